Background: an optimization exercise with open tools, aiming at small area, a short achievable clock period and few clock cycles per item. Do not read the settings as production practice.
The RTL was checked by simulation tests, not by an equivalence proof against the original design.
The runs stand in the order in which they began. Some may have run side by side, so a run need not build on the results above it, and the first need not be the original design.
Some runs may be left out. An edit can pass the tests and still lose a function that they never use.

## run.sh

```bash
#!/bin/bash
# synth_recipe.tcl (not shown) runs the flow's synth.tcl, then flattens the netlist and writes it again
# the make line also repeats each setting of config.mk as NAME=value (left out here)
make -C /OpenROAD-flow-scripts/flow DESIGN_CONFIG=/design/flow/config.mk WORK_HOME=/design/flow/orfs CLKGATE_MAP_FILE= SYNTH_SCRIPT=/design/flow/synth_recipe.tcl finish
```

## config.mk

```make
export PLATFORM = sky130hd
export DESIGN_NAME = zw96_blend
export DESIGN_NICKNAME = zw96_blend
export VERILOG_FILES = /design/flow/design.v
export SDC_FILE = /design/flow/constraint.sdc
export NUM_CORES = 4
export LEC_CHECK = 0
export CAP_MARGIN = 20
export CORE_MARGIN = 2
export CORE_UTILIZATION = 40
export PLACE_DENSITY = 0.6
export SLEW_MARGIN = 20
```

## constraint.sdc

```tcl
create_clock -name core_clock -period 45.0 [get_ports {clk}]
set_input_delay 9.0000 -clock core_clock [delete_from_list [all_inputs] [get_ports {clk}]]
set_output_delay 9.0000 -clock core_clock [all_outputs]
set_load 0.01 [all_outputs]
```

## design.v

```verilog
module zw96_blend (
    input  wire           clk,
    input  wire           rst,
    input  wire           in_valid,
    output wire           in_ready,
    input  wire [13:0]    bg_r,
    input  wire [13:0]    bg_g,
    input  wire [13:0]    bg_b,
    input  wire [7:0]     layer_en,      
    input  wire [8*14-1:0] a_pix,        
    input  wire [8*14-1:0] a_glob,       
    input  wire [8*14-1:0] c_r,
    input  wire [8*14-1:0] c_g,
    input  wire [8*14-1:0] c_b,
    output reg            out_valid,
    output reg  [13:0]    out_r,
    output reg  [13:0]    out_g,
    output reg  [13:0]    out_b,
    output reg  [8*14-1:0] out_w,        
    output reg  [7:0]     out_contrib    
);
    localparam [13:0] FULL = 14'd16383;
    function [13:0] mul;
        input [13:0] x;
        input [13:0] y;
        reg   [27:0] n;
        begin
            n   = x * y + 28'd8191;
            mul = n / 28'd16383;
        end
    endfunction
    reg  [7:0]      en_q;
    reg  [8*14-1:0] a_pix_q, a_glob_q, c_r_q, c_g_q, c_b_q;
    reg             busy;
    reg  [2:0]      step;
    reg  [13:0]     acc_r, acc_g, acc_b;
    reg  [13:0]     tr;
    reg  [8*14-1:0] w_q;
    assign in_ready = !busy;
    wire [2:0]  k = step;
    wire [2:0]  j = 3'd7 - step;
    wire [13:0] ak = en_q[k] ? mul(a_pix_q[14*k +: 14], a_glob_q[14*k +: 14]) : 14'd0;
    wire [13:0] aj = en_q[j] ? mul(a_pix_q[14*j +: 14], a_glob_q[14*j +: 14]) : 14'd0;
    wire [13:0] nr = mul(c_r_q[14*k +: 14], ak) + mul(acc_r, FULL - ak);
    wire [13:0] ng = mul(c_g_q[14*k +: 14], ak) + mul(acc_g, FULL - ak);
    wire [13:0] nb = mul(c_b_q[14*k +: 14], ak) + mul(acc_b, FULL - ak);
    wire [13:0] wj  = mul(aj, tr);
    wire [13:0] ntr = mul(FULL - aj, tr);
    integer i;
    always @(posedge clk) begin
        if (rst) begin
            busy      <= 1'b0;
            step      <= 3'd0;
            out_valid <= 1'b0;
        end else begin
            out_valid <= 1'b0;
            if (!busy) begin
                if (in_valid) begin
                    en_q     <= layer_en;
                    a_pix_q  <= a_pix;
                    a_glob_q <= a_glob;
                    c_r_q    <= c_r;
                    c_g_q    <= c_g;
                    c_b_q    <= c_b;
                    acc_r    <= bg_r;
                    acc_g    <= bg_g;
                    acc_b    <= bg_b;
                    tr       <= FULL;
                    step     <= 3'd0;
                    busy     <= 1'b1;
                end
            end else begin
                acc_r <= nr;
                acc_g <= ng;
                acc_b <= nb;
                tr    <= ntr;
                w_q[14*j +: 14] <= wj;
                step  <= step + 3'd1;
                if (step == 3'd7) begin
                    busy      <= 1'b0;
                    out_valid <= 1'b1;
                    out_r     <= nr;
                    out_g     <= ng;
                    out_b     <= nb;
                    for (i = 0; i < 8; i = i + 1) begin
                        out_w[14*i +: 14] <= (i == 0) ? wj : w_q[14*i +: 14];
                        out_contrib[i]    <= ((i == 0) ? wj : w_q[14*i +: 14]) >= 14'h0100;
                    end
                end
            end
        end
    end
endmodule
```

==> flow_metrics.py, run 1 <==
metrics = {
    "global_route": {
        "grt_usage_pct": 27.0,
        "grt_pass1_vias": 154000,
        "grt_start_max_net_pins": 173,
        "grt_pass1_wl_mm": 913,
        "overflow": 0,
        "antenna_found_initial": 39,
    },
    "final_layout": {
        "design_area_sq_mm": 0.189,
        "areaGrowthSynthToFinish_pct": 12.8,
        "instances_no_fill": 26400,
        "drive_above_1_share_pct": 9.40,
        "fin_nets": 23800,
        "fill_cells": 41100,
    },
    "sta": {
        "hold_viol_final": 0,
        "setup_viol": 0,
        "hold-worst-slack_ns": 0.445,
        "slew_viol_final": 0,
        "period_share_pct": 95.6,
        "slew_headroom_pct": 22.0,
        "finalCriticalPeriod_ns": 43.03,
        "fin_worst_skew_ns": 0.127,
        "fmax_ghz": 0.0232,
        "tightest_slew_ns": 1.17,
    },
    "yosys": {
        "synthFlopType": "edfxtp_1",
        "yosysSeqAreaShare_pct": 15.9,
        "ys_types": 156,
        "synth_area_per_cell_sq_um": 8.36,
        "synth_top_area_cell": "fa_1",
        "yosysWarnings": 1,
        "yosysMostFrequentCell": "nand2_1",
        "netlist_area_sq_mm": 0.168,
        "syn-num-nets": 23100,
        "synth_area_leaders": "fa_1 (19%), edfxtp_1 (16%), ha_1 (6.7%), nand2_1 (6.1%), inv_1 (4.1%)",
        "yosysTopAreaCellShare_pct": 18.6,
        "synth_edf_count": 884,
        "ys_seq_elements": 889,
        "synth_common_cells": "nand2_1 (2,716), inv_1 (1,849), fa_1 (1,556)",
        "async_reset_ff_share_pct": 0,
        "synthCells": 20100,
    },
    "critical_path": {
        "slowest_stage": "or4_4",
        "setup.worst_path.class": "reg -> reg",
        "crit_cells": 140,
        "cp_slowest_stage_delay_ns": 0.68,
        "r2r_slack_ns": 1.97,
        "critPathBufInv": 11,
        "reg2regPathDepth": 140,
        "crit_fanout": 27,
        "arrival_ns": 43.65,
        "cp_top_family": "compound AO/OA/AOI/OAI gates",
        "start_kind": "register",
        "required_ns": 45.62,
        "cpMostUsedCell": "fa_1",
        "end_kind": "register",
    },
    "place": {
        "place.gp.congestion": 0.960,
        "dp_hpwl_mm": 478,
        "placed_cells": 26100,
        "port_buffers": 776,
        "dpl_cell_area_sq_mm": 0.183,
    },
    "clock_tree": {
        "clk-insertion-delay-late_ns": 0.93,
        "clk_path_buf_depth": 4,
        "cts_buffers": 105,
        "cts_tree": "done",
        "cts_num_sinks": 889,
        "cts_max_level": 3,
        "hold_buffers": 0,
        "cts_root_buffer": "clkbuf_16",
        "clk_pin_slew_worst_paths_ns": 0.07,
    },
    "drt": {
        "wl_per_cell_um": 22.4,
        "dr_wl_met3_mm": 40.7,
        "drtIter0Drc": 14300,
        "routed_wl_mm": 591,
        "wl_met2_mm": 279,
        "antenna_left": 0,
        "met1_length_mm": 251,
        "first_pass_iters": 8,
        "vias": 159000,
        "routed.top_layer": "met5",
        "remaining_drc_errors": 0,
        "via_per_inst": 6.03,
    },
    "floorplanning": {
        "chipHeight_um": 652,
        "initial_utilization_pct": 40.2,
        "ios": 777,
        "rows": 237,
        "fp.dieW_um": 652,
        "dieArea_sq_mm": 0.425,
        "core_sq_mm": 0.417,
    },
    "job": {
        "drv_cap": 0,
    },
    "run_status": {
        "outcome": "timing/DRC/antenna clean",
    },
    "min_path": {
        "hp-class": "reg -> reg",
        "holdPathStages": 0,
    },
}
## what timing repair did
| item | CTS | global route |
|---|---|---|
| cloned | 0 | 2 |
| setup buffers | 1 | 43 |
| setup endpoints to repair | 29 | 183 |
| pin swaps | 1 | 30 |
| resized for setup | 9 | 332 |
## metal layers
layer | global-route usage (%) | up-vias
li1 | - | 73800
met1 | 35.9 | 78400
met2 | 45.0 | 5930
met3 | 3.70 | 862
met4 | 8.77 | 14
met5 | 0 | -
## final cells by class
type / instances / area (sq um) / share of cell area (%)
timing repair buffer: 1392 / 12600 / 6.67
tap: 5497 / 6880 / 3.64
inverter: 1858 / 6980 / 3.69
antenna: 53 / 133 / 0.0701
multi-input combinational: 16500 / 133000 / 70.0
sequential: 889 / 26700 / 14.1
clock inverter: 68 / 733 / 0.388
clock buffer: 121 / 2690 / 1.42
## layout by cell type (no fill, tap or decap), drive strengths merged, types with 78 or more instances in the layout
master / count
nor3: 572
buf: 614
nor2: 1432
or4: 124
nand4: 290
nand2: 2717
mux2: 108
a21o: 259
o31a: 103
or2: 222
a211o: 95
nand2b: 198
o22ai: 80
mux4: 200
inv: 1870
ha: 892
o21a: 185
and2: 561
and3: 287
or3: 213
edfxtp: 884
o31ai: 194
o21bai: 85
clkbuf: 123
fa: 1556
mux2i: 184
nand3: 567
a31oi: 239
a21boi: 78
o21ai: 832
a21oi: 1018
o211a: 92
and4: 102
xnor2: 550
nor4: 301
clkdlybuf4s50: 776
o211ai: 255
xor2: 257
nor2b: 118
a211oi: 229
## final timing paths
kind                 from        end
setup / recovery  step[0]  acc_r[12]
setup reg to reg  step[0]  acc_r[12]
hold / removal    w_q[71]  out_w[71]
hold reg to reg   w_q[71]  out_w[71]
## flip-flops by register name (all words and copies together) (netlist names), 98 cells and up
signal    count
a_glob_q    112
a_pix_q     112
c_b_q       112
c_g_q       112
c_r_q       112
out_w       112
w_q          98
## metrics by stage
step	worst slack (ns)	util, %	setup TNS, ns
final	1.97	45.3	0
after CTS	0.0854	44.8	0
after floorplan	3.82	-	0
after global placement	-0.595	44.0	-3.90
after detailed placement	-0.695	44.0	-8.94
after global routing	-0.0981	45.3	-0.367
## logic make-up after synthesis
family                     share of synthesized area, %
DFF                                                15.9
and+or+nand+nor                                    23.9
adders and majority gates                          25.4
muxes                                              4.52
buffers and inverters                              6.31
xor gates and xnor gates                           4.24
AOI/OAI and AO/OA                                  19.7
Testbench counts, summed over its fixed seeds: cycles 72,008, items 8,000.
Power of run 1 is not shown: default switching activity piles up to over one toggle a cycle in this logic, so the estimate is an artifact.
==> run 2: changes to the inputs <==
==> design.v (replaced) <==
module zw96_blend (
    input  wire           clk,
    input  wire           rst,
    input  wire           in_valid,
    output wire           in_ready,
    input  wire [13:0]    bg_r,
    input  wire [13:0]    bg_g,
    input  wire [13:0]    bg_b,
    input  wire [7:0]     layer_en,      
    input  wire [8*14-1:0] a_pix,        
    input  wire [8*14-1:0] a_glob,       
    input  wire [8*14-1:0] c_r,
    input  wire [8*14-1:0] c_g,
    input  wire [8*14-1:0] c_b,
    output reg            out_valid,
    output wire [13:0]    out_r,
    output wire [13:0]    out_g,
    output wire [13:0]    out_b,
    output wire [8*14-1:0] out_w,        
    output wire [7:0]     out_contrib    
);
    localparam [13:0] FULL = 14'd16383;
    function [7:0] lowest;
        input [7:0] v;
        begin
            lowest = v & (~v + 8'd1);
        end
    endfunction
    function [7:0] highest;
        input [7:0] v;
        integer i;
        reg seen;
        begin
            seen = 1'b0;
            for (i = 7; i >= 0; i = i - 1) begin
                highest[i] = v[i] & ~seen;
                seen = seen | v[i];
            end
        end
    endfunction
    function atmost1;
        input [7:0] v;
        begin
            atmost1 = (v & (v - 8'd1)) == 8'd0;
        end
    endfunction
    reg  [7:0] i_agf, i_full, i_gen, i_prod, i_top, i_above;
    reg        seen;
    integer    k;
    always @* begin
        for (k = 0; k < 8; k = k + 1) begin
            i_agf[k]  = &a_glob[14*k +: 14];
            i_full[k] = layer_en[k] & (&a_pix[14*k +: 14]) & i_agf[k];
            i_gen[k]  = layer_en[k] & (|a_pix[14*k +: 14]) & (|a_glob[14*k +: 14]) & ~i_full[k];
            i_prod[k] = ~(&a_pix[14*k +: 14]) & ~i_agf[k];
        end
        seen = 1'b0;
        for (k = 7; k >= 0; k = k - 1) begin
            i_top[k]   = i_full[k] & ~seen;
            seen       = seen | i_full[k];
            i_above[k] = ~seen;
        end
    end
    wire [7:0] i_G   = i_gen & i_above;                  
    wire [7:0] i_P   = i_G & i_prod;                     
    wire       i_one = (i_P == 8'd0) && atmost1(i_G);    
    wire [7:0] i_cs  = lowest(i_G);
    wire [7:0] i_ws  = highest(i_G);
    wire [7:0] i_pf  = lowest(i_P);
    reg  [13:0]     bgr_q, bgg_q, bgb_q;
    reg  [8*14-1:0] ap_q, ag_q, cr_q, cg_q, cb_q;
    reg  [7:0]      sel_q;       
    reg  [7:0]      top_q;       
    reg             nof_q;       
    reg             busy, first, rdy_q, fix_q;
    reg  [7:0]      cs_q, ws_q, pf_q, rc_q, rw_q, p_q;
    reg  [13:0]     acc_r, acc_g, acc_b, tr;
    reg  [8*14-1:0] w_q;
    reg  [7:0]      ct_q;
    assign in_ready    = rdy_q;
    assign out_r       = acc_r;
    assign out_g       = acc_g;
    assign out_b       = acc_b;
    assign out_w       = w_q;
    assign out_contrib = ct_q;
    wire accept = in_valid & rdy_q;
    wire last   = rc_q == 8'd0;
    wire fin    = busy & ~fix_q & last;
    reg  [13:0] ac, cc_r, cc_g, cc_b, ir, ig, ib, m1, m2;
    always @* begin
        ac = 14'd0; cc_r = 14'd0; cc_g = 14'd0; cc_b = 14'd0;
        ir = 14'd0; ig = 14'd0; ib = 14'd0;
        m1 = 14'd0; m2 = fix_q ? 14'd0 : tr;
        for (k = 0; k < 8; k = k + 1) begin
            if (cs_q[k]) begin
                ac   = ac   | (sel_q[k] ? ap_q[14*k +: 14] : ag_q[14*k +: 14]);
                cc_r = cc_r | cr_q[14*k +: 14];
                cc_g = cc_g | cg_q[14*k +: 14];
                cc_b = cc_b | cb_q[14*k +: 14];
            end
            if (ws_q[k])
                m1 = m1 | (sel_q[k] ? ap_q[14*k +: 14] : ag_q[14*k +: 14]);
            if (pf_q[k]) begin
                m1 = m1 | ap_q[14*k +: 14];
                m2 = m2 | ag_q[14*k +: 14];
            end
            if (first & top_q[k]) begin
                ir = ir | cr_q[14*k +: 14];
                ig = ig | cg_q[14*k +: 14];
                ib = ib | cb_q[14*k +: 14];
            end
        end
        if (first & nof_q) begin
            ir = ir | bgr_q; ig = ig | bgg_q; ib = ib | bgb_q;
        end
        if (!first) begin
            ir = ir | acc_r; ig = ig | acc_g; ib = ib | acc_b;
        end
    end
    wire [13:0] r1a, r1b, r2a, r2b, g1a, g1b, g2a, g2b, b1a, b1b, b2a, b2b, wa, wb;
    wire        r1c, r2c, g1c, g2c, b1c, b2c, wc;
    zw_mulr u_r1 (.x(cc_r), .y(ac), .h1(r1a), .h2(r1b), .c(r1c));
    zw_mulr u_r2 (.x(ir),   .y(ac), .h1(r2a), .h2(r2b), .c(r2c));
    zw_mulr u_g1 (.x(cc_g), .y(ac), .h1(g1a), .h2(g1b), .c(g1c));
    zw_mulr u_g2 (.x(ig),   .y(ac), .h1(g2a), .h2(g2b), .c(g2c));
    zw_mulr u_b1 (.x(cc_b), .y(ac), .h1(b1a), .h2(b1b), .c(b1c));
    zw_mulr u_b2 (.x(ib),   .y(ac), .h1(b2a), .h2(b2b), .c(b2c));
    zw_mulr u_w  (.x(m1),   .y(m2), .h1(wa),  .h2(wb),  .c(wc));
    wire [13:0] nr = ir + r1a + r1b + {13'd0, r1c} + ~r2a + ~r2b + {13'd0, ~r2c} + 14'd1;
    wire [13:0] ng = ig + g1a + g1b + {13'd0, g1c} + ~g2a + ~g2b + {13'd0, ~g2c} + 14'd1;
    wire [13:0] nb = ib + b1a + b1b + {13'd0, b1c} + ~b2a + ~b2b + {13'd0, ~b2c} + 14'd1;
    wire [13:0] wn0 = wa + wb;
    wire [13:0] wn1 = wa + wb + 14'd1;
    wire [13:0] tn0 = tr + ~wa + ~wb + 14'd2;
    wire [13:0] tn1 = tr + ~wa + ~wb + 14'd1;
    wire [13:0] wn  = wc ? wn1 : wn0;
    wire [13:0] tn  = wc ? tn1 : tn0;
    always @(posedge clk) begin
        if (rst) begin
            busy      <= 1'b0;
            rdy_q     <= 1'b1;
            out_valid <= 1'b0;
        end else begin
            out_valid <= fin;
            if (busy) begin
                if (fix_q) begin
                    pf_q  <= lowest(p_q);
                    p_q   <= p_q & ~lowest(p_q);
                    fix_q <= p_q != 8'd0;
                    if (p_q == 8'd0) begin
                        ws_q <= highest(rw_q);
                        rw_q <= rw_q & ~highest(rw_q);
                    end
                    for (k = 0; k < 8; k = k + 1)
                        if (pf_q[k]) begin
                            ap_q[14*k +: 14] <= wn;
                            sel_q[k]         <= 1'b1;
                        end
                end else begin
                    acc_r <= nr;
                    acc_g <= ng;
                    acc_b <= nb;
                    tr    <= tn;
                    first <= 1'b0;
                    cs_q  <= lowest(rc_q);
                    rc_q  <= rc_q & ~lowest(rc_q);
                    ws_q  <= highest(rw_q);
                    rw_q  <= rw_q & ~highest(rw_q);
                    for (k = 0; k < 8; k = k + 1)
                        if (ws_q[k]) begin
                            w_q[14*k +: 14] <= wn;
                            ct_q[k]         <= |wn[13:8];
                        end else if (last && top_q[k]) begin
                            w_q[14*k +: 14] <= tn;
                            ct_q[k]         <= |tn[13:8];
                        end else if (first) begin
                            w_q[14*k +: 14] <= 14'd0;
                            ct_q[k]         <= 1'b0;
                        end
                    if (last)
                        busy <= 1'b0;
                end
            end
            if (rdy_q) begin
                bgr_q <= bg_r;
                bgg_q <= bg_g;
                bgb_q <= bg_b;
                ap_q  <= a_pix;
                ag_q  <= a_glob;
                cr_q  <= c_r;
                cg_q  <= c_g;
                cb_q  <= c_b;
                sel_q <= i_agf;
                top_q <= i_top;
                nof_q <= i_above[0];
                cs_q  <= i_cs;
                rc_q  <= i_G & ~i_cs;
                ws_q  <= (i_P == 8'd0) ? i_ws : 8'd0;
                rw_q  <= (i_P == 8'd0) ? (i_G & ~i_ws) : i_G;
                pf_q  <= i_pf;
                p_q   <= i_P & ~i_pf;
                fix_q <= i_P != 8'd0;
                tr    <= FULL;
                first <= 1'b1;
            end
            if (accept)
                busy  <= 1'b1;
            if (accept)
                rdy_q <= i_one;
            else if (!busy || fin)
                rdy_q <= 1'b1;
            else if (fix_q)
                rdy_q <= (p_q == 8'd0) && last;
            else
                rdy_q <= atmost1(rc_q);
        end
    end
endmodule
module zw_mulr (
    input  wire [13:0] x,
    input  wire [13:0] y,
    output wire [13:0] h1,
    output wire [13:0] h2,
    output wire        c
);
    wire [13:0] pp [0:13];
    genvar gi;
    generate for (gi = 0; gi < 14; gi = gi + 1) begin : g_pp
        assign pp[gi] = {14{x[gi]}} & y;
    end endgenerate
    wire s1 = pp[0][12] ^ pp[1][11];
    wire c2 = pp[0][12] & pp[1][11];
    wire s3 = pp[0][13] ^ pp[1][12] ^ pp[2][11];
    wire c4 = (pp[0][13] & pp[1][12]) | (pp[2][11] & (pp[0][13] ^ pp[1][12]));
    wire s5 = pp[1][13] ^ pp[2][12];
    wire c6 = pp[1][13] & pp[2][12];
    wire s7 = pp[0][8] ^ pp[1][7];
    wire c8 = pp[0][8] & pp[1][7];
    wire s9 = pp[0][9] ^ pp[1][8] ^ pp[2][7];
    wire c10 = (pp[0][9] & pp[1][8]) | (pp[2][7] & (pp[0][9] ^ pp[1][8]));
    wire s11 = pp[3][6] ^ pp[4][5];
    wire c12 = pp[3][6] & pp[4][5];
    wire s13 = pp[0][10] ^ pp[1][9] ^ pp[2][8];
    wire c14 = (pp[0][10] & pp[1][9]) | (pp[2][8] & (pp[0][10] ^ pp[1][9]));
    wire s15 = pp[3][7] ^ pp[4][6] ^ pp[5][5];
    wire c16 = (pp[3][7] & pp[4][6]) | (pp[5][5] & (pp[3][7] ^ pp[4][6]));
    wire s17 = pp[6][4] ^ pp[7][3];
    wire c18 = pp[6][4] & pp[7][3];
    wire s19 = pp[0][11] ^ pp[1][10] ^ pp[2][9];
    wire c20 = (pp[0][11] & pp[1][10]) | (pp[2][9] & (pp[0][11] ^ pp[1][10]));
    wire s21 = pp[3][8] ^ pp[4][7] ^ pp[5][6];
    wire c22 = (pp[3][8] & pp[4][7]) | (pp[5][6] & (pp[3][8] ^ pp[4][7]));
    wire s23 = pp[6][5] ^ pp[7][4] ^ pp[8][3];
    wire c24 = (pp[6][5] & pp[7][4]) | (pp[8][3] & (pp[6][5] ^ pp[7][4]));
    wire s25 = pp[9][2] ^ pp[10][1];
    wire c26 = pp[9][2] & pp[10][1];
    wire s27 = s1 ^ pp[2][10] ^ pp[3][9];
    wire c28 = (s1 & pp[2][10]) | (pp[3][9] & (s1 ^ pp[2][10]));
    wire s29 = pp[4][8] ^ pp[5][7] ^ pp[6][6];
    wire c30 = (pp[4][8] & pp[5][7]) | (pp[6][6] & (pp[4][8] ^ pp[5][7]));
    wire s31 = pp[7][5] ^ pp[8][4] ^ pp[9][3];
    wire c32 = (pp[7][5] & pp[8][4]) | (pp[9][3] & (pp[7][5] ^ pp[8][4]));
    wire s33 = pp[10][2] ^ pp[11][1] ^ pp[12][0];
    wire c34 = (pp[10][2] & pp[11][1]) | (pp[12][0] & (pp[10][2] ^ pp[11][1]));
    wire s35 = s3 ^ pp[3][10] ^ pp[4][9];
    wire c36 = (s3 & pp[3][10]) | (pp[4][9] & (s3 ^ pp[3][10]));
    wire s37 = pp[5][8] ^ pp[6][7] ^ pp[7][6];
    wire c38 = (pp[5][8] & pp[6][7]) | (pp[7][6] & (pp[5][8] ^ pp[6][7]));
    wire s39 = pp[8][5] ^ pp[9][4] ^ pp[10][3];
    wire c40 = (pp[8][5] & pp[9][4]) | (pp[10][3] & (pp[8][5] ^ pp[9][4]));
    wire s41 = pp[11][2] ^ pp[12][1] ^ pp[13][0];
    wire c42 = (pp[11][2] & pp[12][1]) | (pp[13][0] & (pp[11][2] ^ pp[12][1]));
    wire s43 = s5 ^ pp[3][11] ^ pp[4][10];
    wire c44 = (s5 & pp[3][11]) | (pp[4][10] & (s5 ^ pp[3][11]));
    wire s45 = pp[5][9] ^ pp[6][8] ^ pp[7][7];
    wire c46 = (pp[5][9] & pp[6][8]) | (pp[7][7] & (pp[5][9] ^ pp[6][8]));
    wire s47 = pp[8][6] ^ pp[9][5] ^ pp[10][4];
    wire c48 = (pp[8][6] & pp[9][5]) | (pp[10][4] & (pp[8][6] ^ pp[9][5]));
    wire s49 = pp[11][3] ^ pp[12][2] ^ pp[13][1];
    wire c50 = (pp[11][3] & pp[12][2]) | (pp[13][1] & (pp[11][3] ^ pp[12][2]));
    wire s51 = pp[2][13] ^ pp[3][12] ^ pp[4][11];
    wire c52 = (pp[2][13] & pp[3][12]) | (pp[4][11] & (pp[2][13] ^ pp[3][12]));
    wire s53 = pp[5][10] ^ pp[6][9] ^ pp[7][8];
    wire c54 = (pp[5][10] & pp[6][9]) | (pp[7][8] & (pp[5][10] ^ pp[6][9]));
    wire s55 = pp[8][7] ^ pp[9][6] ^ pp[10][5];
    wire c56 = (pp[8][7] & pp[9][6]) | (pp[10][5] & (pp[8][7] ^ pp[9][6]));
    wire s57 = pp[11][4] ^ pp[12][3] ^ pp[13][2];
    wire c58 = (pp[11][4] & pp[12][3]) | (pp[13][2] & (pp[11][4] ^ pp[12][3]));
    wire s59 = pp[3][13] ^ pp[4][12] ^ pp[5][11];
    wire c60 = (pp[3][13] & pp[4][12]) | (pp[5][11] & (pp[3][13] ^ pp[4][12]));
    wire s61 = pp[6][10] ^ pp[7][9] ^ pp[8][8];
    wire c62 = (pp[6][10] & pp[7][9]) | (pp[8][8] & (pp[6][10] ^ pp[7][9]));
    wire s63 = pp[9][7] ^ pp[10][6] ^ pp[11][5];
    wire c64 = (pp[9][7] & pp[10][6]) | (pp[11][5] & (pp[9][7] ^ pp[10][6]));
    wire s65 = pp[4][13] ^ pp[5][12] ^ pp[6][11];
    wire c66 = (pp[4][13] & pp[5][12]) | (pp[6][11] & (pp[4][13] ^ pp[5][12]));
    wire s67 = pp[7][10] ^ pp[8][9] ^ pp[9][8];
    wire c68 = (pp[7][10] & pp[8][9]) | (pp[9][8] & (pp[7][10] ^ pp[8][9]));
    wire s69 = pp[5][13] ^ pp[6][12] ^ pp[7][11];
    wire c70 = (pp[5][13] & pp[6][12]) | (pp[7][11] & (pp[5][13] ^ pp[6][12]));
    wire s71 = pp[0][5] ^ pp[1][4];
    wire c72 = pp[0][5] & pp[1][4];
    wire s73 = pp[0][6] ^ pp[1][5] ^ pp[2][4];
    wire c74 = (pp[0][6] & pp[1][5]) | (pp[2][4] & (pp[0][6] ^ pp[1][5]));
    wire s75 = pp[3][3] ^ pp[4][2];
    wire c76 = pp[3][3] & pp[4][2];
    wire s77 = pp[0][7] ^ pp[1][6] ^ pp[2][5];
    wire c78 = (pp[0][7] & pp[1][6]) | (pp[2][5] & (pp[0][7] ^ pp[1][6]));
    wire s79 = pp[3][4] ^ pp[4][3] ^ pp[5][2];
    wire c80 = (pp[3][4] & pp[4][3]) | (pp[5][2] & (pp[3][4] ^ pp[4][3]));
    wire s81 = pp[6][1] ^ pp[7][0];
    wire c82 = pp[6][1] & pp[7][0];
    wire s83 = s7 ^ pp[2][6] ^ pp[3][5];
    wire c84 = (s7 & pp[2][6]) | (pp[3][5] & (s7 ^ pp[2][6]));
    wire s85 = pp[4][4] ^ pp[5][3] ^ pp[6][2];
    wire c86 = (pp[4][4] & pp[5][3]) | (pp[6][2] & (pp[4][4] ^ pp[5][3]));
    wire s87 = pp[7][1] ^ pp[8][0] ^ 1'b1;
    wire c88 = (pp[7][1] & pp[8][0]) | (1'b1 & (pp[7][1] ^ pp[8][0]));
    wire s89 = s9 ^ s11 ^ pp[5][4];
    wire c90 = (s9 & s11) | (pp[5][4] & (s9 ^ s11));
    wire s91 = pp[6][3] ^ pp[7][2] ^ pp[8][1];
    wire c92 = (pp[6][3] & pp[7][2]) | (pp[8][1] & (pp[6][3] ^ pp[7][2]));
    wire s93 = pp[9][0] ^ 1'b1 ^ c8;
    wire c94 = (pp[9][0] & 1'b1) | (c8 & (pp[9][0] ^ 1'b1));
    wire s95 = s13 ^ s15 ^ s17;
    wire c96 = (s13 & s15) | (s17 & (s13 ^ s15));
    wire s97 = pp[8][2] ^ pp[9][1] ^ pp[10][0];
    wire c98 = (pp[8][2] & pp[9][1]) | (pp[10][0] & (pp[8][2] ^ pp[9][1]));
    wire s99 = 1'b1 ^ c10 ^ c12;
    wire c100 = (1'b1 & c10) | (c12 & (1'b1 ^ c10));
    wire s101 = s19 ^ s21 ^ s23;
    wire c102 = (s19 & s21) | (s23 & (s19 ^ s21));
    wire s103 = s25 ^ pp[11][0] ^ 1'b1;
    wire c104 = (s25 & pp[11][0]) | (1'b1 & (s25 ^ pp[11][0]));
    wire s105 = c14 ^ c16 ^ c18;
    wire c106 = (c14 & c16) | (c18 & (c14 ^ c16));
    wire s107 = s27 ^ s29 ^ s31;
    wire c108 = (s27 & s29) | (s31 & (s27 ^ s29));
    wire s109 = s33 ^ 1'b1 ^ c20;
    wire c110 = (s33 & 1'b1) | (c20 & (s33 ^ 1'b1));
    wire s111 = c22 ^ c24 ^ c26;
    wire c112 = (c22 & c24) | (c26 & (c22 ^ c24));
    wire s113 = s35 ^ s37 ^ s39;
    wire c114 = (s35 & s37) | (s39 & (s35 ^ s37));
    wire s115 = s41 ^ c2 ^ c28;
    wire c116 = (s41 & c2) | (c28 & (s41 ^ c2));
    wire s117 = c30 ^ c32 ^ c34;
    wire c118 = (c30 & c32) | (c34 & (c30 ^ c32));
    wire s119 = s43 ^ s45 ^ s47;
    wire c120 = (s43 & s45) | (s47 & (s43 ^ s45));
    wire s121 = s49 ^ c4 ^ c36;
    wire c122 = (s49 & c4) | (c36 & (s49 ^ c4));
    wire s123 = c38 ^ c40 ^ c42;
    wire c124 = (c38 & c40) | (c42 & (c38 ^ c40));
    wire s125 = s51 ^ s53 ^ s55;
    wire c126 = (s51 & s53) | (s55 & (s51 ^ s53));
    wire s127 = s57 ^ c6 ^ c44;
    wire c128 = (s57 & c6) | (c44 & (s57 ^ c6));
    wire s129 = c46 ^ c48 ^ c50;
    wire c130 = (c46 & c48) | (c50 & (c46 ^ c48));
    wire s131 = s59 ^ s61 ^ s63;
    wire c132 = (s59 & s61) | (s63 & (s59 ^ s61));
    wire s133 = pp[12][4] ^ pp[13][3] ^ c52;
    wire c134 = (pp[12][4] & pp[13][3]) | (c52 & (pp[12][4] ^ pp[13][3]));
    wire s135 = c54 ^ c56 ^ c58;
    wire c136 = (c54 & c56) | (c58 & (c54 ^ c56));
    wire s137 = s65 ^ s67 ^ pp[10][7];
    wire c138 = (s65 & s67) | (pp[10][7] & (s65 ^ s67));
    wire s139 = pp[11][6] ^ pp[12][5] ^ pp[13][4];
    wire c140 = (pp[11][6] & pp[12][5]) | (pp[13][4] & (pp[11][6] ^ pp[12][5]));
    wire s141 = c60 ^ c62 ^ c64;
    wire c142 = (c60 & c62) | (c64 & (c60 ^ c62));
    wire s143 = s69 ^ pp[8][10] ^ pp[9][9];
    wire c144 = (s69 & pp[8][10]) | (pp[9][9] & (s69 ^ pp[8][10]));
    wire s145 = pp[10][8] ^ pp[11][7] ^ pp[12][6];
    wire c146 = (pp[10][8] & pp[11][7]) | (pp[12][6] & (pp[10][8] ^ pp[11][7]));
    wire s147 = pp[13][5] ^ c66 ^ c68;
    wire c148 = (pp[13][5] & c66) | (c68 & (pp[13][5] ^ c66));
    wire s149 = pp[6][13] ^ pp[7][12] ^ pp[8][11];
    wire c150 = (pp[6][13] & pp[7][12]) | (pp[8][11] & (pp[6][13] ^ pp[7][12]));
    wire s151 = pp[9][10] ^ pp[10][9] ^ pp[11][8];
    wire c152 = (pp[9][10] & pp[10][9]) | (pp[11][8] & (pp[9][10] ^ pp[10][9]));
    wire s153 = pp[12][7] ^ pp[13][6] ^ c70;
    wire c154 = (pp[12][7] & pp[13][6]) | (c70 & (pp[12][7] ^ pp[13][6]));
    wire s155 = pp[7][13] ^ pp[8][12] ^ pp[9][11];
    wire c156 = (pp[7][13] & pp[8][12]) | (pp[9][11] & (pp[7][13] ^ pp[8][12]));
    wire s157 = pp[10][10] ^ pp[11][9] ^ pp[12][8];
    wire c158 = (pp[10][10] & pp[11][9]) | (pp[12][8] & (pp[10][10] ^ pp[11][9]));
    wire s159 = pp[8][13] ^ pp[9][12] ^ pp[10][11];
    wire c160 = (pp[8][13] & pp[9][12]) | (pp[10][11] & (pp[8][13] ^ pp[9][12]));
    wire s161 = pp[0][3] ^ pp[1][2];
    wire c162 = pp[0][3] & pp[1][2];
    wire s163 = pp[0][4] ^ pp[1][3] ^ pp[2][2];
    wire c164 = (pp[0][4] & pp[1][3]) | (pp[2][2] & (pp[0][4] ^ pp[1][3]));
    wire s165 = pp[3][1] ^ pp[4][0];
    wire c166 = pp[3][1] & pp[4][0];
    wire s167 = s71 ^ pp[2][3] ^ pp[3][2];
    wire c168 = (s71 & pp[2][3]) | (pp[3][2] & (s71 ^ pp[2][3]));
    wire s169 = pp[4][1] ^ pp[5][0] ^ 1'b1;
    wire c170 = (pp[4][1] & pp[5][0]) | (1'b1 & (pp[4][1] ^ pp[5][0]));
    wire s171 = s73 ^ s75 ^ pp[5][1];
    wire c172 = (s73 & s75) | (pp[5][1] & (s73 ^ s75));
    wire s173 = pp[6][0] ^ 1'b1 ^ c72;
    wire c174 = (pp[6][0] & 1'b1) | (c72 & (pp[6][0] ^ 1'b1));
    wire s175 = s77 ^ s79 ^ s81;
    wire c176 = (s77 & s79) | (s81 & (s77 ^ s79));
    wire s177 = 1'b1 ^ c74 ^ c76;
    wire c178 = (1'b1 & c74) | (c76 & (1'b1 ^ c74));
    wire s179 = s83 ^ s85 ^ s87;
    wire c180 = (s83 & s85) | (s87 & (s83 ^ s85));
    wire s181 = c78 ^ c80 ^ c82;
    wire c182 = (c78 & c80) | (c82 & (c78 ^ c80));
    wire s183 = s89 ^ s91 ^ s93;
    wire c184 = (s89 & s91) | (s93 & (s89 ^ s91));
    wire s185 = c84 ^ c86 ^ c88;
    wire c186 = (c84 & c86) | (c88 & (c84 ^ c86));
    wire s187 = s95 ^ s97 ^ s99;
    wire c188 = (s95 & s97) | (s99 & (s95 ^ s97));
    wire s189 = c90 ^ c92 ^ c94;
    wire c190 = (c90 & c92) | (c94 & (c90 ^ c92));
    wire s191 = s101 ^ s103 ^ s105;
    wire c192 = (s101 & s103) | (s105 & (s101 ^ s103));
    wire s193 = c96 ^ c98 ^ c100;
    wire c194 = (c96 & c98) | (c100 & (c96 ^ c98));
    wire s195 = s107 ^ s109 ^ s111;
    wire c196 = (s107 & s109) | (s111 & (s107 ^ s109));
    wire s197 = c102 ^ c104 ^ c106;
    wire c198 = (c102 & c104) | (c106 & (c102 ^ c104));
    wire s199 = s113 ^ s115 ^ s117;
    wire c200 = (s113 & s115) | (s117 & (s113 ^ s115));
    wire s201 = c108 ^ c110 ^ c112;
    wire c202 = (c108 & c110) | (c112 & (c108 ^ c110));
    wire s203 = s119 ^ s121 ^ s123;
    wire c204 = (s119 & s121) | (s123 & (s119 ^ s121));
    wire s205 = c114 ^ c116 ^ c118;
    wire c206 = (c114 & c116) | (c118 & (c114 ^ c116));
    wire s207 = s125 ^ s127 ^ s129;
    wire c208 = (s125 & s127) | (s129 & (s125 ^ s127));
    wire s209 = c120 ^ c122 ^ c124;
    wire c210 = (c120 & c122) | (c124 & (c120 ^ c122));
    wire s211 = s131 ^ s133 ^ s135;
    wire c212 = (s131 & s133) | (s135 & (s131 ^ s133));
    wire s213 = c126 ^ c128 ^ c130;
    wire c214 = (c126 & c128) | (c130 & (c126 ^ c128));
    wire s215 = s137 ^ s139 ^ s141;
    wire c216 = (s137 & s139) | (s141 & (s137 ^ s139));
    wire s217 = c132 ^ c134 ^ c136;
    wire c218 = (c132 & c134) | (c136 & (c132 ^ c134));
    wire s219 = s143 ^ s145 ^ s147;
    wire c220 = (s143 & s145) | (s147 & (s143 ^ s145));
    wire s221 = c138 ^ c140 ^ c142;
    wire c222 = (c138 & c140) | (c142 & (c138 ^ c140));
    wire s223 = s149 ^ s151 ^ s153;
    wire c224 = (s149 & s151) | (s153 & (s149 ^ s151));
    wire s225 = c144 ^ c146 ^ c148;
    wire c226 = (c144 & c146) | (c148 & (c144 ^ c146));
    wire s227 = s155 ^ s157 ^ pp[13][7];
    wire c228 = (s155 & s157) | (pp[13][7] & (s155 ^ s157));
    wire s229 = c150 ^ c152 ^ c154;
    wire c230 = (c150 & c152) | (c154 & (c150 ^ c152));
    wire s231 = s159 ^ pp[11][10] ^ pp[12][9];
    wire c232 = (s159 & pp[11][10]) | (pp[12][9] & (s159 ^ pp[11][10]));
    wire s233 = pp[13][8] ^ c156 ^ c158;
    wire c234 = (pp[13][8] & c156) | (c158 & (pp[13][8] ^ c156));
    wire s235 = pp[9][13] ^ pp[10][12] ^ pp[11][11];
    wire c236 = (pp[9][13] & pp[10][12]) | (pp[11][11] & (pp[9][13] ^ pp[10][12]));
    wire s237 = pp[12][10] ^ pp[13][9] ^ c160;
    wire c238 = (pp[12][10] & pp[13][9]) | (c160 & (pp[12][10] ^ pp[13][9]));
    wire s239 = pp[10][13] ^ pp[11][12] ^ pp[12][11];
    wire c240 = (pp[10][13] & pp[11][12]) | (pp[12][11] & (pp[10][13] ^ pp[11][12]));
    wire s241 = pp[0][2] ^ pp[1][1];
    wire c242 = pp[0][2] & pp[1][1];
    wire s243 = s161 ^ pp[2][1] ^ pp[3][0];
    wire c244 = (s161 & pp[2][1]) | (pp[3][0] & (s161 ^ pp[2][1]));
    wire s245 = s163 ^ s165 ^ 1'b1;
    wire c246 = (s163 & s165) | (1'b1 & (s163 ^ s165));
    wire s247 = s167 ^ s169 ^ c164;
    wire c248 = (s167 & s169) | (c164 & (s167 ^ s169));
    wire s249 = s171 ^ s173 ^ c168;
    wire c250 = (s171 & s173) | (c168 & (s171 ^ s173));
    wire s251 = s175 ^ s177 ^ c172;
    wire c252 = (s175 & s177) | (c172 & (s175 ^ s177));
    wire s253 = s179 ^ s181 ^ c176;
    wire c254 = (s179 & s181) | (c176 & (s179 ^ s181));
    wire s255 = s183 ^ s185 ^ c180;
    wire c256 = (s183 & s185) | (c180 & (s183 ^ s185));
    wire s257 = s187 ^ s189 ^ c184;
    wire c258 = (s187 & s189) | (c184 & (s187 ^ s189));
    wire s259 = s191 ^ s193 ^ c188;
    wire c260 = (s191 & s193) | (c188 & (s191 ^ s193));
    wire s261 = s195 ^ s197 ^ c192;
    wire c262 = (s195 & s197) | (c192 & (s195 ^ s197));
    wire s263 = s199 ^ s201 ^ c196;
    wire c264 = (s199 & s201) | (c196 & (s199 ^ s201));
    wire s265 = s203 ^ s205 ^ c200;
    wire c266 = (s203 & s205) | (c200 & (s203 ^ s205));
    wire s267 = s207 ^ s209 ^ c204;
    wire c268 = (s207 & s209) | (c204 & (s207 ^ s209));
    wire s269 = s211 ^ s213 ^ c208;
    wire c270 = (s211 & s213) | (c208 & (s211 ^ s213));
    wire s271 = s215 ^ s217 ^ c212;
    wire c272 = (s215 & s217) | (c212 & (s215 ^ s217));
    wire s273 = s219 ^ s221 ^ c216;
    wire c274 = (s219 & s221) | (c216 & (s219 ^ s221));
    wire s275 = s223 ^ s225 ^ c220;
    wire c276 = (s223 & s225) | (c220 & (s223 ^ s225));
    wire s277 = s227 ^ s229 ^ c224;
    wire c278 = (s227 & s229) | (c224 & (s227 ^ s229));
    wire s279 = s231 ^ s233 ^ c228;
    wire c280 = (s231 & s233) | (c228 & (s231 ^ s233));
    wire s281 = s235 ^ s237 ^ c232;
    wire c282 = (s235 & s237) | (c232 & (s235 ^ s237));
    wire s283 = s239 ^ pp[13][10] ^ c236;
    wire c284 = (s239 & pp[13][10]) | (c236 & (s239 ^ pp[13][10]));
    wire s285 = pp[11][13] ^ pp[12][12] ^ pp[13][11];
    wire c286 = (pp[11][13] & pp[12][12]) | (pp[13][11] & (pp[11][13] ^ pp[12][12]));
    wire s287 = pp[0][1] ^ pp[1][0];
    wire c288 = pp[0][1] & pp[1][0];
    wire s289 = s241 ^ pp[2][0] ^ 1'b1;
    wire c290 = (s241 & pp[2][0]) | (1'b1 & (s241 ^ pp[2][0]));
    wire s291 = s243 ^ 1'b1 ^ c242;
    wire c292 = (s243 & 1'b1) | (c242 & (s243 ^ 1'b1));
    wire s293 = s245 ^ c162 ^ c244;
    wire c294 = (s245 & c162) | (c244 & (s245 ^ c162));
    wire s295 = s247 ^ c166 ^ c246;
    wire c296 = (s247 & c166) | (c246 & (s247 ^ c166));
    wire s297 = s249 ^ c170 ^ c248;
    wire c298 = (s249 & c170) | (c248 & (s249 ^ c170));
    wire s299 = s251 ^ c174 ^ c250;
    wire c300 = (s251 & c174) | (c250 & (s251 ^ c174));
    wire s301 = s253 ^ c178 ^ c252;
    wire c302 = (s253 & c178) | (c252 & (s253 ^ c178));
    wire s303 = s255 ^ c182 ^ c254;
    wire c304 = (s255 & c182) | (c254 & (s255 ^ c182));
    wire s305 = s257 ^ c186 ^ c256;
    wire c306 = (s257 & c186) | (c256 & (s257 ^ c186));
    wire s307 = s259 ^ c190 ^ c258;
    wire c308 = (s259 & c190) | (c258 & (s259 ^ c190));
    wire s309 = s261 ^ c194 ^ c260;
    wire c310 = (s261 & c194) | (c260 & (s261 ^ c194));
    wire s311 = s263 ^ c198 ^ c262;
    wire c312 = (s263 & c198) | (c262 & (s263 ^ c198));
    wire s313 = s265 ^ c202 ^ c264;
    wire c314 = (s265 & c202) | (c264 & (s265 ^ c202));
    wire s315 = s267 ^ c206 ^ c266;
    wire c316 = (s267 & c206) | (c266 & (s267 ^ c206));
    wire s317 = s269 ^ c210 ^ c268;
    wire c318 = (s269 & c210) | (c268 & (s269 ^ c210));
    wire s319 = s271 ^ c214 ^ c270;
    wire c320 = (s271 & c214) | (c270 & (s271 ^ c214));
    wire s321 = s273 ^ c218 ^ c272;
    wire c322 = (s273 & c218) | (c272 & (s273 ^ c218));
    wire s323 = s275 ^ c222 ^ c274;
    wire c324 = (s275 & c222) | (c274 & (s275 ^ c222));
    wire s325 = s277 ^ c226 ^ c276;
    wire c326 = (s277 & c226) | (c276 & (s277 ^ c226));
    wire s327 = s279 ^ c230 ^ c278;
    wire c328 = (s279 & c230) | (c278 & (s279 ^ c230));
    wire s329 = s281 ^ c234 ^ c280;
    wire c330 = (s281 & c234) | (c280 & (s281 ^ c234));
    wire s331 = s283 ^ c238 ^ c282;
    wire c332 = (s283 & c238) | (c282 & (s283 ^ c238));
    wire s333 = s285 ^ c240 ^ c284;
    wire c334 = (s285 & c240) | (c284 & (s285 ^ c240));
    wire s335 = pp[12][13] ^ pp[13][12] ^ c286;
    wire c336 = (pp[12][13] & pp[13][12]) | (c286 & (pp[12][13] ^ pp[13][12]));
    wire s337 = pp[0][0] ^ 1'b1;
    wire c338 = pp[0][0] & 1'b1;
    wire s339 = s287 ^ 1'b1;
    wire c340 = s287 & 1'b1;
    wire s341 = s289 ^ c288;
    wire c342 = s289 & c288;
    wire s343 = s291 ^ c290;
    wire c344 = s291 & c290;
    wire s345 = s293 ^ c292;
    wire c346 = s293 & c292;
    wire s347 = s295 ^ c294;
    wire c348 = s295 & c294;
    wire s349 = s297 ^ c296;
    wire c350 = s297 & c296;
    wire s351 = s299 ^ c298;
    wire c352 = s299 & c298;
    wire s353 = s301 ^ c300;
    wire c354 = s301 & c300;
    wire s355 = s303 ^ c302;
    wire c356 = s303 & c302;
    wire s357 = s305 ^ c304;
    wire c358 = s305 & c304;
    wire s359 = s307 ^ c306;
    wire c360 = s307 & c306;
    wire s361 = s309 ^ c308;
    wire c362 = s309 & c308;
    wire s363 = s337 ^ s313;
    wire c364 = s337 & s313;
    wire s365 = s339 ^ s315 ^ c314;
    wire c366 = (s339 & s315) | (c314 & (s339 ^ s315));
    wire s367 = s341 ^ s317 ^ c316;
    wire c368 = (s341 & s317) | (c316 & (s341 ^ s317));
    wire s369 = s343 ^ s319 ^ c318;
    wire c370 = (s343 & s319) | (c318 & (s343 ^ s319));
    wire s371 = s345 ^ s321 ^ c320;
    wire c372 = (s345 & s321) | (c320 & (s345 ^ s321));
    wire s373 = s347 ^ s323 ^ c322;
    wire c374 = (s347 & s323) | (c322 & (s347 ^ s323));
    wire s375 = s349 ^ s325 ^ c324;
    wire c376 = (s349 & s325) | (c324 & (s349 ^ s325));
    wire s377 = s351 ^ s327 ^ c326;
    wire c378 = (s351 & s327) | (c326 & (s351 ^ s327));
    wire s379 = s353 ^ s329 ^ c328;
    wire c380 = (s353 & s329) | (c328 & (s353 ^ s329));
    wire s381 = s355 ^ s331 ^ c330;
    wire c382 = (s355 & s331) | (c330 & (s355 ^ s331));
    wire s383 = s357 ^ s333 ^ c332;
    wire c384 = (s357 & s333) | (c332 & (s357 ^ s333));
    wire s385 = s359 ^ s335 ^ c334;
    wire c386 = (s359 & s335) | (c334 & (s359 ^ s335));
    wire s387 = s361 ^ pp[13][13] ^ c336;
    wire c388 = (s361 & pp[13][13]) | (c336 & (s361 ^ pp[13][13]));
    wire s389 = s311 ^ c310;
    wire c390 = s311 & c310;
    wire s391 = s363 ^ c312;
    wire c392 = s363 & c312;
    wire s393 = s365 ^ c338 ^ c364;
    wire c394 = (s365 & c338) | (c364 & (s365 ^ c338));
    wire s395 = s367 ^ c340 ^ c366;
    wire c396 = (s367 & c340) | (c366 & (s367 ^ c340));
    wire s397 = s369 ^ c342 ^ c368;
    wire c398 = (s369 & c342) | (c368 & (s369 ^ c342));
    wire s399 = s371 ^ c344 ^ c370;
    wire c400 = (s371 & c344) | (c370 & (s371 ^ c344));
    wire s401 = s373 ^ c346 ^ c372;
    wire c402 = (s373 & c346) | (c372 & (s373 ^ c346));
    wire s403 = s375 ^ c348 ^ c374;
    wire c404 = (s375 & c348) | (c374 & (s375 ^ c348));
    wire s405 = s377 ^ c350 ^ c376;
    wire c406 = (s377 & c350) | (c376 & (s377 ^ c350));
    wire s407 = s379 ^ c352 ^ c378;
    wire c408 = (s379 & c352) | (c378 & (s379 ^ c352));
    wire s409 = s381 ^ c354 ^ c380;
    wire c410 = (s381 & c354) | (c380 & (s381 ^ c354));
    wire s411 = s383 ^ c356 ^ c382;
    wire c412 = (s383 & c356) | (c382 & (s383 ^ c356));
    wire s413 = s385 ^ c358 ^ c384;
    wire c414 = (s385 & c358) | (c384 & (s385 ^ c358));
    wire s415 = s387 ^ c360 ^ c386;
    wire c416 = (s387 & c360) | (c386 & (s387 ^ c360));
    wire s417 = s389 ^ c362 ^ c388;
    wire c418 = (s389 & c362) | (c388 & (s389 ^ c362));
    wire s419 = s313 ^ c312 ^ c390;
    wire c420 = (s313 & c312) | (c390 & (s313 ^ c312));
    wire s421 = s315 ^ c314;
    wire c422 = s315 & c314;
    wire s423 = s317 ^ c316;
    wire c424 = s317 & c316;
    wire s425 = s319 ^ c318;
    wire c426 = s319 & c318;
    wire s427 = s321 ^ c320;
    wire c428 = s321 & c320;
    wire s429 = s323 ^ c322;
    wire c430 = s323 & c322;
    wire s431 = s325 ^ c324;
    wire c432 = s325 & c324;
    wire s433 = s327 ^ c326;
    wire c434 = s327 & c326;
    wire s435 = s329 ^ c328;
    wire c436 = s329 & c328;
    wire s437 = s331 ^ c330;
    wire c438 = s331 & c330;
    wire s439 = s333 ^ c332;
    wire c440 = s333 & c332;
    wire s441 = s335 ^ c334;
    wire c442 = s335 & c334;
    wire s443 = pp[13][13] ^ c336;
    wire c444 = pp[13][13] & c336;
    wire [41:0] r1 = {c444, s443, s441, s439, s437, s435, s433, s431, s429, s427, s425, s423, s421, s419, s417, s415, s413, s411, s409, s407, s405, s403, s401, s399, s397, s395, s393, s391, s311, s309, s307, s305, s303, s301, s299, s297, s295, s293, s291, s289, s287, pp[0][0]};
    wire [41:0] r2 = {1'b0, c442, c440, c438, c436, c434, c432, c430, c428, c426, c424, c422, c420, c418, c416, c414, c412, c410, c408, c406, c404, c402, c400, c398, c396, c394, c392, 1'b1, c310, c308, c306, c304, c302, c300, c298, c296, c294, c292, c290, c288, 1'b1, 1'b1};
    wire [28:0] lo = {1'b0, r1[27:0]} + {1'b0, r2[27:0]};
    assign h1 = r1[41:28];
    assign h2 = r2[41:28];
    assign c  = lo[28];
endmodule
==> run 2 against run 1 <==
Effect of this change:
- global-route usage rose by 9.1 points
- final cell count down 53%
- core utilization is 1.8 points higher
- sequential share of layout area increased by 10 points
- flip-flop and latch count decreased by 43
- wire length decreased by 31%
- synthesized area shrank 47%
- critical path type is now in -> reg
- critical path depth down 128
==> flow_metrics.py, run 2 <==
metrics = {
    "run_status": {
        "outcome": "timing/DRC/antenna clean",
    },
    "sta": {
        "slew_viol_final": 0,
        "fin_worst_skew_ns": 0.0495,
        "tightest_slew_ns": 1.28,
        "period_share_pct": 29.4,
        "rsz0062_at_grt": "false",
        "hold_viol_final": 0,
        "setup_viol": 0,
        "setup_slack_ns": 31.76,
        "slew_headroom_pct": 14.5,
        "finalSetupTns_ns": 0,
        "finalCriticalPeriod_ns": 13.24,
        "fmax_ghz": 0.0755,
    },
    "critical_path": {
        "reg2regPathDepth": 31,
        "r2r-start": "sel_q[6]",
        "r2r_end": "ct_q[3]",
        "crit_path_start": "a_pix[110]",
        "cp-endpoint": "rdy_q",
        "start_kind": "input pin",
        "arrival_ns": 13.97,
        "end_kind": "register",
        "r2r_slack_ns": 31.79,
        "crit_fanout": 13,
        "setup.worst_path.class": "in -> reg",
        "required_ns": 45.73,
    },
    "drt": {
        "antenna_left": 0,
        "vias": 74200,
        "wl_per_cell_um": 32.6,
        "via_per_inst": 5.93,
        "first_pass_iters": 10,
        "routed_wl_mm": 408,
        "remaining_drc_errors": 0,
        "drtIter0Drc": 9928,
    },
    "final_layout": {
        "drive_above_1_share_pct": 6.00,
        "final_cell_mix": "inv_1 (1,857), fa_1 (1,328), nand2_1 (1,223), edfxtp_1 (843), clkdlybuf4s50_1 (776)",
        "fin_nets": 11900,
        "layout_commonest_cell": "inv_1",
        "areaGrowthSynthToFinish_pct": 17.1,
    },
    "place": {
        "pre_cts_ws_ns": 31.19,
        "place.gp.congestion": 1.06,
        "dp_hpwl_mm": 312,
        "port_buffers": 776,
    },
    "clock_tree": {
        "clk_pin_slew_worst_paths_ns": 0.06,
        "cts_num_sinks": 846,
        "clk_path_buf_depth": 3,
        "ctsResizeCount": 0,
        "hold_buffers": 0,
        "postCtsSetupBuffers": 0,
        "cts_max_level": 3,
        "cts_tree": "done",
        "clk-insertion-delay-late_ns": 0.80,
        "cts_buffers": 101,
        "cts_root_buffer": "clkbuf_16",
    },
    "yosys": {
        "syn-num-nets": 11200,
        "synth_top_area_cell": "fa_1",
        "synthCells": 8776,
        "synth_area_per_cell_sq_um": 10.1,
        "synth_area_leaders": "fa_1 (30%), edfxtp_1 (29%), inv_1 (7.9%), ha_1 (7.2%), nand2_1 (5.2%)",
        "yosysSeqAreaShare_pct": 28.7,
        "ys_seq_elements": 846,
        "async_reset_ff_share_pct": 0,
        "ys_types": 89,
        "synth_edf_count": 843,
        "netlist_area_sq_mm": 0.0885,
        "yosysMostFrequentCell": "inv_1",
        "yosysWarnings": 2,
        "yosysTopAreaCellShare_pct": 30.0,
        "synthFlopType": "edfxtp_1",
        "synth_common_cells": "inv_1 (1,859), fa_1 (1,328), nand2_1 (1,223)",
    },
    "global_route": {
        "grt_start_max_net_pins": 178,
        "grt_pass1_wl_mm": 567,
        "grt_pass1_vias": 75300,
        "overflow": 0,
        "antenna_found_initial": 82,
        "grt_usage_pct": 36.0,
    },
    "floorplanning": {
        "dieArea_sq_mm": 0.225,
        "ios": 777,
        "chipHeight_um": 474,
        "core_sq_mm": 0.220,
        "initial_utilization_pct": 40.3,
        "fp.dieW_um": 474,
        "rows": 172,
    },
    "job": {
        "drv_cap": 0,
    },
    "min_path": {
        "hp-class": "reg -> reg",
        "holdPathStages": 2,
    },
}
==> run 2: through the flow <==
step                std cells  hold slack [ns]  util (%)  area, sq um
finish                  12500            0.548      47.2       104000
global route            12500            0.580      47.1       104000
CTS                     12500            0.539      47.1       104000
detailed placement      12300            0.529      45.6       100000
global placement        12300            0.516      45.6       100000
floorplan                8776            0.493         -        88500
==> run 2: kinds of logic (layout without fill, tap and decap cells) <==
kind of cell | after synthesis | after routing | synth area share [%]
simple gates | 2326 | 2326 | 12.0
buf+inv | 2280 | 3018 | 9.67
fa+ha+maj | 1843 | 1843 | 37.3
compound gates | 1284 | 1284 | 10.0
flops | 846 | 846 | 28.7
mux | 116 | 116 | 1.47
xor+xnor | 81 | 81 | 0.825
other cells | 0 | 55 | 0
==> run 2: cell type report <==
class	count	area (sq um)
Clock buffer	116	2630
Timing Repair Buffer	973	9290
Sequential cell	846	25400
Tap cell	2958	3700
Multi-Input combinational cell	5650	54900
Inverter	1860	6980
Antenna cell	55	138
Clock inverter	69	671
Fill cell	20500	116000
==> run 2: layer usage <==
metal  up-vias  share of wire, %  track usage [%]
li1      30200                 -                -
met1     37700                38             47.4
met2      5189                42             51.3
met3      1129                13             11.6
met4        34               7.4             22.6
met5         -             0.058                0
==> run 2: worst min path at each step <==
stage,start,to,slack (ns)
after floorplan,busy,busy,0.49
after global placement,busy,busy,0.52
after detailed placement,busy,busy,0.53
after CTS,busy,busy,0.54
after global routing,busy,rdy_q,0.58
final,busy,busy,0.55
==> run 2: worst max-delay path: stages <==
cell and delay [ns]:
clkdlybuf4s50_1 0.60, nand4_1 0.20, nor4_1 0.88, nand3_1 0.48, nand4_1 0.53, nor4_1 0.12
buf_4 0.19, a22o_1 0.28, nor3_1 0.74, o31ai_1 0.38, o311ai_0 0.41, a21o_1 0.16
Testbench counts for the RTL of run 2, summed over its fixed seeds: cycles 16,066, items 8,000.
Power of run 2 is left out for the same reason.
==> run 3: changes to the inputs <==
==> flow/run.sh (new file) <==
#!/bin/bash
set -euo pipefail
cd "$(dirname "$0")/.."
export SETUP_SLACK_MARGIN=34
bash standard.sh > flow_standard.log 2>&1
==> standard.sh (new file) <==
#!/bin/bash
# synth_recipe.tcl (not shown) runs the flow's synth.tcl, then flattens the netlist and writes it again
# the make line also repeats each setting of config.mk as NAME=value (left out here)
make -C /OpenROAD-flow-scripts/flow DESIGN_CONFIG=/design/flow/config.mk WORK_HOME=/design/flow/orfs CLKGATE_MAP_FILE= SYNTH_SCRIPT=/design/flow/synth_recipe.tcl "${@:-finish}"
removed: run.sh
==> run 3 against run 2 <==
Effect of this change:
- first-iteration DRC count grew 5.9%
- core utilization is 2.1 points higher
- critical path depth shrank 1
- flip-flop and latch count is the same
- critical endpoint is now rw_q[6]
- still clean on timing, DRC and antenna
- via count is 2.9% higher
==> flow_metrics.py, run 3 <==
metrics = {
    "yosys": {
        "ys_types": 89,
        "synth_top_area_cell": "fa_1",
        "synth_area_per_cell_sq_um": 10.1,
        "netlist_area_sq_mm": 0.0885,
        "synthCells": 8776,
        "yosysMostFrequentCell": "inv_1",
        "synth_edf_count": 843,
        "async_reset_ff_share_pct": 0,
        "synth_area_leaders": "fa_1 (30%), edfxtp_1 (29%), inv_1 (7.9%), ha_1 (7.2%), nand2_1 (5.2%)",
        "yosysSeqAreaShare_pct": 28.7,
        "synth_common_cells": "inv_1 (1,859), fa_1 (1,328), nand2_1 (1,223)",
        "synthFlopType": "edfxtp_1",
        "ys_seq_elements": 846,
        "yosysTopAreaCellShare_pct": 30.0,
        "yosysWarnings": 2,
        "syn-num-nets": 11200,
    },
    "place": {
        "place.gp.congestion": 1.05,
        "dp_hpwl_mm": 308,
        "dpl_cell_area_sq_mm": 0.100,
        "port_buffers": 776,
    },
    "clock_tree": {
        "cts_tree": "done",
        "hold_buffers": 0,
        "clk_pin_slew_worst_paths_ns": 0.06,
        "clk-insertion-delay-late_ns": 0.84,
        "cts_root_buffer": "clkbuf_16",
        "cts_buffers": 97,
        "cts_num_sinks": 846,
        "cts_max_level": 3,
        "clk_path_buf_depth": 3,
    },
    "critical_path": {
        "r2r-start": "sel_q[3]",
        "required_ns": 45.56,
        "setup.worst_path.class": "in -> reg",
        "reg2regPathDepth": 38,
        "cp-endpoint": "rw_q[6]",
        "r2r_end": "acc_g[10]",
        "arrival_ns": 11.71,
        "crit_fanout": 5,
        "start_kind": "input pin",
        "end_kind": "register",
        "crit_path_start": "a_glob[1]",
        "r2r_slack_ns": 34.19,
    },
    "final_layout": {
        "areaGrowthSynthToFinish_pct": 22.4,
        "design_area_sq_mm": 0.108,
        "drive_above_1_share_pct": 11.0,
        "final_cell_mix": "inv_1 (1,846), fa_1 (1,315), nand2_1 (1,205), edfxtp_1 (843), clkdlybuf4s50_1 (612)",
        "layout_commonest_cell": "inv_1",
        "fin_nets": 12100,
    },
    "floorplanning": {
        "core_sq_mm": 0.220,
        "fp.dieW_um": 474,
        "chipHeight_um": 474,
        "dieArea_sq_mm": 0.225,
        "ios": 777,
        "initial_utilization_pct": 40.3,
        "rows": 172,
    },
    "job": {
        "drv_cap": 0,
    },
    "global_route": {
        "overflow": 0,
        "grt-busiest-layer": "met2",
        "gr-usage-met1_pct": 46.7,
        "antenna_found_initial": 66,
        "grt_pass1_wl_mm": 568,
        "gr-usage-met3_pct": 11.5,
        "grt_start_max_net_pins": 77,
        "gr-usage-met2_pct": 53.1,
        "grt_usage_pct": 36.0,
        "grt_pass1_vias": 76300,
    },
    "sta": {
        "period_share_pct": 24.8,
        "slew_viol_final": 0,
        "tightest_slew_ns": 1.26,
        "hold-worst-slack_ns": 0.553,
        "fin_worst_skew_ns": 0.0857,
        "finalCriticalPeriod_ns": 11.15,
        "hold_viol_final": 0,
        "rsz0062_at_grt": "true",
        "slew_headroom_pct": 16.3,
        "finalSetupTns_ns": 0,
        "fmax_ghz": 0.0897,
        "setup_viol": 0,
    },
    "drt": {
        "remaining_drc_errors": 0,
        "vias": 76400,
        "routed_wl_mm": 420,
        "via_per_inst": 5.99,
        "first_pass_iters": 9,
        "wl_per_cell_um": 32.9,
        "drtIter0Drc": 10500,
        "antenna_left": 0,
    },
    "run_status": {
        "outcome": "timing/DRC/antenna clean",
    },
    "min_path": {
        "hp-class": "reg -> reg",
    },
}
run 3: cell counts after synthesis:
No cell type changed its count.
run 3: metal layers:
metal  up-vias  routed length, um
met5         -                321
met4        38              31800
met3      1392              55500
met2      5669             178000
met1     38600             154000
li1      30600                  -
run 3: cells by family (layout without fill, tap and decap cells):
family,Yosys count,in the layout,synth area share (%)
compound gates,1284,1284,10.0
mux,116,116,1.47
simple gates,2326,2329,12.0
buf+inv,2280,3259,9.67
xor+xnor,81,81,0.825
fa+ha+maj,1843,1843,37.3
other cells,0,35,0
flops,846,846,28.7
run 3: per-stage QoR:
stage	worst slack (ns)	util [%]	std cells
global placement	31.02	45.6	12300
floorplan	28.08	-	8776
global route	33.89	49.2	12700
finish	33.85	49.3	12800
CTS	33.96	48.2	12600
detailed placement	30.92	45.6	12300
run 3: area by class of cell:
class | instances | area, sq um
timing repair buffer | 1218 | 12300
fill | 20300 | 112000
sequential | 846 | 25400
clock buffer | 109 | 2470
tap | 2958 | 3700
clock inverter | 72 | 766
antenna | 35 | 87.6
multi-input combinational | 5653 | 56700
inverter | 1860 | 7010
run 3: worst max-delay path: stages:
cell,delay (ns)
dlygate4sd2_1,0.25
nor4_1,0.32
nand4_1,0.58
nand4_1,0.44
nor4b_4,0.12
a22o_4,0.26
nor3_4,0.23
buf_6,0.14
buf_6,0.09
a21oi_2,0.04
a31o_2,0.21
run 3: worst min path at each step:
| stage | start | to | slack, ns | depth (start not counted) |
|---|---|---|---|---|
| after floorplan | busy | busy | 0.49 | 2 |
| after global placement | busy | busy | 0.51 | 2 |
| after detailed placement | busy | busy | 0.53 | 2 |
| after CTS | busy | busy | 0.55 | 2 |
| after global routing | busy | rdy_q | 0.60 | 2 |
| final | busy | busy | 0.55 | 2 |
run 3: what timing repair did:
item,4_1_cts,5_1_grt
pin swaps,109,147
setup endpoints to repair,745,301
setup buffers,143,86
endpoints found under the hold margin,0,0
resized for setup,472,321
cloned,5,17
Power of run 3 is left out for the same reason.
==> run 4: changes to the inputs <==
==> flow/run.sh (replaced) <==
#!/bin/bash
# Own layout flow: the standard layout (standard.sh), with two changes.
# 1. Between the standard synthesis and the rest of the flow, flow/pushinv.py
#    takes out inverters around the adder cells of the synthesised netlist
#    (a full adder with complemented inputs gives complemented outputs), with
#    the registers and the logic function unchanged.
# 2. Every timing repair step (floorplan, placement, CTS, global route) is
#    asked to leave SETUP_SLACK_MARGIN ns of setup slack. The clock stays at
#    the design's period and the SDC is the standard flow's; the margin only makes the
#    repair shorten the paths that set the achieved period.
# Each tool's output goes to a log of its own here (flow_*.log); ORFS keeps
# each step's log under orfs/logs/.
set -euo pipefail
cd "$(dirname "$0")/.."
export SETUP_SLACK_MARGIN=34
R="$PWD/orfs/results/$FLOW_PLATFORM/zw96_blend/base"
bash standard.sh synth > flow_synth.log 2>&1
cp "$R/1_2_yosys.v" "$R/1_2_yosys_standard.v"
python3 flow/pushinv.py "$R/1_2_yosys_standard.v" "$R/1_2_yosys.v" > flow_pushinv.log 2>&1
rm -f "$R/1_synth.odb" "$R/1_synth.sdc"
bash standard.sh > flow_standard.log 2>&1
==> flow/pushinv.py (new file) <==
#!/usr/bin/env python3
"""Remove inverters around full adders in a flat Yosys netlist.

A full adder is self-dual: fa(~a, ~b, ~c) = (~cout, ~sum). Each fa cell may
therefore be "flipped": fed the complements of its inputs, it gives the
complements of its outputs. This script picks a flip for every fa cell that
lowers the number of inverters the netlist needs, then rewires it: every
inverter is taken out, and one inverter is put back for each net whose
complement some pin still needs. A half adder may be flipped too: it then
becomes xnor2 + or2, which give ~(a ^ b) and ~(a & b) from ~a and ~b. The
logic function and every register are unchanged.

usage: pushinv.py in.v out.v
"""
import re
import sys
from collections import defaultdict

INV_RE = re.compile(r"^sky130_fd_sc_hd__(inv|clkinv)_\d+$")
FA_RE = re.compile(r"^sky130_fd_sc_hd__fa_\d+$")
HA_RE = re.compile(r"^sky130_fd_sc_hd__ha_1$")
OUT_PINS = {"X", "Y", "Q", "Q_N", "SUM", "COUT", "HI", "LO", "GCLK"}

src = open(sys.argv[1]).read()
start = src.index(");", src.index("module ")) + 2
end = src.rindex("endmodule")
head, body, tail = src[:start], src[start:end], src[end:]

stmts = body.split(";")
cell_re = re.compile(r"^\s*(\S+)\s+(\S+)\s*\((.*)\)\s*$", re.S)
pin_re = re.compile(r"\.(\w+)\s*\(\s*(.*?)\s*\)\s*(?:,|$)", re.S)

decls = []   # non-cell statements, kept as they are
cells = []   # [type, name, [(pin, net)]]
for s in stmts:
    t = s.strip()
    if not t:
        continue
    if t.startswith(("wire", "input", "output", "inout", "reg")) or t.startswith("assign"):
        if t.startswith("assign"):
            raise SystemExit("assign statements are not handled")
        decls.append(t)
        continue
    m = cell_re.match(t)
    if not m:
        raise SystemExit("cannot parse: " + t[:200])
    pins = [(p, n.strip()) for p, n in pin_re.findall(m.group(3))]
    cells.append([m.group(1), m.group(2), pins])

# drivers
driver = {}
for i, (ty, nm, pins) in enumerate(cells):
    for p, n in pins:
        if p in OUT_PINS:
            driver[n] = (i, p)

def is_inv(i):
    return INV_RE.match(cells[i][0]) is not None

def is_fa(i):
    """a cell that may be flipped: a full adder, or a half adder (which then
    becomes xnor2 + or2: ~(a ^ b) and ~(~a & ~b) of the complemented inputs)"""
    return FA_RE.match(cells[i][0]) is not None or HA_RE.match(cells[i][0]) is not None

def is_ha(i):
    return HA_RE.match(cells[i][0]) is not None

def root(n):
    """(root net, parity): n = root ^ parity, following inverters back."""
    par = 0
    seen = 0
    while n in driver and is_inv(driver[n][0]) and seen < 100:
        i = driver[n][0]
        n = dict(cells[i][2])["A"]
        par ^= 1
        seen += 1
    return n, par

# consumers: (cell index, pin index, root, parity wanted of the original value)
cons = []
for i, (ty, nm, pins) in enumerate(cells):
    if is_inv(i):
        continue
    for k, (p, n) in enumerate(pins):
        if p in OUT_PINS or n.startswith(("1'", "0'")) or "'" in n:
            continue
        r, par = root(n)
        cons.append((i, k, r, par))

# nets read by the outside world (ports): an output port driven through an
# inverter needs that parity
port_outs = []
for d in decls:
    m = re.match(r"output\s+(\[(\d+):(\d+)\]\s+)?(\S+)", d)
    if m:
        nm = m.group(4)
        if m.group(1):
            hi, lo = int(m.group(2)), int(m.group(3))
            for b in range(min(hi, lo), max(hi, lo) + 1):
                port_outs.append(f"{nm}[{b}]")
        else:
            port_outs.append(nm)
fixed_port_need = {}
for n in port_outs:
    if n in driver and is_inv(driver[n][0]):
        raise SystemExit("output port driven by an inverter: " + n)

fa_idx = [i for i in range(len(cells)) if is_fa(i)]
flip = defaultdict(int)

def q_of(r):
    """flip of the driver of root net r (0 unless an fa drives it)."""
    if r in driver and is_fa(driver[r][0]):
        return flip[driver[r][0]]
    return 0

by_root = defaultdict(list)
fa_in_roots = defaultdict(set)
for c in cons:
    by_root[c[2]].append(c)
    if is_fa(c[0]):
        fa_in_roots[c[0]].add(c[2])

def need_inv(c):
    i, k, r, par = c
    want = par ^ (flip[i] if is_fa(i) else 0)
    return want ^ q_of(r)

def root_cost(r):
    return 3.75 if any(need_inv(c) for c in by_root[r]) else 0

def own_cost(i):
    return 2.51 if (flip[i] and is_ha(i)) else 0

def fa_roots(i):
    rs = set(fa_in_roots[i])
    for p, n in cells[i][2]:
        if p in ("SUM", "COUT"):
            rs.add(n)
    return rs

before = sum(root_cost(r) for r in by_root)
import random
rng = random.Random(1)
roots_of = {i: fa_roots(i) for i in fa_idx}
cur = before
best = cur
best_flip = dict(flip)
for rnd in range(60):
    order = fa_idx[:]
    rng.shuffle(order)
    for i in order:
        rs = roots_of[i]
        old = sum(root_cost(r) for r in rs) + own_cost(i)
        flip[i] ^= 1
        new = sum(root_cost(r) for r in rs) + own_cost(i)
        if new < old or (new == old and rng.random() < 0.5):
            cur += new - old
        else:
            flip[i] ^= 1
    if cur < best:
        best = cur
        best_flip = dict(flip)
flip.clear()
flip.update(best_flip)
after = sum(root_cost(r) for r in by_root) + sum(own_cost(i) for i in fa_idx)

# rebuild
inv_net = {}
new_cells = []
new_wires = []
for r in by_root:
    if root_cost(r):
        base = re.sub(r"[^A-Za-z0-9_]", "_", r.lstrip("\\"))
        nn = f"_pinv_{len(inv_net)}_"
        inv_net[r] = nn
        new_wires.append(nn)
        new_cells.append(["sky130_fd_sc_hd__inv_1", f"_pinv_cell_{len(inv_net)}_", [("A", r), ("Y", nn)]])
for c in cons:
    i, k, r, par = c
    p, _ = cells[i][2][k]
    cells[i][2][k] = (p, inv_net[r] if need_inv(c) else r)

nha = 0
deleted = set()
ninv = sum(1 for i in range(len(cells)) if is_inv(i))
for i in fa_idx:
    if is_ha(i) and flip[i]:
        pins = dict(cells[i][2])
        nm = cells[i][1]
        new_cells.append(["sky130_fd_sc_hd__xnor2_1", nm + "_x", [("A", pins["A"]), ("B", pins["B"]), ("Y", pins["SUM"])]])
        new_cells.append(["sky130_fd_sc_hd__or2_1", nm + "_o", [("A", pins["A"]), ("B", pins["B"]), ("X", pins["COUT"])]])
        deleted.add(i)
        nha += 1
out = [head]
for d in decls:
    out.append("  " + d + " ;\n")
for w in new_wires:
    out.append(f"  wire {w};\n")
for i, (ty, nm, pins) in enumerate(cells + new_cells):
    if i < len(cells) and (i in deleted or is_inv(i)):
        continue
    out.append(f"  {ty} {nm} (\n")
    out.append(",\n".join(f"    .{p}({n} )" if n.startswith("\\") else f"    .{p}({n})" for p, n in pins))
    out.append("\n  );\n")
out.append(tail)
open(sys.argv[2], "w").write("".join(out))
nflip = sum(flip[i] for i in fa_idx)
print(f"pushinv: {ninv} inverters before, {len(inv_net)} after; "
      f"cost {before:.0f} -> {after:.0f} um2; {nflip} of {len(fa_idx)} adder cells flipped, {nha} of them half adders")
==> run 4 against run 3 <==
Effect of this change:
- register-to-register slack got worse by 0.03 ns
- non-clock buffer count rose by 79
- synthesized area fell by 3.9%
- design area fell by 2.5%
- clock skew fell by 0.0055 ns
- final cell count fell by 7.3%
- flip-flop and latch count did not move
- worst setup slack got worse by 0.081 ns
- maximum frequency fell by 0.72%
- synthesized cell count fell by 10%
- sequential share of layout area rose by 0.60 points
- core utilization rose by 0.60 points
- critical path type unchanged
- highest routed layer unchanged
==> flow_metrics.py, run 4 <==
metrics = {
    "final_layout": {
        "fin_nets": 11300,
        "layout_commonest_cell": "fa_1",
        "areaGrowthSynthToFinish_pct": 24.2,
        "final_cell_mix": "fa_1 (1,305), nand2_1 (1,207), inv_1 (894), edfxtp_1 (843), clkdlybuf4s50_1 (605)",
        "drive_above_1_share_pct": 13.0,
    },
    "yosys": {
        "syn-num-nets": 10300,
        "synthCells": 7889,
        "synth_area_per_cell_sq_um": 10.8,
        "yosysWarnings": 2,
        "netlist_area_sq_mm": 0.0851,
    },
    "place": {
        "dp_hpwl_mm": 303,
        "place.gp.congestion": 1.08,
        "port_buffers": 776,
    },
    "sta": {
        "hold_viol_final": 0,
        "rsz0062_at_grt": "true",
        "period_share_pct": 25.0,
        "setup_viol": 0,
        "hold-worst-slack_ns": 0.563,
        "tightest_slew_ns": 1.29,
        "finalSetupTns_ns": 0,
        "fin_worst_skew_ns": 0.0801,
        "fmax_ghz": 0.0890,
        "slew_headroom_pct": 13.0,
        "slew_viol_final": 0,
        "finalCriticalPeriod_ns": 11.23,
    },
    "critical_path": {
        "crit_fanout": 6,
        "start_kind": "input pin",
        "arrival_ns": 11.99,
        "r2r_slack_ns": 34.16,
        "setup.worst_path.class": "in -> reg",
        "required_ns": 45.76,
        "end_kind": "register",
    },
    "global_route": {
        "antenna_found_initial": 51,
        "grt_start_max_net_pins": 137,
        "grt_pass1_wl_mm": 565,
        "grt_pass1_vias": 74600,
        "grt_usage_pct": 37.3,
        "overflow": 0,
    },
    "drt": {
        "wl_per_cell_um": 35.2,
        "antenna_left": 0,
        "vias": 73300,
        "remaining_drc_errors": 0,
        "routed_wl_mm": 416,
        "drtIter0Drc": 10800,
        "via_per_inst": 6.21,
        "first_pass_iters": 7,
    },
    "job": {
        "drv_cap": 0,
    },
    "floorplanning": {
        "dieArea_sq_mm": 0.217,
        "fp.dieW_um": 465,
        "rows": 169,
        "initial_utilization_pct": 40.2,
        "core_sq_mm": 0.212,
        "chipHeight_um": 465,
        "ios": 777,
    },
    "clock_tree": {
        "cts_buffers": 99,
        "cts_max_level": 3,
        "clk_path_buf_depth": 3,
        "cts_tree": "done",
        "clk_pin_slew_worst_paths_ns": 0.06,
        "cts_num_sinks": 846,
        "cts_root_buffer": "clkbuf_16",
        "clk-insertion-delay-late_ns": 0.82,
    },
    "run_status": {
        "outcome": "timing/DRC/antenna clean",
    },
    "min_path": {
        "hp-class": "reg -> reg",
    },
}
## run 4: changes by cell type in the layout (fill, tap and decap cells not counted), moves of 11 or more
cell            change
xnor2_1            +63
buf_4              +68
dlymetal6s2s_1     +17
or2_1              +71
ha_1               -67
buf_12             -17
dlygate4sd2_1      -11
buf_6              +14
inv_1             -952
## run 4: path summary, 6_finish.rpt
kind | from | end | cells past startpoint
worst max-delay path | a_glob[68] | rdy_q | 16
worst min-delay path | busy | busy | 2
worst max register to register | cs_q[7] | acc_b[12] | 37
worst min register to register | busy | busy | 2
## run 4: final cells by class
type                       count  area, sq um
clock buffer                 115         2540
inverter                     902         3410
sequential                   846        25400
tap                         2821         3530
antenna                       35         87.6
multi-input combinational   5731        56900
timing repair buffer        1297        13000
clock inverter                67          793
fill                       19100       106000
## run 4: timing repair
| action | 4_1_cts | 5_1_grt |
|---|---|---|
| pin swaps | 104 | 126 |
| hold buffers | 0 | 0 |
| setup buffers | 186 | 121 |
| setup endpoints to repair | 607 | 346 |
| cloned | 16 | 17 |
| resized for setup | 497 | 316 |
## run 4: metal layers
metal / part of all wire [%] / GRT usage (%)
met1: 35 / 46.8
met2: 42 / 54.3
met3: 15 / 14.2
met4: 7.8 / 23.0
met5: 0.040 / 0
## run 4: critical path, cell delays in order
cell and delay, ns:
buf_8 0.09, nand4_1 0.31, nor4_4 0.56, buf_4 0.24, nand3_4 0.09, nand4_1 0.13
buf_6 0.16, buf_6 0.14, buf_4 0.11, or2_4 0.13, o311ai_4 0.11, nor3_4 0.17
buf_12 0.16, o31ai_4 0.11, o311ai_2 0.30, a21o_1 0.14
## run 4: stage by stage
stage,utilization [%],area [sq um],worst slack (ns),cells
2_1_floorplan,-,85300,28.08,7889
3_3_place_gp,45.6,96700,31.34,11300
3_5_place_dp,45.7,96800,31.36,11300
4_1_cts,48.7,103000,33.95,11600
5_1_grt,49.9,106000,33.80,11800
6_report,49.9,106000,33.77,11800
Power of run 4 is left out for the same reason.
==> run 5: changes to the inputs <==
--- a/design.v
+++ b/design.v
@@ -84,7 +84,10 @@
     assign out_w       = w_q;
     assign out_contrib = ct_q;
     wire accept = in_valid & rdy_q;
-    wire last   = rc_q == 8'd0;
+    wire [7:0] rc1 = rc_q & ~cs_q;
+    wire [7:0] rw1 = rw_q & ~ws_q;
+    wire [7:0] p1  = p_q & ~pf_q;
+    wire last   = rc1 == 8'd0;
     wire fin    = busy & ~fix_q & last;
     reg  [13:0] ac, cc_r, cc_g, cc_b, ir, ig, ib, m1, m2;
     always @* begin
@@ -135,6 +138,14 @@
     wire [13:0] tn1 = tr + ~wa + ~wb + 14'd1;
     wire [13:0] wn  = wc ? wn1 : wn0;
     wire [13:0] tn  = wc ? tn1 : tn0;
+    wire        wge = wc ? |wn1[13:8] : |wn0[13:8];
+    wire        tge = wc ? |tn1[13:8] : |tn0[13:8];
+    always @(posedge clk) begin
+        acc_r <= nr;
+        acc_g <= ng;
+        acc_b <= nb;
+        tr    <= (rdy_q | fix_q) ? FULL : tn;
+    end
     always @(posedge clk) begin
         if (rst) begin
             busy      <= 1'b0;
@@ -144,35 +155,29 @@
             out_valid <= fin;
             if (busy) begin
                 if (fix_q) begin
-                    pf_q  <= lowest(p_q);
-                    p_q   <= p_q & ~lowest(p_q);
-                    fix_q <= p_q != 8'd0;
-                    if (p_q == 8'd0) begin
-                        ws_q <= highest(rw_q);
-                        rw_q <= rw_q & ~highest(rw_q);
-                    end
+                    pf_q  <= lowest(p1);
+                    p_q   <= p1;
+                    fix_q <= p1 != 8'd0;
+                    if (p1 == 8'd0)
+                        ws_q <= highest(rw_q);   
                     for (k = 0; k < 8; k = k + 1)
                         if (pf_q[k]) begin
                             ap_q[14*k +: 14] <= wn;
                             sel_q[k]         <= 1'b1;
                         end
                 end else begin
-                    acc_r <= nr;
-                    acc_g <= ng;
-                    acc_b <= nb;
-                    tr    <= tn;
                     first <= 1'b0;
-                    cs_q  <= lowest(rc_q);
-                    rc_q  <= rc_q & ~lowest(rc_q);
-                    ws_q  <= highest(rw_q);
-                    rw_q  <= rw_q & ~highest(rw_q);
+                    cs_q  <= lowest(rc1);
+                    rc_q  <= rc1;
+                    ws_q  <= highest(rw1);
+                    rw_q  <= rw1;
                     for (k = 0; k < 8; k = k + 1)
                         if (ws_q[k]) begin
                             w_q[14*k +: 14] <= wn;
-                            ct_q[k]         <= |wn[13:8];
+                            ct_q[k]         <= wge;
                         end else if (last && top_q[k]) begin
                             w_q[14*k +: 14] <= tn;
-                            ct_q[k]         <= |tn[13:8];
+                            ct_q[k]         <= tge;
                         end else if (first) begin
                             w_q[14*k +: 14] <= 14'd0;
                             ct_q[k]         <= 1'b0;
@@ -194,13 +199,12 @@
                 top_q <= i_top;
                 nof_q <= i_above[0];
                 cs_q  <= i_cs;
-                rc_q  <= i_G & ~i_cs;
+                rc_q  <= i_G;
                 ws_q  <= (i_P == 8'd0) ? i_ws : 8'd0;
-                rw_q  <= (i_P == 8'd0) ? (i_G & ~i_ws) : i_G;
+                rw_q  <= i_G;
                 pf_q  <= i_pf;
-                p_q   <= i_P & ~i_pf;
+                p_q   <= i_P;
                 fix_q <= i_P != 8'd0;
-                tr    <= FULL;
                 first <= 1'b1;
             end
             if (accept)
@@ -210,9 +214,9 @@
             else if (!busy || fin)
                 rdy_q <= 1'b1;
             else if (fix_q)
-                rdy_q <= (p_q == 8'd0) && last;
+                rdy_q <= (p1 == 8'd0) && last;
             else
-                rdy_q <= atmost1(rc_q);
+                rdy_q <= atmost1(rc1);
         end
     end
 endmodule
==> run 5 against run 4 <==
Effect of this change:
- register-to-register slack worse by 0.04 ns
- still clean
- critical endpoint is now ws_q[0]
- critical path type unchanged
- count of clock-buffer cells in the layout up 1
- synthesized cell count up 0.75%
- die area down 0.23%
- synthesized area down 0.23%
==> flow_metrics.py, run 5 <==
metrics = {
    "drt": {
        "first_pass_iters": 6,
        "remaining_drc_errors": 0,
        "wl_per_cell_um": 35.2,
        "via_per_inst": 6.16,
        "antenna_left": 0,
        "drtIter0Drc": 9434,
        "routed_wl_mm": 413,
        "vias": 72200,
    },
    "final_layout": {
        "areaGrowthSynthToFinish_pct": 22.6,
        "drive_above_1_share_pct": 11.3,
        "final_cell_mix": "fa_1 (1,315), nand2_1 (1,220), inv_1 (934), edfxtp_1 (787), clkdlybuf4s50_1 (598)",
        "fin_nets": 11200,
        "fill_cells": 19100,
        "layout_commonest_cell": "fa_1",
    },
    "global_route": {
        "grt-busiest-layer": "met2",
        "grt_usage_pct": 37.4,
        "grt_pass1_wl_mm": 567,
        "grt_start_max_net_pins": 154,
        "grt_pass1_vias": 74400,
        "antenna_found_initial": 52,
        "gr-usage-met3_pct": 12.6,
        "gr-usage-met1_pct": 46.9,
        "overflow": 0,
        "gr-usage-met2_pct": 55.3,
    },
    "sta": {
        "fin_worst_skew_ns": 0.0496,
        "slew_viol_final": 0,
        "tightest_slew_ns": 1.14,
        "finalCriticalPeriod_ns": 11.04,
        "fmax_ghz": 0.0906,
        "rsz0062_at_grt": "true",
        "hold_viol_final": 0,
        "setup_viol": 0,
        "period_share_pct": 24.5,
        "slew_headroom_pct": 23.5,
        "finalSetupTns_ns": 0,
    },
    "floorplanning": {
        "ios": 777,
        "core_sq_mm": 0.212,
        "chipHeight_um": 465,
        "fp.dieW_um": 465,
        "initial_utilization_pct": 40.1,
        "dieArea_sq_mm": 0.216,
        "rows": 169,
    },
    "critical_path": {
        "critPathBufInv": 2,
        "cp_top_family": "simple AND/OR/NAND/NOR gates",
        "setup.worst_path.class": "in -> reg",
        "crit_path_start": "a_pix[84]",
        "cp_slowest_stage_delay_ns": 0.70,
        "slowest_stage": "nand4_1",
        "r2r-start": "ws_q[5]",
        "arrival_ns": 11.67,
        "start_kind": "input pin",
        "end_kind": "register",
        "crit_fanout": 3,
        "cp_cell_sequence": "dlygate4sd2_1, nor4_2, nand4_1, nand3_2, o22ai_4, or3_4, buf_12, nor2_4, nand2_2, o31ai_2",
        "required_ns": 45.63,
    },
    "clock_tree": {
        "cts_max_level": 3,
        "cts_buffers": 98,
        "cts_root_buffer": "clkbuf_16",
        "hold_buffers": 0,
        "cts_num_sinks": 846,
        "clk-insertion-delay-late_ns": 0.81,
        "clk_pin_slew_worst_paths_ns": 0.07,
        "clk_path_buf_depth": 3,
        "cts_tree": "done",
    },
    "job": {
        "drv_cap": 0,
    },
    "yosys": {
        "syn-num-nets": 10300,
        "netlist_area_sq_mm": 0.0849,
        "yosysWarnings": 2,
        "synthCells": 7948,
        "synth_area_per_cell_sq_um": 10.7,
    },
    "place": {
        "dp_hpwl_mm": 307,
        "port_buffers": 776,
        "place.gp.congestion": 1.07,
    },
    "min_path": {
        "hp-start": "p_q[2]",
        "hp-class": "reg -> reg",
    },
    "run_status": {
        "outcome": "timing/DRC/antenna clean",
    },
}
## run 5: stage by stage
step / std cells / utilization (%) / worst slack, ns / cell area (sq um) / hold slack [ns]
after floorplan: 7948 / - / 28.03 / 85000 / 0.498
after global placement: 11300 / 45.6 / 31.93 / 96500 / 0.549
after detailed placement: 11300 / 45.6 / 32.09 / 96600 / 0.558
after CTS: 11600 / 48.3 / 33.94 / 102000 / 0.570
after global routing: 11700 / 49.2 / 33.87 / 104000 / 0.623
final: 11700 / 49.2 / 33.96 / 104000 / 0.585
## run 5: path summary, 6_finish.rpt
check                           depth (start not counted)  endpoint  slack (ns)
worst max register to register                         26  ap_q[53]       34.12
worst max-delay path                                   10   ws_q[0]       33.96
worst min-delay path                                    2    p_q[2]        0.58
worst min register to register                          2    p_q[2]        0.58
## run 5: layout make-up
cell class | instances | area, sq um | share of cell area, %
Sequential cell | 846 | 24800 | 23.9
Tap cell | 2821 | 3530 | 3.39
Inverter | 943 | 3560 | 3.42
Timing Repair Buffer | 1165 | 12100 | 11.7
Multi-Input combinational cell | 5752 | 56600 | 54.3
Clock buffer | 116 | 2530 | 2.43
Clock inverter | 69 | 882 | 0.847
Antenna cell | 23 | 57.6 | 0.0553
## run 5: metal layers
metal / wire (um) / share of wire, % / vias to the layer above
li1: - / - / 28800
met1: 149000 / 36 / 37100
met2: 178000 / 43 / 5057
met3: 52200 / 13 / 1220
met4: 33800 / 8.2 / 44
met5: 279 / 0.068 / -
## run 5: repair_timing
item,in CTS,in global routing
endpoints found under the hold margin,0,0
cloned,7,10
setup endpoints to repair,454,316
pin swaps,57,123
gates resized for setup,310,397
setup buffers,100,61
## run 5: worst min-delay path, delay by kind of cell (launching register included)
kind             cells  cell delay [ns]
DFF                  1             0.37
and+or+nand+nor      2             0.11
Testbench counts for the RTL of run 5, summed over its fixed seeds: cycles 16,066, items 8,000.
Power of run 5 is left out for the same reason.
==> run 6: changes to the inputs <==
--- a/flow/run.sh
+++ b/flow/run.sh
@@ -8,11 +8,14 @@
 #    asked to leave SETUP_SLACK_MARGIN ns of setup slack. The clock stays at
 #    the design's period and the SDC is the standard flow's; the margin only makes the
 #    repair shorten the paths that set the achieved period.
+# 3. Port buffers are buf_2 cells (buffer_ports -buffer_cell): every input
+#    and output port still gets its own buffer, as in the standard flow.
 # Each tool's output goes to a log of its own here (flow_*.log); ORFS keeps
 # each step's log under orfs/logs/.
 set -euo pipefail
 cd "$(dirname "$0")/.."
 export SETUP_SLACK_MARGIN=34
+export BUFFER_PORTS_ARGS="-buffer_cell sky130_fd_sc_hd__buf_2"
 R="$PWD/orfs/results/$FLOW_PLATFORM/zw96_blend/base"
 bash standard.sh synth > flow_synth.log 2>&1
 cp "$R/1_2_yosys.v" "$R/1_2_yosys_standard.v"
--- a/config.mk
+++ b/config.mk
@@ -8,5 +8,6 @@
 export CAP_MARGIN = 20
 export CORE_MARGIN = 2
 export CORE_UTILIZATION = 40
+export CTS_BUF_LIST = sky130_fd_sc_hd__clkbuf_4 sky130_fd_sc_hd__clkbuf_8
 export PLACE_DENSITY = 0.6
 export SLEW_MARGIN = 20
==> run 6 against run 5 <==
Effect of this change:
- global-route usage down 0.31 points
- synthesized cell count unchanged
- die area unchanged
- highest routed layer unchanged
==> flow_metrics.py, run 6 <==
metrics = {
    "sta": {
        "setup_slack_ns": 34.03,
        "setup_viol": 0,
        "rsz0062_at_grt": "true",
        "fmax_ghz": 0.0912,
        "slew_viol_final": 0,
        "period_share_pct": 24.4,
        "finalSetupTns_ns": 0,
        "finalCriticalPeriod_ns": 10.97,
        "fin_worst_skew_ns": 0.0868,
        "tightest_slew_ns": 1.25,
        "slew_headroom_pct": 16.3,
        "hold_viol_final": 0,
    },
    "drt": {
        "remaining_drc_errors": 0,
        "antenna_left": 0,
        "via_per_inst": 6.19,
        "routed_wl_mm": 412,
        "first_pass_iters": 8,
        "drtIter0Drc": 9646,
        "vias": 73400,
        "wl_per_cell_um": 34.8,
    },
    "clock_tree": {
        "hold_buffers": 0,
        "clk-insertion-delay-late_ns": 0.98,
        "cts_root_buffer": "clkbuf_8",
        "clk_path_buf_depth": 3,
        "cts_tree": "done",
        "cts_buffers": 155,
        "cts_num_sinks": 846,
        "cts_max_level": 4,
        "clk_pin_slew_worst_paths_ns": 0.06,
    },
    "critical_path": {
        "critPathBufInv": 1,
        "slowest_stage": "dfxtp_4",
        "setup.worst_path.class": "reg -> out",
        "crit_fanout": 38,
        "end_kind": "output port",
        "arrival_ns": 1.97,
        "cp_slowest_stage_delay_ns": 0.67,
        "required_ns": 36.00,
        "crit_path_start": "rdy_q",
        "cp_cell_sequence": "buf_2",
        "r2r-start": "ws_q[6]",
        "cp_top_family": "flip-flops",
        "start_kind": "register",
        "r2r_slack_ns": 34.22,
    },
    "yosys": {
        "yosysWarnings": 2,
        "netlist_area_sq_mm": 0.0849,
        "synthCells": 7948,
        "synth_area_per_cell_sq_um": 10.7,
        "syn-num-nets": 10300,
    },
    "global_route": {
        "gr-usage-met3_pct": 13.2,
        "grt_pass1_wl_mm": 561,
        "gr-usage-met2_pct": 53.9,
        "gr-usage-met1_pct": 46.5,
        "antenna_found_initial": 64,
        "grt_usage_pct": 37.1,
        "grt_pass1_vias": 74300,
        "overflow": 0,
        "grt_start_max_net_pins": 162,
        "grt-busiest-layer": "met2",
    },
    "final_layout": {
        "final_cell_mix": "fa_1 (1,317), nand2_1 (1,229), inv_1 (930), edfxtp_1 (787), buf_2 (776)",
        "fin_nets": 11200,
        "layout_commonest_cell": "fa_1",
        "areaGrowthSynthToFinish_pct": 17.3,
        "fill_cells": 19600,
        "drive_above_1_share_pct": 20.2,
    },
    "place": {
        "dp_hpwl_mm": 305,
        "place.gp.congestion": 1.04,
        "pre_cts_ws_ns": 32.33,
        "port_buffers": 776,
    },
    "floorplanning": {
        "fp.dieW_um": 465,
        "chipHeight_um": 465,
        "dieArea_sq_mm": 0.216,
        "rows": 169,
        "initial_utilization_pct": 40.1,
        "core_sq_mm": 0.212,
        "ios": 777,
    },
    "job": {
        "drv_cap": 0,
    },
    "min_path": {
        "hp-start": "rw_q[0]",
        "hp-class": "reg -> reg",
    },
    "run_status": {
        "outcome": "timing/DRC/antenna clean",
    },
}
-- run 6: cell count changes in the layout (fill, tap and decap cells not counted), moves of 18 or more --
cell and change:
clkbuf_8 +163, clkdlybuf4s50_1 -598, dlymetal6s2s_1 -128, clkbuf_16 -99
clkbuf_4 +46, dlygate4sd2_1 -26, buf_2 +774, nor4_1 +23
dfxtp_1 +18
-- run 6: final timing paths --
check	depth (start not counted)	end
min	2	rw_q[0]
min reg2reg	2	rw_q[0]
max	1	in_ready
max reg2reg	29	ct_q[0]
-- run 6: repair_timing --
| action | CTS | global route |
|---|---|---|
| cloned | 13 | 11 |
| hold endpoints to repair | 0 | 0 |
| endpoints found under the setup margin | 184 | 166 |
| resized for setup | 162 | 202 |
| setup buffers | 86 | 72 |
| pin swaps | 23 | 61 |
-- run 6: final cells by class --
class / instances / area (sq um) / area share (%)
repair buffers: 1165 / 8050 / 8.08
clock buffers: 211 / 2620 / 2.63
flip-flops and latches: 846 / 24800 / 24.9
inverters: 943 / 3570 / 3.59
clock inverters: 73 / 771 / 0.774
well taps: 2821 / 3530 / 3.54
multi-input cells: 5754 / 56200 / 56.4
diodes: 33 / 82.6 / 0.0829
-- run 6: stage by stage --
stage          instance area [sq um]  util, %  cells  hold WS (ns)
5_1_grt                        99600     47.0  11800         0.591
6_report                       99600     47.1  11800         0.569
3_5_place_dp                   92700     43.8  11300         0.552
3_3_place_gp                   92700     43.8  11300         0.549
2_1_floorplan                  85000        -   7948         0.498
4_1_cts                        97900     46.2  11700         0.566
-- run 6: per-layer routing --
| layer | wire length, um | up-vias |
|---|---|---|
| met5 | 261 | - |
| met4 | 34700 | 36 |
| met3 | 55100 | 1420 |
| met2 | 174000 | 5734 |
| met1 | 148000 | 37200 |
| li1 | - | 29000 |
Power of run 6 is left out for the same reason.
==> run 7: changes to the inputs <==
--- a/config.mk
+++ b/config.mk
@@ -7,7 +7,7 @@
 export LEC_CHECK = 0
 export CAP_MARGIN = 20
 export CORE_MARGIN = 2
-export CORE_UTILIZATION = 40
+export CORE_UTILIZATION = 55
 export CTS_BUF_LIST = sky130_fd_sc_hd__clkbuf_4 sky130_fd_sc_hd__clkbuf_8
-export PLACE_DENSITY = 0.6
+export PLACE_DENSITY = 0.7
 export SLEW_MARGIN = 20
==> run 7 against run 6 <==
Effect of this change:
- still clean on timing, DRC and antenna
- design area is 0.91% lower
- synthesized cell count stayed put
- core utilization is 17 points higher
- synthesized area stayed put
==> flow_metrics.py, run 7 <==
metrics = {
    "sta": {
        "tightest_slew_ns": 1.28,
        "rsz0062_at_grt": "true",
        "finalSetupTns_ns": 0,
        "slew_headroom_pct": 14.5,
        "finalCriticalPeriod_ns": 11.01,
        "setup_viol": 0,
        "slew_viol_final": 0,
        "fin_worst_skew_ns": 0.0615,
        "fmax_ghz": 0.0908,
        "hold_viol_final": 0,
        "period_share_pct": 24.5,
    },
    "global_route": {
        "antenna_found_initial": 68,
        "grt_usage_pct": 47.6,
        "overflow": 0,
        "grt_pass1_wl_mm": 528,
        "grt_start_max_net_pins": 87,
        "grt_pass1_vias": 74400,
    },
    "final_layout": {
        "finish.utilization_pct": 64.2,
        "areaGrowthSynthToFinish_pct": 16.2,
        "instances_no_fill": 11100,
        "drive_above_1_share_pct": 20.3,
        "fin_nets": 11200,
        "final_cell_mix": "fa_1 (1,316), nand2_1 (1,226), inv_1 (934), edfxtp_1 (787), buf_2 (776)",
        "layout_commonest_cell": "fa_1",
        "design_area_sq_mm": 0.0987,
        "fill_cells": 12200,
    },
    "run_status": {
        "outcome": "timing/DRC/antenna clean",
    },
    "place": {
        "placed_cells": 10600,
        "port_buffers": 776,
        "dp_hpwl_mm": 289,
        "dpl_cell_area_sq_mm": 0.0916,
        "place.gp.congestion": 1.09,
    },
    "min_path": {
        "hp-class": "reg -> reg",
    },
    "drt": {
        "remaining_drc_errors": 0,
        "drtIter0Drc": 11400,
        "first_pass_iters": 8,
        "vias": 74200,
        "wl_per_cell_um": 35.0,
        "antenna_left": 0,
        "via_per_inst": 6.70,
        "routed_wl_mm": 388,
    },
    "clock_tree": {
        "cts_num_sinks": 846,
        "clk_pin_slew_worst_paths_ns": 0.06,
        "cts_tree": "done",
        "cts_max_level": 4,
        "cts_buffers": 150,
        "clk-insertion-delay-late_ns": 0.96,
        "cts_root_buffer": "clkbuf_8",
        "hold_buffers": 0,
        "clk_path_buf_depth": 3,
    },
    "floorplanning": {
        "initial_utilization_pct": 55.3,
        "ios": 777,
        "dieArea_sq_mm": 0.158,
        "chipHeight_um": 397,
        "core_sq_mm": 0.154,
        "fp.dieW_um": 397,
        "rows": 144,
    },
    "yosys": {
        "synth_area_per_cell_sq_um": 10.7,
        "syn-num-nets": 10300,
        "synthCells": 7948,
        "netlist_area_sq_mm": 0.0849,
        "yosysWarnings": 2,
    },
    "critical_path": {
        "slowest_stage": "nand4_1",
        "cp_cell_sequence": "buf_2, nor4_2, nand4_1, and3_4, a2bb2oi_2, a211oi_2, o21bai_1, nand4bb_4, nor2_2, nand2_1, o31ai_1",
        "required_ns": 45.77,
        "arrival_ns": 11.78,
        "start_kind": "input pin",
        "end_kind": "register",
        "setup.worst_path.class": "in -> reg",
        "crit_fanout": 8,
        "cp_slowest_stage_delay_ns": 0.63,
    },
    "job": {
        "drv_cap": 0,
    },
}
-- run 7: changes by cell type in the layout (fill, tap and decap cells not counted), sizes merged, moves of 2 or more --
cell,previous run,this run
and2,146,142
bufinv,14,9
buf,1145,1152
clkbuf,221,219
bufbuf,10,2
inv,940,952
clkinv,48,52
diode,33,35
clkinvlp,14,7
-- run 7: critical path, delay by kind of cell --
kind	cells	cell delay, ns
AO/OA/AOI/OAI	4	0.69
AND/OR/NAND/NOR	6	1.94
buffers and inverters	1	0.12
-- run 7: cell type report --
type	count	area [sq um]	share of cell area [%]
Clock buffer	195	2460	2.50
Tap cell	2044	2560	2.59
Sequential cell	846	24800	25.1
Timing Repair Buffer	1178	8290	8.40
Antenna cell	35	87.6	0.0887
Inverter	943	3550	3.60
Clock inverter	77	751	0.760
Multi-Input combinational cell	5752	56200	56.9
-- run 7: layer usage --
layer  track usage [%]  share of wire (%)  vias to the layer above
met4              29.3                7.9                       52
li1                  -                  -                    28900
met2              64.7                 40                     6852
met3              22.3                 18                     1648
met1              61.3                 34                    36700
met5              2.12               0.20                        -
-- run 7: path summary, 6_finish.rpt --
check	start	end	slack (ns)	depth (start not counted)
max	a_glob[29]	ws_q[0]	33.99	11
max reg2reg	sel_q[7]	acc_g[10]	34.18	43
min reg2reg	rw_q[0]	ws_q[0]	0.55	2
min	rw_q[0]	ws_q[0]	0.55	2
-- run 7: timing repair --
action	in CTS	in global routing
endpoints found under the setup margin	235	316
resized for setup	147	268
gates cloned	2	26
setup buffers	54	127
pin swaps	14	83
-- run 7: stage by stage --
step                      setup slack [ns]  hold slack (ns)
after global routing                 33.87            0.588
final                                33.99            0.552
after floorplan                      28.03            0.498
after CTS                            33.82            0.557
after detailed placement             32.20            0.549
after global placement               32.40            0.543
Power of run 7 is left out for the same reason.
==> run 8: changes to the inputs <==
--- a/flow/run.sh
+++ b/flow/run.sh
@@ -14,7 +14,7 @@
 # each step's log under orfs/logs/.
 set -euo pipefail
 cd "$(dirname "$0")/.."
-export SETUP_SLACK_MARGIN=34
+export SETUP_SLACK_MARGIN=34.4
 export BUFFER_PORTS_ARGS="-buffer_cell sky130_fd_sc_hd__buf_2"
 R="$PWD/orfs/results/$FLOW_PLATFORM/zw96_blend/base"
 bash standard.sh synth > flow_synth.log 2>&1
==> run 8 against run 7 <==
Effect of this change:
- final cell count grew 1.2%
- count of clock-buffer cells in the layout shrank 11
- still clean on timing, DRC and antenna
- critical path depth unchanged
- worst setup slack gained 0.16 ns
- core utilization grew 1.9 points
- synthesized area did not move
- worst hold slack better by 0.017 ns
==> flow_metrics.py, run 8 <==
metrics = {
    "final_layout": {
        "fill_cells": 11900,
        "drive_above_1_share_pct": 23.6,
        "ff_latch_area_sq_mm": 0.0249,
        "multi_input_area_sq_mm": 0.0574,
        "fin_nets": 11400,
        "final_cell_mix": "fa_1 (1,293), nand2_1 (1,205), inv_1 (920), edfxtp_1 (787), buf_2 (758)",
        "areaGrowthSynthToFinish_pct": 19.8,
        "layout_commonest_cell": "fa_1",
    },
    "drt": {
        "routed_wl_mm": 398,
        "first_pass_iters": 9,
        "antenna_left": 0,
        "via_per_inst": 6.70,
        "wl_per_cell_um": 35.6,
        "remaining_drc_errors": 0,
        "vias": 75000,
        "drtIter0Drc": 11400,
    },
    "global_route": {
        "gr-usage-met2_pct": 67.3,
        "antenna_found_initial": 75,
        "grt-busiest-layer": "met2",
        "grt_pass1_wl_mm": 542,
        "gr-usage-met3_pct": 22.8,
        "overflow": 0,
        "grt_usage_pct": 49.1,
        "grt_pass1_vias": 75600,
        "gr-usage-met1_pct": 63.1,
        "grt_start_max_net_pins": 189,
    },
    "clock_tree": {
        "clk-insertion-delay-late_ns": 0.99,
        "cts_tree": "done",
        "clk_path_buf_depth": 3,
        "cts_num_sinks": 846,
        "cts_buffers": 149,
        "cts_max_level": 4,
        "hold_buffers": 0,
        "cts_root_buffer": "clkbuf_8",
        "clk_pin_slew_worst_paths_ns": 0.05,
    },
    "critical_path": {
        "reg2regPathDepth": 39,
        "r2r_end": "acc_g[10]",
        "r2r-start": "cs_q[7]",
        "crit_fanout": 3,
        "arrival_ns": 11.60,
        "r2r_slack_ns": 34.40,
        "required_ns": 45.75,
        "end_kind": "register",
        "start_kind": "input pin",
        "setup.worst_path.class": "in -> reg",
    },
    "floorplanning": {
        "fp.dieW_um": 397,
        "ios": 777,
        "rows": 144,
        "core_sq_mm": 0.154,
        "initial_utilization_pct": 55.3,
        "chipHeight_um": 397,
        "dieArea_sq_mm": 0.158,
    },
    "sta": {
        "finalCriticalPeriod_ns": 10.85,
        "finalSetupTns_ns": 0,
        "setup_viol": 0,
        "rsz0062_at_grt": "true",
        "hold_viol_final": 0,
        "tightest_slew_ns": 1.29,
        "slew_viol_final": 0,
        "period_share_pct": 24.1,
        "fin_worst_skew_ns": 0.120,
        "slew_headroom_pct": 13.7,
        "fmax_ghz": 0.0922,
    },
    "min_path": {
        "holdPathEnd": "rw_q[0]",
        "holdPathStages": 2,
        "hp-start": "rw_q[0]",
        "hp-class": "reg -> reg",
    },
    "place": {
        "port_buffers": 776,
        "dp_hpwl_mm": 290,
        "place.gp.congestion": 1.08,
    },
    "job": {
        "drv_cap": 0,
    },
    "yosys": {
        "syn-num-nets": 10300,
        "yosysWarnings": 2,
        "synth_area_per_cell_sq_um": 10.7,
        "synthCells": 7948,
        "netlist_area_sq_mm": 0.0849,
    },
    "run_status": {
        "outcome": "timing/DRC/antenna clean",
    },
}
==> run 8: changes by cell type in the layout (fill, tap and decap cells not counted), moves of 18 or more <==
cell,delta
dfxtp_4,+18
nand2_1,-21
buf_2,-18
buf_4,+104
buf_12,+19
dfxtp_1,-32
fa_2,+23
a22oi_2,+19
a22oi_1,-19
nand2_2,+18
buf_6,+21
fa_1,-23
==> run 8: how the worst max path moves through the flow <==
stage	from	to	cells after the start
after CTS	w_q[9]	out_w[9]	1
after detailed placement	rst	cb_q[100]	6
final	a_glob[38]	ws_q[0]	11
after global placement	rst	cb_q[100]	6
after floorplan	rst	rdy_q	3
after global routing	sel_q[7]	acc_g[10]	43
==> run 8: timing repair <==
action                                  in CTS  in global routing
resized for setup                          422                332
endpoints found under the setup margin     650                214
pin swaps                                   92                171
gates cloned                                21                 14
endpoints found under the hold margin        0                  0
setup buffers                              173                140
==> run 8: area by class of cell <==
type	count	share of cell area (%)
antenna	30	0.0738
clock inverter	87	0.816
clock buffer	184	2.30
tap	2044	2.51
multi-input combinational	5751	56.4
inverter	943	3.52
sequential	846	24.5
timing repair buffer	1316	9.85
==> run 8: worst max-delay path, cell delays in order <==
cell and delay [ns]:
buf_8 0.10, nor4_4 0.53, nand4_1 0.49, and3_4 0.36
a2bb2oi_2 0.15, a211oi_2 0.10, o21bai_4 0.18, nand4bb_4 0.27
nor2_4 0.15, nand2_2 0.07, o31ai_2 0.20
==> run 8: metal layers <==
| layer | vias to the layer above | wire length [um] | part of all wire, % |
|---|---|---|---|
| met2 | 6942 | 158000 | 40 |
| met1 | 37000 | 136000 | 34 |
| met5 | - | 942 | 0.24 |
| met4 | 60 | 32400 | 8.1 |
| li1 | 29200 | - | - |
| met3 | 1760 | 71000 | 18 |
==> run 8: stage by stage <==
| stage | hold slack (ns) | worst slack (ns) | instances | area [sq um] | util, % |
|---|---|---|---|---|---|
| global route | 0.593 | 34.14 | 11200 | 102000 | 66.2 |
| finish | 0.569 | 34.15 | 11200 | 102000 | 66.2 |
| global placement | 0.548 | 31.52 | 10600 | 91600 | 59.6 |
| CTS | 0.569 | 34.28 | 11000 | 98600 | 64.1 |
| floorplan | 0.498 | 28.03 | 7948 | 85100 | - |
| detailed placement | 0.543 | 31.38 | 10600 | 91700 | 59.7 |
Power of run 8 is left out for the same reason.
==> run 9: changes to the inputs <==
--- a/flow/run.sh
+++ b/flow/run.sh
@@ -8,14 +8,14 @@
 #    asked to leave SETUP_SLACK_MARGIN ns of setup slack. The clock stays at
 #    the design's period and the SDC is the standard flow's; the margin only makes the
 #    repair shorten the paths that set the achieved period.
-# 3. Port buffers are buf_2 cells (buffer_ports -buffer_cell): every input
+# 3. Port buffers are buf_1 cells (buffer_ports -buffer_cell): every input
 #    and output port still gets its own buffer, as in the standard flow.
 # Each tool's output goes to a log of its own here (flow_*.log); ORFS keeps
 # each step's log under orfs/logs/.
 set -euo pipefail
 cd "$(dirname "$0")/.."
-export SETUP_SLACK_MARGIN=34.4
-export BUFFER_PORTS_ARGS="-buffer_cell sky130_fd_sc_hd__buf_2"
+export SETUP_SLACK_MARGIN=34
+export BUFFER_PORTS_ARGS="-buffer_cell sky130_fd_sc_hd__buf_1"
 R="$PWD/orfs/results/$FLOW_PLATFORM/zw96_blend/base"
 bash standard.sh synth > flow_synth.log 2>&1
 cp "$R/1_2_yosys.v" "$R/1_2_yosys_standard.v"
--- a/config.mk
+++ b/config.mk
@@ -7,7 +7,7 @@
 export LEC_CHECK = 0
 export CAP_MARGIN = 20
 export CORE_MARGIN = 2
-export CORE_UTILIZATION = 55
+export CORE_UTILIZATION = 40
 export CTS_BUF_LIST = sky130_fd_sc_hd__clkbuf_4 sky130_fd_sc_hd__clkbuf_8
-export PLACE_DENSITY = 0.7
+export PLACE_DENSITY = 0.6
 export SLEW_MARGIN = 20
==> run 9 against run 8 <==
Effect of this change:
- maximum frequency shrank 1.6%
- wire length is 2.8% higher
- flip-flop and latch count did not move
==> flow_metrics.py, run 9 <==
metrics = {
    "place": {
        "port_buffers": 776,
        "place.gp.congestion": 1.06,
        "dp_hpwl_mm": 305,
    },
    "run_status": {
        "outcome": "timing/DRC/antenna clean",
    },
    "sta": {
        "fin_worst_skew_ns": 0.0963,
        "finalSetupTns_ns": 0,
        "slew_viol_final": 0,
        "hold_viol_final": 0,
        "finalCriticalPeriod_ns": 11.03,
        "setup_viol": 0,
        "fmax_ghz": 0.0907,
        "period_share_pct": 24.5,
        "hold-worst-slack_ns": 0.566,
        "tightest_slew_ns": 1.23,
        "rsz0062_at_grt": "true",
        "slew_headroom_pct": 17.7,
    },
    "clock_tree": {
        "cts_buffers": 156,
        "cts_root_buffer": "clkbuf_8",
        "clk_pin_slew_worst_paths_ns": 0.07,
        "cts_num_sinks": 846,
        "cts_tree": "done",
        "cts_max_level": 4,
        "hold_buffers": 0,
        "clk_path_buf_depth": 3,
        "clk-insertion-delay-late_ns": 1.06,
    },
    "final_layout": {
        "areaGrowthSynthToFinish_pct": 15.5,
        "layout_commonest_cell": "fa_1",
        "drive_above_1_share_pct": 11.2,
        "final_cell_mix": "fa_1 (1,316), nand2_1 (1,225), inv_1 (934), edfxtp_1 (787), buf_1 (772)",
        "fin_nets": 11200,
    },
    "yosys": {
        "synthCells": 7948,
        "yosysWarnings": 2,
        "synth_area_per_cell_sq_um": 10.7,
        "syn-num-nets": 10300,
        "netlist_area_sq_mm": 0.0849,
    },
    "global_route": {
        "grt_pass1_vias": 74200,
        "overflow": 0,
        "grt_usage_pct": 37.0,
        "grt_pass1_wl_mm": 559,
        "antenna_found_initial": 52,
        "grt_start_max_net_pins": 157,
    },
    "floorplanning": {
        "dieArea_sq_mm": 0.216,
        "core_sq_mm": 0.212,
        "rows": 169,
        "chipHeight_um": 465,
        "ios": 777,
        "initial_utilization_pct": 40.1,
        "fp.dieW_um": 465,
    },
    "drt": {
        "first_pass_iters": 19,
        "vias": 72600,
        "wl_per_cell_um": 34.6,
        "antenna_left": 0,
        "remaining_drc_errors": 0,
        "drtIter0Drc": 9920,
        "via_per_inst": 6.14,
        "routed_wl_mm": 409,
    },
    "critical_path": {
        "start_kind": "input pin",
        "end_kind": "register",
        "arrival_ns": 11.86,
        "setup.worst_path.class": "in -> reg",
        "crit_fanout": 8,
        "required_ns": 45.83,
    },
    "job": {
        "drv_cap": 0,
    },
    "min_path": {
        "hp-class": "reg -> reg",
    },
}
run 9: worst paths after layout:
kind	start	endpoint	slack (ns)	cells after the start
hold reg to reg	rw_q[0]	rw_q[0]	0.57	2
setup / recovery	a_glob[29]	ws_q[0]	33.97	11
setup reg to reg	pf_q[3]	ct_q[0]	34.22	31
hold / removal	rw_q[0]	rw_q[0]	0.57	2
run 9: layer usage:
metal | track usage, % | up-vias | wire (um)
li1 | - | 28900 | -
met1 | 45.7 | 36900 | 146000
met5 | 0.334 | - | 323
met2 | 54.4 | 5420 | 175000
met4 | 23.9 | 38 | 32900
met3 | 13.4 | 1332 | 55300
run 9: cell type report:
| cell class | instances | area (sq um) |
|---|---|---|
| inverter | 943 | 3560 |
| sequential | 846 | 24800 |
| tap | 2821 | 3530 |
| clock buffer | 200 | 2500 |
| fill | 19700 | 114000 |
| multi-input combinational | 5753 | 56000 |
| clock inverter | 84 | 786 |
| timing repair buffer | 1149 | 6780 |
| antenna | 32 | 80.1 |
run 9: through the flow:
| stage | instance area, sq um | worst slack, ns | util (%) | cells |
|---|---|---|---|---|
| floorplan | 85000 | 28.03 | - | 7948 |
| global placement | 91800 | 32.10 | 43.4 | 11400 |
| detailed placement | 91800 | 32.00 | 43.4 | 11400 |
| CTS | 96600 | 34.01 | 45.6 | 11700 |
| global route | 98100 | 33.94 | 46.3 | 11800 |
| finish | 98100 | 33.97 | 46.3 | 11800 |
run 9: critical path, cell delays in order:
cell	delay [ns]
buf_1	0.09
nor4_1	0.34
nand4_1	0.54
and3_1	0.41
a2bb2oi_1	0.23
a211oi_4	0.12
o21bai_1	0.23
nand4bb_4	0.37
nor2_1	0.23
nand2_1	0.09
o31ai_1	0.19
run 9: timing repair:
action	CTS	global route
endpoints found under the setup margin	232	179
cloned	6	11
gates resized for setup	164	173
setup buffers	79	52
pin swaps	20	44
Power of run 9 is left out for the same reason.
==> run 10: changes to the inputs <==
--- a/config.mk
+++ b/config.mk
@@ -9,5 +9,7 @@
 export CORE_MARGIN = 2
 export CORE_UTILIZATION = 40
 export CTS_BUF_LIST = sky130_fd_sc_hd__clkbuf_4 sky130_fd_sc_hd__clkbuf_8
+export CTS_CLUSTER_DIAMETER = 100
+export CTS_CLUSTER_SIZE = 12
 export PLACE_DENSITY = 0.6
 export SLEW_MARGIN = 20
==> run 10 against run 9 <==
Effect of this change:
- still clean on timing, DRC and antenna
- die area stayed put
- count of clock-buffer cells in the layout is 74 lower
- critical path depth is 1 higher
- wire length is 0.60% lower
- clock skew is 0.0088 ns lower
- worst setup slack worse by 0.033 ns
- via count is 1.1% lower
- maximum frequency is 0.30% lower
- synthesized area stayed put
==> flow_metrics.py, run 10 <==
metrics = {
    "yosys": {
        "synth_area_per_cell_sq_um": 10.7,
        "netlist_area_sq_mm": 0.0849,
        "synthCells": 7948,
        "yosysWarnings": 2,
        "syn-num-nets": 10300,
    },
    "final_layout": {
        "design_area_sq_mm": 0.0964,
        "fin_nets": 11200,
        "areaGrowthSynthToFinish_pct": 13.6,
        "final_cell_mix": "fa_1 (1,314), nand2_1 (1,228), inv_1 (934), edfxtp_1 (787), buf_1 (771)",
        "drive_above_1_share_pct": 10.2,
        "layout_commonest_cell": "fa_1",
        "finish.utilization_pct": 45.6,
    },
    "min_path": {
        "hp-class": "reg -> reg",
    },
    "clock_tree": {
        "clk-insertion-delay-late_ns": 0.98,
        "clk_pin_slew_worst_paths_ns": 0.10,
        "cts_buffers": 90,
        "cts_tree": "done",
        "cts_root_buffer": "clkbuf_8",
        "cts_num_sinks": 846,
        "cts_max_level": 3,
        "clk_path_buf_depth": 3,
    },
    "critical_path": {
        "start_kind": "input pin",
        "required_ns": 45.75,
        "cp_slowest_stage_delay_ns": 0.50,
        "crit_path_start": "a_glob[59]",
        "slowest_stage": "or4_1",
        "reg2regPathDepth": 31,
        "cp_cell_sequence": "buf_1, nand4_1, nor4_4, nand3_1, nand4_1, buf_4, buf_4, nor3b_2, nor2_1, o21ai_2, or4_1, o31ai_1",
        "crit_fanout": 6,
        "setup.worst_path.class": "in -> reg",
        "r2r-start": "pf_q[3]",
        "r2r_end": "ct_q[5]",
        "r2r_slack_ns": 34.23,
        "cp-endpoint": "cs_q[7]",
        "arrival_ns": 11.82,
        "end_kind": "register",
    },
    "floorplanning": {
        "rows": 169,
        "ios": 777,
        "dieArea_sq_mm": 0.216,
        "fp.dieW_um": 465,
        "core_sq_mm": 0.212,
        "chipHeight_um": 465,
        "initial_utilization_pct": 40.1,
    },
    "drt": {
        "drtIter0Drc": 9541,
        "via_per_inst": 6.14,
        "first_pass_iters": 10,
        "routed_wl_mm": 407,
        "antenna_left": 0,
        "vias": 71800,
        "remaining_drc_errors": 0,
        "wl_per_cell_um": 34.8,
    },
    "place": {
        "dpl_cell_area_sq_mm": 0.0918,
        "place.gp.congestion": 1.06,
        "dp_hpwl_mm": 305,
        "port_buffers": 776,
    },
    "sta": {
        "setup_viol": 0,
        "rsz0062_at_grt": "true",
        "hold_viol_final": 0,
        "finalSetupTns_ns": 0,
        "period_share_pct": 24.6,
        "fin_worst_skew_ns": 0.0875,
        "slew_viol_final": 0,
        "finalCriticalPeriod_ns": 11.06,
        "slew_headroom_pct": 15.0,
        "tightest_slew_ns": 1.27,
        "hold-worst-slack_ns": 0.571,
        "fmax_ghz": 0.0904,
    },
    "global_route": {
        "grt_usage_pct": 36.8,
        "grt_start_max_net_pins": 157,
        "antenna_found_initial": 48,
        "grt_pass1_vias": 73400,
        "grt_pass1_wl_mm": 557,
        "overflow": 0,
    },
    "run_status": {
        "outcome": "timing/DRC/antenna clean",
    },
    "job": {
        "drv_cap": 0,
    },
}
-- run 10: changes by cell type in the layout (fill, tap and decap cells not counted), moves of 5 or more --
cell       change
clkinv_2      -19
inv_8          +9
clkinv_1      -29
inv_12         -6
a22oi_2        -7
bufinv_16      -9
clkbuf_8      -71
buf_4          +9
diode_2        -9
buf_8          -5
a22oi_1        +7
-- run 10: worst min-delay path by stage --
stage	to	slack, ns	cells past startpoint	start
after floorplan	first	0.50	0	rdy_q
after global placement	rw_q[0]	0.55	2	rw_q[0]
after detailed placement	ws_q[0]	0.55	2	rw_q[0]
after CTS	ws_q[0]	0.57	2	rw_q[0]
after global routing	rw_q[0]	0.60	2	rw_q[0]
final	rw_q[0]	0.57	2	rw_q[0]
-- run 10: routing by layer --
| metal | share of wire (%) | global-route usage [%] | vias up |
|---|---|---|---|
| met3 | 13 | 12.6 | 1264 |
| met5 | 0.048 | 0 | - |
| met4 | 8.2 | 22.8 | 30 |
| li1 | - | - | 28700 |
| met1 | 36 | 46.1 | 36500 |
| met2 | 43 | 54.5 | 5307 |
-- run 10: per-stage QoR --
stage	instances	setup WS, ns
CTS	11600	34.00
global route	11700	33.89
floorplan	7948	28.03
detailed placement	11400	32.00
global placement	11400	32.10
finish	11700	33.94
-- run 10: what timing repair did --
action,CTS,global route
hold buffers,0,0
endpoints found under the setup margin,291,182
cloned,7,9
setup buffers,83,52
pin swaps,21,56
resized for setup,161,168
-- run 10: layout make-up --
| cell class | count | area, sq um |
|---|---|---|
| Fill cell | 19800 | 115000 |
| Multi-Input combinational cell | 5754 | 56000 |
| Sequential cell | 846 | 24800 |
| Timing Repair Buffer | 1150 | 6740 |
| Inverter | 943 | 3560 |
| Tap cell | 2821 | 3530 |
| Clock buffer | 126 | 1510 |
| Clock inverter | 26 | 249 |
| Antenna cell | 23 | 57.6 |
-- run 10: worst max-delay path: cells and delay by family --
family,cells,cell delay [ns]
simple gates,7,2.09
buf+inv,3,0.49
compound gates,2,0.22
Power of run 10 is left out for the same reason.
==> run 11: changes to the inputs <==
--- a/flow/run.sh
+++ b/flow/run.sh
@@ -14,7 +14,7 @@
 # each step's log under orfs/logs/.
 set -euo pipefail
 cd "$(dirname "$0")/.."
-export SETUP_SLACK_MARGIN=34
+export SETUP_SLACK_MARGIN=33.7
 export BUFFER_PORTS_ARGS="-buffer_cell sky130_fd_sc_hd__buf_1"
 R="$PWD/orfs/results/$FLOW_PLATFORM/zw96_blend/base"
 bash standard.sh synth > flow_synth.log 2>&1
==> run 11 against run 10 <==
Effect of this change:
- first-iteration DRC count up 1.5%
- synthesized cell count unchanged
- via count down 0.43%
- count of clock-buffer cells in the layout down 8
- maximum frequency down 1.8%
- critical endpoint unchanged
- final cell count down 0.68%
- worst hold slack worse by 0.0050 ns
==> flow_metrics.py, run 11 <==
metrics = {
    "run_status": {
        "outcome": "timing/DRC/antenna clean",
    },
    "sta": {
        "fin_worst_skew_ns": 0.116,
        "fmax_ghz": 0.0888,
        "finalCriticalPeriod_ns": 11.27,
        "slew_headroom_pct": 6.26,
        "tightest_slew_ns": 1.40,
        "rsz0062_at_grt": "true",
        "hold_viol_final": 0,
        "period_share_pct": 25.0,
        "finalSetupTns_ns": 0,
        "setup_viol": 0,
        "slew_viol_final": 0,
    },
    "critical_path": {
        "end_kind": "register",
        "slowest_stage": "or4_1",
        "start_kind": "input pin",
        "r2r-start": "sel_q[0]",
        "arrival_ns": 12.00,
        "crit_path_start": "a_pix[93]",
        "crit_fanout": 10,
        "cp_cell_sequence": "buf_1, nand4_1, nor4_2, buf_4, nand3_1, nand4_1, nor2_1, nor2_1, o21ai_0, or4_1, o31ai_1",
        "cp_slowest_stage_delay_ns": 0.57,
        "setup.worst_path.class": "in -> reg",
        "cp_top_family": "simple AND/OR/NAND/NOR gates",
        "critPathBufInv": 2,
        "required_ns": 45.73,
    },
    "clock_tree": {
        "cts_max_level": 3,
        "cts_root_buffer": "clkbuf_8",
        "cts_tree": "done",
        "cts_num_sinks": 846,
        "clk-insertion-delay-late_ns": 1.00,
        "hold_buffers": 0,
        "clk_path_buf_depth": 3,
        "cts_buffers": 87,
        "clk_pin_slew_worst_paths_ns": 0.09,
    },
    "floorplanning": {
        "rows": 169,
        "core_sq_mm": 0.212,
        "initial_utilization_pct": 40.1,
        "fp.dieW_um": 465,
        "dieArea_sq_mm": 0.216,
        "ios": 777,
        "chipHeight_um": 465,
    },
    "drt": {
        "first_pass_iters": 9,
        "wl_per_cell_um": 34.1,
        "vias": 71500,
        "drtIter0Drc": 9685,
        "remaining_drc_errors": 0,
        "via_per_inst": 6.16,
        "antenna_left": 0,
        "routed_wl_mm": 396,
    },
    "final_layout": {
        "instances_no_fill": 11600,
        "areaGrowthSynthToFinish_pct": 12.2,
        "drive_above_1_share_pct": 8.64,
        "layout_commonest_cell": "fa_1",
        "fin_nets": 11100,
        "final_cell_mix": "fa_1 (1,326), nand2_1 (1,230), inv_1 (937), edfxtp_1 (787), buf_1 (776)",
    },
    "min_path": {
        "hp-start": "rw_q[0]",
        "hp-class": "reg -> reg",
    },
    "place": {
        "dp_hpwl_mm": 302,
        "placed_cells": 11300,
        "port_buffers": 776,
        "place.gp.congestion": 1.02,
    },
    "global_route": {
        "antenna_found_initial": 75,
        "grt_usage_pct": 36.1,
        "overflow": 0,
        "grt_pass1_wl_mm": 549,
        "grt_start_max_net_pins": 158,
        "grt_pass1_vias": 73700,
    },
    "yosys": {
        "syn-num-nets": 10300,
        "synth_area_per_cell_sq_um": 10.7,
        "yosysWarnings": 2,
        "synthCells": 7948,
        "netlist_area_sq_mm": 0.0849,
    },
    "job": {
        "drv_cap": 0,
    },
}
==> run 11: final cells by class <==
cell class | instances | area, sq um
multi-input cells | 5750 | 55700
clock buffers | 118 | 1440
diodes | 39 | 97.6
fillers | 19900 | 116000
repair buffers | 1072 | 5940
flip-flops and latches | 846 | 24800
clock inverters | 21 | 208
inverters | 943 | 3560
well taps | 2821 | 3530
==> run 11: metal layers <==
| metal | vias to the layer above | routed length (um) | track usage, % |
|---|---|---|---|
| met1 | 36600 | 144000 | 45.4 |
| li1 | 28500 | - | - |
| met4 | 38 | 30700 | 23.1 |
| met5 | - | 207 | 0 |
| met2 | 5168 | 172000 | 53.6 |
| met3 | 1141 | 49700 | 11.3 |
==> run 11: tightest hold or removal path, stage by stage (launching register included) <==
cell and delay, ns:
edfxtp_1 0.35, nand2_1 0.05, nand2_1 0.06
==> run 11: repair_timing <==
item	CTS	global route
setup buffers	46	36
pin swaps	8	26
cloned	4	4
resized for setup	97	162
endpoints found under the setup margin	213	136
==> run 11: per-stage QoR <==
| step | hold slack (ns) | cell area, sq um | util (%) | setup WS (ns) |
|---|---|---|---|---|
| after detailed placement | 0.543 | 91600 | 43.3 | 31.63 |
| final | 0.566 | 95300 | 45.0 | 33.73 |
| after floorplan | 0.498 | 84900 | - | 28.03 |
| after CTS | 0.567 | 94200 | 44.5 | 33.66 |
| after global placement | 0.539 | 91500 | 43.2 | 31.76 |
| after global routing | 0.610 | 95300 | 45.0 | 33.64 |
==> run 11: final timing paths <==
check | to | slack (ns) | cells after the start
min | rw_q[0] | 0.57 | 2
min reg2reg | rw_q[0] | 0.57 | 2
max | cs_q[7] | 33.73 | 11
max reg2reg | acc_g[10] | 33.86 | 41
Power of run 11 is left out for the same reason.

[afterwards: timing with drivers on the ports]
In the flow no input, the clock included, has a driving cell. The finished layouts below were timed again as built, in two steps. Step 1: set_driving_cell puts a clkbuf_16 on clk and a buf_2 on each other input, an assumption about the parent block. Step 2, shift: input delay + t, output delay - t, t = (earliest + latest rising clock arrival at the registers) / 2. This alone moves slack from input paths to output paths. Slacks: no drivers / after step 1 / after step 2; pairs: no drivers / after step 1.
run | t, ns | slack for setup (ns) | worst setup path after step 2 | cell pins on the clock port's net
run 1 | 0.982 | 1.973 / 1.973 / 1.973 | register to register | 1
run 2 | 0.873 | 31.762 / 31.786 / 30.960 | input to register | 1
run 3 | 0.896 | 33.847 / 33.906 / 33.019 | input to register | 1
run 4 | 0.891 | 33.766 / 33.802 / 32.911 | input to register | 1
run 5 | 0.883 | 33.960 / 33.931 / 33.129 | input to register | 1
run 6 | 1.028 | 34.033 / 33.945 / 33.062 | input to register | 1
run 7 | 1.010 | 33.986 / 33.925 / 32.969 | input to register | 1
run 8 | 1.030 | 34.150 / 34.205 / 33.175 | input to register | 1
run 9 | 1.099 | 33.971 / 33.921 / 32.897 | input to register | 1
run 10 | 1.026 | 33.938 / 33.948 / 32.922 | input to register | 1
run 11 | 1.036 | 33.733 / 33.787 / 32.751 | input to register | 1
After both steps every run listed still meets setup and hold. The setup slack of run 9, which loses most, moves by -0.050 ns with the drivers and by -1.074 ns with both steps.
